Background: an optimization exercise with open tools, aiming at small area, a short achievable clock period and few clock cycles per item. Do not read the settings as production practice. Function was checked by simulation only, so behaviour that the tests miss may differ from the original. Runs are listed by start time; runs that overlapped did not see each other's results, and the first one shown may already differ from the original design. The series may have gaps, and a smaller design here may also do less where the tests do not look.

===== design/flow/run.sh =====
#!/bin/bash
# synth_recipe.tcl (not shown) runs the flow's synth.tcl, then flattens the netlist and writes it again
# the make line also repeats each setting of config.mk as NAME=value (left out here)
make -C /OpenROAD-flow-scripts/flow DESIGN_CONFIG=/design/flow/config.mk WORK_HOME=/design/flow/orfs CLKGATE_MAP_FILE= SYNTH_SCRIPT=/design/flow/synth_recipe.tcl finish

===== design/flow/config.mk =====
export PLATFORM = sky130hd
export DESIGN_NAME = seal_tag
export DESIGN_NICKNAME = seal_tag
export VERILOG_FILES = /design/flow/design.v
export SDC_FILE = /design/flow/constraint.sdc
export NUM_CORES = 4
export LEC_CHECK = 0
export CAP_MARGIN = 20
export CORE_MARGIN = 2
export CORE_UTILIZATION = 25
export PLACE_DENSITY = 0.35
export SLEW_MARGIN = 20

===== design/flow/constraint.sdc =====
create_clock -name core_clock -period 10.0 [get_ports {clk}]
set_input_delay 2.0000 -clock core_clock [delete_from_list [all_inputs] [get_ports {clk}]]
set_output_delay 2.0000 -clock core_clock [all_outputs]
set_load 0.01 [all_outputs]

===== design/flow/design.v =====
module seal_sbox (
    input  wire [7:0] a,
    output reg  [7:0] y
);
    always @(*) begin
        case (a)
            8'h00: y = 8'h63;
            8'h01: y = 8'h7c;
            8'h02: y = 8'h77;
            8'h03: y = 8'h7b;
            8'h04: y = 8'hf2;
            8'h05: y = 8'h6b;
            8'h06: y = 8'h6f;
            8'h07: y = 8'hc5;
            8'h08: y = 8'h30;
            8'h09: y = 8'h01;
            8'h0a: y = 8'h67;
            8'h0b: y = 8'h2b;
            8'h0c: y = 8'hfe;
            8'h0d: y = 8'hd7;
            8'h0e: y = 8'hab;
            8'h0f: y = 8'h76;
            8'h10: y = 8'hca;
            8'h11: y = 8'h82;
            8'h12: y = 8'hc9;
            8'h13: y = 8'h7d;
            8'h14: y = 8'hfa;
            8'h15: y = 8'h59;
            8'h16: y = 8'h47;
            8'h17: y = 8'hf0;
            8'h18: y = 8'had;
            8'h19: y = 8'hd4;
            8'h1a: y = 8'ha2;
            8'h1b: y = 8'haf;
            8'h1c: y = 8'h9c;
            8'h1d: y = 8'ha4;
            8'h1e: y = 8'h72;
            8'h1f: y = 8'hc0;
            8'h20: y = 8'hb7;
            8'h21: y = 8'hfd;
            8'h22: y = 8'h93;
            8'h23: y = 8'h26;
            8'h24: y = 8'h36;
            8'h25: y = 8'h3f;
            8'h26: y = 8'hf7;
            8'h27: y = 8'hcc;
            8'h28: y = 8'h34;
            8'h29: y = 8'ha5;
            8'h2a: y = 8'he5;
            8'h2b: y = 8'hf1;
            8'h2c: y = 8'h71;
            8'h2d: y = 8'hd8;
            8'h2e: y = 8'h31;
            8'h2f: y = 8'h15;
            8'h30: y = 8'h04;
            8'h31: y = 8'hc7;
            8'h32: y = 8'h23;
            8'h33: y = 8'hc3;
            8'h34: y = 8'h18;
            8'h35: y = 8'h96;
            8'h36: y = 8'h05;
            8'h37: y = 8'h9a;
            8'h38: y = 8'h07;
            8'h39: y = 8'h12;
            8'h3a: y = 8'h80;
            8'h3b: y = 8'he2;
            8'h3c: y = 8'heb;
            8'h3d: y = 8'h27;
            8'h3e: y = 8'hb2;
            8'h3f: y = 8'h75;
            8'h40: y = 8'h09;
            8'h41: y = 8'h83;
            8'h42: y = 8'h2c;
            8'h43: y = 8'h1a;
            8'h44: y = 8'h1b;
            8'h45: y = 8'h6e;
            8'h46: y = 8'h5a;
            8'h47: y = 8'ha0;
            8'h48: y = 8'h52;
            8'h49: y = 8'h3b;
            8'h4a: y = 8'hd6;
            8'h4b: y = 8'hb3;
            8'h4c: y = 8'h29;
            8'h4d: y = 8'he3;
            8'h4e: y = 8'h2f;
            8'h4f: y = 8'h84;
            8'h50: y = 8'h53;
            8'h51: y = 8'hd1;
            8'h52: y = 8'h00;
            8'h53: y = 8'hed;
            8'h54: y = 8'h20;
            8'h55: y = 8'hfc;
            8'h56: y = 8'hb1;
            8'h57: y = 8'h5b;
            8'h58: y = 8'h6a;
            8'h59: y = 8'hcb;
            8'h5a: y = 8'hbe;
            8'h5b: y = 8'h39;
            8'h5c: y = 8'h4a;
            8'h5d: y = 8'h4c;
            8'h5e: y = 8'h58;
            8'h5f: y = 8'hcf;
            8'h60: y = 8'hd0;
            8'h61: y = 8'hef;
            8'h62: y = 8'haa;
            8'h63: y = 8'hfb;
            8'h64: y = 8'h43;
            8'h65: y = 8'h4d;
            8'h66: y = 8'h33;
            8'h67: y = 8'h85;
            8'h68: y = 8'h45;
            8'h69: y = 8'hf9;
            8'h6a: y = 8'h02;
            8'h6b: y = 8'h7f;
            8'h6c: y = 8'h50;
            8'h6d: y = 8'h3c;
            8'h6e: y = 8'h9f;
            8'h6f: y = 8'ha8;
            8'h70: y = 8'h51;
            8'h71: y = 8'ha3;
            8'h72: y = 8'h40;
            8'h73: y = 8'h8f;
            8'h74: y = 8'h92;
            8'h75: y = 8'h9d;
            8'h76: y = 8'h38;
            8'h77: y = 8'hf5;
            8'h78: y = 8'hbc;
            8'h79: y = 8'hb6;
            8'h7a: y = 8'hda;
            8'h7b: y = 8'h21;
            8'h7c: y = 8'h10;
            8'h7d: y = 8'hff;
            8'h7e: y = 8'hf3;
            8'h7f: y = 8'hd2;
            8'h80: y = 8'hcd;
            8'h81: y = 8'h0c;
            8'h82: y = 8'h13;
            8'h83: y = 8'hec;
            8'h84: y = 8'h5f;
            8'h85: y = 8'h97;
            8'h86: y = 8'h44;
            8'h87: y = 8'h17;
            8'h88: y = 8'hc4;
            8'h89: y = 8'ha7;
            8'h8a: y = 8'h7e;
            8'h8b: y = 8'h3d;
            8'h8c: y = 8'h64;
            8'h8d: y = 8'h5d;
            8'h8e: y = 8'h19;
            8'h8f: y = 8'h73;
            8'h90: y = 8'h60;
            8'h91: y = 8'h81;
            8'h92: y = 8'h4f;
            8'h93: y = 8'hdc;
            8'h94: y = 8'h22;
            8'h95: y = 8'h2a;
            8'h96: y = 8'h90;
            8'h97: y = 8'h88;
            8'h98: y = 8'h46;
            8'h99: y = 8'hee;
            8'h9a: y = 8'hb8;
            8'h9b: y = 8'h14;
            8'h9c: y = 8'hde;
            8'h9d: y = 8'h5e;
            8'h9e: y = 8'h0b;
            8'h9f: y = 8'hdb;
            8'ha0: y = 8'he0;
            8'ha1: y = 8'h32;
            8'ha2: y = 8'h3a;
            8'ha3: y = 8'h0a;
            8'ha4: y = 8'h49;
            8'ha5: y = 8'h06;
            8'ha6: y = 8'h24;
            8'ha7: y = 8'h5c;
            8'ha8: y = 8'hc2;
            8'ha9: y = 8'hd3;
            8'haa: y = 8'hac;
            8'hab: y = 8'h62;
            8'hac: y = 8'h91;
            8'had: y = 8'h95;
            8'hae: y = 8'he4;
            8'haf: y = 8'h79;
            8'hb0: y = 8'he7;
            8'hb1: y = 8'hc8;
            8'hb2: y = 8'h37;
            8'hb3: y = 8'h6d;
            8'hb4: y = 8'h8d;
            8'hb5: y = 8'hd5;
            8'hb6: y = 8'h4e;
            8'hb7: y = 8'ha9;
            8'hb8: y = 8'h6c;
            8'hb9: y = 8'h56;
            8'hba: y = 8'hf4;
            8'hbb: y = 8'hea;
            8'hbc: y = 8'h65;
            8'hbd: y = 8'h7a;
            8'hbe: y = 8'hae;
            8'hbf: y = 8'h08;
            8'hc0: y = 8'hba;
            8'hc1: y = 8'h78;
            8'hc2: y = 8'h25;
            8'hc3: y = 8'h2e;
            8'hc4: y = 8'h1c;
            8'hc5: y = 8'ha6;
            8'hc6: y = 8'hb4;
            8'hc7: y = 8'hc6;
            8'hc8: y = 8'he8;
            8'hc9: y = 8'hdd;
            8'hca: y = 8'h74;
            8'hcb: y = 8'h1f;
            8'hcc: y = 8'h4b;
            8'hcd: y = 8'hbd;
            8'hce: y = 8'h8b;
            8'hcf: y = 8'h8a;
            8'hd0: y = 8'h70;
            8'hd1: y = 8'h3e;
            8'hd2: y = 8'hb5;
            8'hd3: y = 8'h66;
            8'hd4: y = 8'h48;
            8'hd5: y = 8'h03;
            8'hd6: y = 8'hf6;
            8'hd7: y = 8'h0e;
            8'hd8: y = 8'h61;
            8'hd9: y = 8'h35;
            8'hda: y = 8'h57;
            8'hdb: y = 8'hb9;
            8'hdc: y = 8'h86;
            8'hdd: y = 8'hc1;
            8'hde: y = 8'h1d;
            8'hdf: y = 8'h9e;
            8'he0: y = 8'he1;
            8'he1: y = 8'hf8;
            8'he2: y = 8'h98;
            8'he3: y = 8'h11;
            8'he4: y = 8'h69;
            8'he5: y = 8'hd9;
            8'he6: y = 8'h8e;
            8'he7: y = 8'h94;
            8'he8: y = 8'h9b;
            8'he9: y = 8'h1e;
            8'hea: y = 8'h87;
            8'heb: y = 8'he9;
            8'hec: y = 8'hce;
            8'hed: y = 8'h55;
            8'hee: y = 8'h28;
            8'hef: y = 8'hdf;
            8'hf0: y = 8'h8c;
            8'hf1: y = 8'ha1;
            8'hf2: y = 8'h89;
            8'hf3: y = 8'h0d;
            8'hf4: y = 8'hbf;
            8'hf5: y = 8'he6;
            8'hf6: y = 8'h42;
            8'hf7: y = 8'h68;
            8'hf8: y = 8'h41;
            8'hf9: y = 8'h99;
            8'hfa: y = 8'h2d;
            8'hfb: y = 8'h0f;
            8'hfc: y = 8'hb0;
            8'hfd: y = 8'h54;
            8'hfe: y = 8'hbb;
            8'hff: y = 8'h16;
            default: y = 8'h00;
        endcase
    end
endmodule
module seal_aes256 (
    input  wire         clk,
    input  wire         rst,
    input  wire         start,
    input  wire [255:0] key,
    input  wire [127:0] block,
    output reg          done,
    output wire [127:0] result
);
    reg  [127:0] state;
    reg  [255:0] win;       
    reg  [7:0]   rcon;
    reg  [3:0]   round;     
    reg          busy;
    assign result = state;
    function [7:0] xtime(input [7:0] b);
        xtime = {b[6:0], 1'b0} ^ (b[7] ? 8'h1b : 8'h00);
    endfunction
    wire [127:0] sb;
    genvar i;
    generate
        for (i = 0; i < 16; i = i + 1) begin : g_sb
            seal_sbox u_sbox (.a(state[127-8*i -: 8]), .y(sb[127-8*i -: 8]));
        end
    endgenerate
    wire [127:0] sr;
    genvar c, r;
    generate
        for (c = 0; c < 4; c = c + 1) begin : g_src
            for (r = 0; r < 4; r = r + 1) begin : g_srr
                assign sr[127-8*(4*c+r) -: 8] = sb[127-8*(4*((c+r)%4)+r) -: 8];
            end
        end
    endgenerate
    wire [127:0] mc;
    generate
        for (c = 0; c < 4; c = c + 1) begin : g_mc
            wire [7:0] a0 = sr[127-32*c      -: 8];
            wire [7:0] a1 = sr[127-32*c-8    -: 8];
            wire [7:0] a2 = sr[127-32*c-16   -: 8];
            wire [7:0] a3 = sr[127-32*c-24   -: 8];
            assign mc[127-32*c    -: 8] = xtime(a0) ^ xtime(a1) ^ a1 ^ a2 ^ a3;
            assign mc[127-32*c-8  -: 8] = a0 ^ xtime(a1) ^ xtime(a2) ^ a2 ^ a3;
            assign mc[127-32*c-16 -: 8] = a0 ^ a1 ^ xtime(a2) ^ xtime(a3) ^ a3;
            assign mc[127-32*c-24 -: 8] = xtime(a0) ^ a0 ^ a1 ^ a2 ^ xtime(a3);
        end
    endgenerate
    wire         last_round = (round == 4'd14);
    wire [127:0] round_out  = (last_round ? sr : mc) ^ win[255:128];
    wire [255:0] kwin  = busy ? win : key;    
    wire [7:0]   krcon = busy ? rcon : 8'h01;
    wire         kodd  = busy ? round[0] : 1'b0;    
    wire [31:0] w7 = kwin[31:0];
    wire [31:0] sub_in = kodd ? w7 : {w7[23:0], w7[31:24]};
    wire [31:0] sub_out;
    generate
        for (i = 0; i < 4; i = i + 1) begin : g_ks
            seal_sbox u_sbox (.a(sub_in[31-8*i -: 8]), .y(sub_out[31-8*i -: 8]));
        end
    endgenerate
    wire [31:0] temp = kodd ? sub_out : (sub_out ^ {krcon, 24'h0});
    wire [31:0] n0 = kwin[255:224] ^ temp;
    wire [31:0] n1 = kwin[223:192] ^ n0;
    wire [31:0] n2 = kwin[191:160] ^ n1;
    wire [31:0] n3 = kwin[159:128] ^ n2;
    wire [255:0] next_win = {kwin[127:0], n0, n1, n2, n3};
    always @(posedge clk) begin
        if (rst) begin
            busy  <= 1'b0;
            done  <= 1'b0;
            round <= 4'd0;
        end else begin
            done <= 1'b0;
            if (start && !busy) begin
                state <= block ^ key[255:128];
                win   <= next_win;
                rcon  <= xtime(8'h01);
                round <= 4'd1;
                busy  <= 1'b1;
            end else if (busy) begin
                state <= round_out;
                win   <= next_win;
                if (!round[0])
                    rcon <= xtime(rcon);
                if (last_round) begin
                    busy <= 1'b0;
                    done <= 1'b1;
                end
                round <= round + 4'd1;
            end
        end
    end
endmodule
module seal_ghash_mul (
    input  wire         clk,
    input  wire         rst,
    input  wire         start,
    input  wire [127:0] x,
    input  wire [127:0] h,
    output reg          done,
    output reg  [127:0] z
);
    reg  [127:0] xs;      
    reg  [127:0] v;
    reg  [6:0]   cnt;
    reg          busy;
    wire [127:0] z_next = xs[127] ? (z ^ v) : z;
    wire [127:0] v_next = v[0] ? ((v >> 1) ^ {8'he1, 120'h0}) : (v >> 1);
    always @(posedge clk) begin
        if (rst) begin
            busy <= 1'b0;
            done <= 1'b0;
            cnt  <= 7'd0;
        end else begin
            done <= 1'b0;
            if (start && !busy) begin
                xs   <= x;
                v    <= h;
                z    <= 128'h0;
                cnt  <= 7'd0;
                busy <= 1'b1;
            end else if (busy) begin
                z   <= z_next;
                v   <= v_next;
                xs  <= {xs[126:0], 1'b0};
                cnt <= cnt + 7'd1;
                if (cnt == 7'd127) begin
                    busy <= 1'b0;
                    done <= 1'b1;
                end
            end
        end
    end
endmodule
module seal_tag (
    input  wire         clk,
    input  wire         rst,
    input  wire         start,
    input  wire [255:0] key,
    input  wire [95:0]  nonce,
    input  wire [15:0]  aad_len,      
    output wire         ready,
    input  wire         in_valid,
    input  wire [127:0] in_data,
    output wire         in_ready,
    output reg          done,
    output reg  [63:0]  tag
);
    localparam [2:0] S_IDLE = 3'd0,
                     S_H    = 3'd1,
                     S_J0   = 3'd2,
                     S_BLK  = 3'd3,
                     S_MUL  = 3'd4;
    reg [2:0]   st;
    reg [255:0] key_q;
    reg [95:0]  nonce_q;
    reg [15:0]  len_q;       
    reg [15:0]  rem;         
    reg         len_phase;   
    reg [127:0] h;
    reg [63:0]  ej0;
    reg [127:0] x;           
    reg          aes_start;
    reg  [127:0] aes_block;
    wire         aes_done;
    wire [127:0] aes_result;
    seal_aes256 u_aes (
        .clk    (clk),
        .rst    (rst),
        .start  (aes_start),
        .key    (key_q),
        .block  (aes_block),
        .done   (aes_done),
        .result (aes_result)
    );
    reg          mul_start;
    reg  [127:0] mul_x;
    wire         mul_done;
    wire [127:0] mul_z;
    seal_ghash_mul u_mul (
        .clk   (clk),
        .rst   (rst),
        .start (mul_start),
        .x     (mul_x),
        .h     (h),
        .done  (mul_done),
        .z     (mul_z)
    );
    assign ready    = (st == S_IDLE);
    assign in_ready = (st == S_BLK);
    wire [127:0] keep_mask = (rem >= 16'd16) ? {128{1'b1}}
                                             : ~({128{1'b1}} >> (8 * rem[3:0]));
    wire [127:0] len_block = {29'h0, len_q, 3'b000, 64'h0};
    always @(posedge clk) begin
        if (rst) begin
            st        <= S_IDLE;
            done      <= 1'b0;
            aes_start <= 1'b0;
            mul_start <= 1'b0;
        end else begin
            done      <= 1'b0;
            aes_start <= 1'b0;
            mul_start <= 1'b0;
            case (st)
                S_IDLE: begin
                    if (start) begin
                        key_q     <= key;
                        nonce_q   <= nonce;
                        len_q     <= aad_len;
                        rem       <= aad_len;
                        aes_block <= 128'h0;
                        aes_start <= 1'b1;
                        st        <= S_H;
                    end
                end
                S_H: begin
                    if (aes_done) begin
                        h         <= aes_result;
                        aes_block <= {nonce_q, 32'h1};
                        aes_start <= 1'b1;
                        st        <= S_J0;
                    end
                end
                S_J0: begin
                    if (aes_done) begin
                        ej0 <= aes_result[127:64];
                        x   <= 128'h0;
                        if (rem != 16'd0) begin
                            st <= S_BLK;
                        end else begin
                            mul_x     <= len_block;
                            mul_start <= 1'b1;
                            len_phase <= 1'b1;
                            st        <= S_MUL;
                        end
                    end
                end
                S_BLK: begin
                    if (in_valid) begin
                        mul_x     <= x ^ (in_data & keep_mask);
                        mul_start <= 1'b1;
                        len_phase <= 1'b0;
                        rem       <= (rem >= 16'd16) ? rem - 16'd16 : 16'd0;
                        st        <= S_MUL;
                    end
                end
                S_MUL: begin
                    if (mul_done) begin
                        x <= mul_z;
                        if (len_phase) begin
                            tag  <= ej0 ^ mul_z[127:64];
                            done <= 1'b1;
                            st   <= S_IDLE;
                        end else if (rem != 16'd0) begin
                            st <= S_BLK;
                        end else begin
                            mul_x     <= mul_z ^ len_block;
                            mul_start <= 1'b1;
                            len_phase <= 1'b1;
                        end
                    end
                end
                default: st <= S_IDLE;
            endcase
        end
    end
endmodule

==> results of run 1 <==
## per-layer routing
layer | global-route usage [%] | up-vias
met2 | 43.03 | 8593
met3 | 6.009 | 1440
li1 | - | 63740
met5 | 0 | -
met4 | 12.33 | 24
met1 | 39.73 | 75430
## critical path: stages (launching register included)
cell	delay, ns
dfxtp_1	1.11
xnor3_1	0.57
xnor2_1	0.14
o21ai_0	0.72
xor2_1	0.22
a21oi_2	0.19
buf_4	0.30
ha_1	0.47
buf_4	0.30
or3_1	0.38
o22ai_1	0.68
a21oi_1	0.20
nand2_1	0.15
o31ai_1	0.12
a221oi_1	0.33
nor3_1	0.11
o311ai_0	0.68
## state kept, by name, indices dropped and copies added, names as in the netlist, 64 cells and up
name,cells
key_q,256
h,128
u_mul.z,128
mul_x,128
u_aes.state,128
x,128
aes_block,97
nonce_q,96
tag,64
u_mul.v,128
u_aes.win,256
ej0,64
u_mul.xs,128
## placed cells by master (no fill, tap or decap), types with 244 or more instances in the layout
cell type,synthesis,final
clkdlybuf4s50_1,0,565
o21ai_0,1331,1324
o211ai_1,363,363
and2_1,294,292
nand2_1,1849,1847
nor2_1,1562,1556
mux2_2,390,390
nand3_1,462,461
xor2_1,331,325
a211oi_1,369,363
nor3_1,484,483
edfxtp_1,1770,1770
a21oi_1,1307,1273
xnor2_1,800,781
ha_1,244,244
a31oi_1,335,334
clkbuf_16,0,244
buf_4,55,594
## path summary, 6_finish.rpt
path	startpoint	to	slack [ns]	depth (start not counted)
worst min register to register	u_aes.state[29]	h[29]	0.44	0
worst min-delay path	u_aes.state[29]	h[29]	0.44	0
worst max register to register	u_aes.g_mc[2].a2[0]	u_aes.g_mc[1].a1[4]	3.04	16
worst max-delay path	u_aes.g_mc[2].a2[0]	u_aes.g_mc[1].a1[4]	3.04	16
## synthesized netlist by cell type, types with 53 or more instances
cell,n,area [um2]
nor4_1,88,550.5
o221ai_1,180,1577
a31oi_1,335,2096
a21oi_1,1307,6541
a311oi_1,229,2006
and3_1,61,381.6
xnor2_1,800,7007
nand4_1,89,556.8
a211o_1,53,464.2
nand2b_1,82,513.0
buf_4,55,412.9
a2111oi_0,99,867.1
nand2_1,1849,6940
xor2_1,331,2899
nand3_1,462,2312
a221oi_1,170,1489
mux2i_1,195,1952
a21o_1,221,1659
nor3_1,484,2422
inv_1,122,457.9
buf_2,578,2893
edfxtp_1,1770,53150
ha_1,244,3053
a22oi_1,72,540.5
or3_1,58,362.9
o211ai_1,363,2725
o2111ai_1,78,683.2
nor2_1,1562,5863
buf_1,159,596.8
mux2_2,390,4392
o311ai_0,204,1787
a211oi_1,369,2770
dfxtp_1,149,2983
xnor3_1,84,1892
clkbuf_1,833,3127
o31ai_1,106,795.8
o22ai_1,179,1120
and2_1,294,1839
o21ai_0,1331,6661
o32ai_1,58,508.0
## metrics by stage
stage	instance area, um2	utilization (%)
2_1_floorplan	148600	-
3_3_place_gp	162800	27.44
3_5_place_dp	162800	27.45
4_1_cts	170800	28.80
5_1_grt	171000	28.83
6_report	171000	28.83
## logic make-up (layout without fill, tap and decap cells)
logic type	count (synthesis)	count (layout)	share of synthesized area (%)
and+or+nand+nor	5177	5177	15.36
buffers and inverters	1809	1786	5.293
DFF	1919	1919	37.77
adders and majority gates	244	244	2.054
xor gates and xnor gates	1258	1258	8.531
muxes	591	591	4.338
other	0	48	0
AOI/OAI and AO/OA	5933	5933	26.66
## cell type report
| class | instances | area (um2) |
|---|---|---|
| tap | 7837 | 9806 |
| clock buffer | 287 | 6327 |
| fill | 63380 | 422100 |
| multi-input combinational | 13200 | 85780 |
| sequential | 1919 | 56150 |
| inverter | 161 | 636.9 |
| antenna | 48 | 120.1 |
| timing repair buffer | 1180 | 10520 |
| clock inverter | 158 | 1690 |
==> impl_metrics.csv, run 1 <==
group,metric,value,unit
sta,hold_viol_final,0,
global_routing,grt_max_degree,159,
clocking,cts_buffer_depth,4,
worst_setup_path,setup.worst_path.end_class,"register",
floorplanning,die_w,775.0,um
global_routing,antenna_found_initial,75,
sta,maxSlewViolCount,0,
clocking,cts_tree,"built",
yosys,synthArstFlopShare,0,%
detailed_routing,routed_via_density,6.019,
finish,areaGrowthSynthToFinish,15.07,%
sta,setup_viol,0,
clocking,cts-resized-gates,0,
run,drv_cap,0,
placement,dp_hpwl,663.9,mm
yosys,ys.flop_type,"edfxtp_1",
placement,gp_congestion,0.9894,
yosys,synth_cell_types,115,
placement,place_inst,24300,
placement,io_buffers,566,
clocking,post_cts_buffers,0,
sta,rsz0062_at_grt,"false",
detailed_routing,wl,906.5,mm
global_routing,grt_overflow,0,
detailed_routing,wl_met3,79.44,mm
placement,place_ws,2.042,ns
floorplanning,dieHeight,775.0,um
clocking,insertion_delay,1.03,ns
sta,skew,0.1365,ns
worst_setup_path,startpoint_type,"register",
finish,nets,17450,
floorplanning,coreArea,593100,um2
detailed_routing,antenna_left,0,
worst_setup_path,crit_path_max_fanout,21,
run_status,outcome,"timing/DRC/antenna clean",
clocking,cts_inserted_buffers,241,
sta,max_freq,143.7,MHz
clocking,cts_root_buf,"clkbuf_16",
yosys,synth_edf_count,1770,
floorplanning,num_rows,283,
yosys,ys_ff_latch,1919,
detailed_routing,drc,0,
worst_setup_path,cp.required,10.77,ns
detailed_routing,met1Wirelength,393.1,mm
clocking,clkTransAtPathRegs,0.07,ns
floorplanning,initial_utilization,25.06,%
global_routing,grt_pass1_vias,140900,
floorplanning,io_pins,567,
sta,fin_crit_sh,69.61,%
yosys,syn_nets,17680,
clocking,htree_levels,4,
detailed_routing,drt_iter0_drc,21480,
detailed_routing,wl_per_cell,36.56,um
finish,layout.cells.non_filler,24790,
detailed_routing,vias,149200,
worst_setup_path,crit_type,"reg -> reg",
sta,fin_hold_ws,0.4362,ns
finish,drive_above_1_share,10.04,%
yosys,synth_area,148600,um2
yosys,yosysWarnings,4,
sta,finalCriticalPeriod,6.961,ns
worst_setup_path,worstPathArrival,7.73,ns
yosys,synth_seq_area_share,37.77,%
detailed_routing,first_pass_iters,9,
detailed_routing,wl_met2,385.5,mm
yosys,synth_cells,16930,
min_path,hold_class,"reg -> reg",
sta,tns,0,ns
floorplanning,dieArea,600700,um2
yosys,avgSynthCellArea,8.778,um2
global_routing,grt_usage,28.68,%
clocking,ctsHoldBuffers,0,
sta,slew_headroom,14.27,%
clocking,cts.sinks,1919,
sta,worst_slack,3.039,ns
global_routing,grt_pass1_wl,1238,mm
sta,tightestPinTransition,1.282,ns
detailed_routing,top_layer_used,"met5",
Testbench counts, summed over its fixed seeds: cycles 570,500, packets 192.
Power of run 1 is not shown: the default activity estimate is doubtful for this run.
==> run 2: too many edits to list; what changed since run 1 <==
design/flow/design.v: 533 -> 14167 lines; modules unchanged: 0
  seal_sbox: edited, 266 -> 135 lines
  seal_aes256: edited, 93 -> 67 lines
  seal_aes_round: new, 40 lines
  seal_ghash_mul: edited, 41 -> 13814 lines, shown in part
  seal_tag: edited, 133 -> 111 lines
==> module seal_sbox as of run 2 <==
module seal_sbox (
    input  wire [7:0] a,
    output wire [7:0] y
);
    wire U0 = a[7], U1 = a[6], U2 = a[5], U3 = a[4];
    wire U4 = a[3], U5 = a[2], U6 = a[1], U7 = a[0];
    wire T1  = U0 ^ U3;
    wire T2  = U0 ^ U5;
    wire T3  = U0 ^ U6;
    wire T4  = U3 ^ U5;
    wire T5  = U4 ^ U6;
    wire T6  = T1 ^ T5;
    wire T7  = U1 ^ U2;
    wire T8  = U7 ^ T6;
    wire T9  = U7 ^ T7;
    wire T10 = T6 ^ T7;
    wire T11 = U1 ^ U5;
    wire T12 = U2 ^ U5;
    wire T13 = T3 ^ T4;
    wire T14 = T6 ^ T11;
    wire T15 = T5 ^ T11;
    wire T16 = T5 ^ T12;
    wire T17 = T9 ^ T16;
    wire T18 = U3 ^ U7;
    wire T19 = T7 ^ T18;
    wire T20 = T1 ^ T19;
    wire T21 = U6 ^ U7;
    wire T22 = T7 ^ T21;
    wire T23 = T2 ^ T22;
    wire T24 = T2 ^ T10;
    wire T25 = T20 ^ T17;
    wire T26 = T3 ^ T16;
    wire T27 = T1 ^ T12;
    wire M1  = T13 & T6;
    wire M2  = T23 & T8;
    wire M3  = T14 ^ M1;
    wire M4  = T19 & U7;
    wire M5  = M4 ^ M1;
    wire M6  = T3 & T16;
    wire M7  = T22 & T9;
    wire M8  = T26 ^ M6;
    wire M9  = T20 & T17;
    wire M10 = M9 ^ M6;
    wire M11 = T1 & T15;
    wire M12 = T4 & T27;
    wire M13 = M12 ^ M11;
    wire M14 = T2 & T10;
    wire M15 = M14 ^ M11;
    wire M16 = M3 ^ M2;
    wire M17 = M5 ^ T24;
    wire M18 = M8 ^ M7;
    wire M19 = M10 ^ M15;
    wire M20 = M16 ^ M13;
    wire M21 = M17 ^ M15;
    wire M22 = M18 ^ M13;
    wire M23 = M19 ^ T25;
    wire M24 = M22 ^ M23;
    wire M25 = M22 & M20;
    wire M26 = M21 ^ M25;
    wire M27 = M20 ^ M21;
    wire M28 = M23 ^ M25;
    wire M29 = M28 & M27;
    wire M30 = M26 & M24;
    wire M31 = M20 & M23;
    wire M32 = M27 & M31;
    wire M33 = M27 ^ M25;
    wire M34 = M21 & M22;
    wire M35 = M24 & M34;
    wire M36 = M24 ^ M25;
    wire M37 = M21 ^ M29;
    wire M38 = M32 ^ M33;
    wire M39 = M23 ^ M30;
    wire M40 = M35 ^ M36;
    wire M41 = M38 ^ M40;
    wire M42 = M37 ^ M39;
    wire M43 = M37 ^ M38;
    wire M44 = M39 ^ M40;
    wire M45 = M42 ^ M41;
    wire M46 = M44 & T6;
    wire M47 = M40 & T8;
    wire M48 = M39 & U7;
    wire M49 = M43 & T16;
    wire M50 = M38 & T9;
    wire M51 = M37 & T17;
    wire M52 = M42 & T15;
    wire M53 = M45 & T27;
    wire M54 = M41 & T10;
    wire M55 = M44 & T13;
    wire M56 = M40 & T23;
    wire M57 = M39 & T19;
    wire M58 = M43 & T3;
    wire M59 = M38 & T22;
    wire M60 = M37 & T20;
    wire M61 = M42 & T1;
    wire M62 = M45 & T4;
    wire M63 = M41 & T2;
    wire L0  = M61 ^ M62;
    wire L1  = M50 ^ M56;
    wire L2  = M46 ^ M48;
    wire L3  = M47 ^ M55;
    wire L4  = M54 ^ M58;
    wire L5  = M49 ^ M61;
    wire L6  = M62 ^ L5;
    wire L7  = M46 ^ L3;
    wire L8  = M51 ^ M59;
    wire L9  = M52 ^ M53;
    wire L10 = M53 ^ L4;
    wire L11 = M60 ^ L2;
    wire L12 = M48 ^ M51;
    wire L13 = M50 ^ L0;
    wire L14 = M52 ^ M61;
    wire L15 = M55 ^ L1;
    wire L16 = M56 ^ L0;
    wire L17 = M57 ^ L1;
    wire L18 = M58 ^ L8;
    wire L19 = M63 ^ L4;
    wire L20 = L0 ^ L1;
    wire L21 = L1 ^ L7;
    wire L22 = L3 ^ L12;
    wire L23 = L18 ^ L2;
    wire L24 = L15 ^ L9;
    wire L25 = L6 ^ L10;
    wire L26 = L7 ^ L9;
    wire L27 = L8 ^ L10;
    wire L28 = L11 ^ L14;
    wire L29 = L11 ^ L17;
    assign y[7] = L6 ^ L24;
    assign y[6] = ~(L16 ^ L26);
    assign y[5] = ~(L19 ^ L28);
    assign y[4] = L6 ^ L21;
    assign y[3] = L20 ^ L22;
    assign y[2] = L25 ^ L29;
    assign y[1] = ~(L13 ^ L27);
    assign y[0] = ~(L6 ^ L23);
endmodule
==> module seal_aes256 as of run 2 <==
module seal_aes256 (
    input  wire         clk,
    input  wire         rst,
    input  wire         start,
    input  wire [255:0] key,
    input  wire [95:0]  nonce,
    output reg          busy,
    output wire         fin,        
    output wire [127:0] h,
    output wire [127:0] ej
);
    reg  [127:0] sa;        
    reg  [127:0] sb;        
    reg  [255:0] win;       
    reg  [7:0]   rcon;
    reg  [3:0]   round;     
    assign h  = sa;
    assign ej = sb;
    function [7:0] xtime(input [7:0] b);
        xtime = {b[6:0], 1'b0} ^ (b[7] ? 8'h1b : 8'h00);
    endfunction
    wire         last_round = (round == 4'd14);
    assign fin = busy && last_round;
    wire [127:0] rk = win[127:0];
    wire [127:0] ra, rb;
    seal_aes_round u_ra (.s(sa), .last(last_round), .rk(rk), .y(ra));
    seal_aes_round u_rb (.s(sb), .last(last_round), .rk(rk), .y(rb));
    wire [31:0] w7 = win[31:0];
    wire [31:0] sub_in = round[0] ? {w7[23:0], w7[31:24]} : w7;
    wire [31:0] sub_out;
    genvar i;
    generate
        for (i = 0; i < 4; i = i + 1) begin : g_ks
            seal_sbox u_sbox (.a(sub_in[31-8*i -: 8]), .y(sub_out[31-8*i -: 8]));
        end
    endgenerate
    wire [31:0] temp = round[0] ? (sub_out ^ {rcon, 24'h0}) : sub_out;
    wire [31:0] n0 = win[255:224] ^ temp;
    wire [31:0] n1 = win[223:192] ^ n0;
    wire [31:0] n2 = win[191:160] ^ n1;
    wire [31:0] n3 = win[159:128] ^ n2;
    always @(posedge clk) begin
        if (rst) begin
            busy  <= 1'b0;
        end else if (start && !busy) begin
            busy  <= 1'b1;
        end else if (busy && last_round) begin
            busy  <= 1'b0;
        end
    end
    always @(posedge clk) begin
        if (start && !busy) begin
            sa    <= key[255:128];
            sb    <= {nonce, 32'h1} ^ key[255:128];
            win   <= key;
            rcon  <= 8'h01;
            round <= 4'd1;
        end else if (busy) begin
            sa    <= ra;
            sb    <= rb;
            win   <= {win[127:0], n0, n1, n2, n3};
            if (round[0])
                rcon <= xtime(rcon);
            round <= round + 4'd1;
        end
    end
endmodule
==> module seal_aes_round as of run 2 <==
module seal_aes_round (
    input  wire [127:0] s,
    input  wire         last,
    input  wire [127:0] rk,
    output wire [127:0] y
);
    function [7:0] xtime(input [7:0] b);
        xtime = {b[6:0], 1'b0} ^ (b[7] ? 8'h1b : 8'h00);
    endfunction
    wire [127:0] sb;
    genvar i;
    generate
        for (i = 0; i < 16; i = i + 1) begin : g_sb
            seal_sbox u_sbox (.a(s[127-8*i -: 8]), .y(sb[127-8*i -: 8]));
        end
    endgenerate
    wire [127:0] sr;
    genvar c, r;
    generate
        for (c = 0; c < 4; c = c + 1) begin : g_src
            for (r = 0; r < 4; r = r + 1) begin : g_srr
                assign sr[127-8*(4*c+r) -: 8] = sb[127-8*(4*((c+r)%4)+r) -: 8];
            end
        end
    endgenerate
    wire [127:0] mc;
    generate
        for (c = 0; c < 4; c = c + 1) begin : g_mc
            wire [7:0] a0 = sr[127-32*c      -: 8];
            wire [7:0] a1 = sr[127-32*c-8    -: 8];
            wire [7:0] a2 = sr[127-32*c-16   -: 8];
            wire [7:0] a3 = sr[127-32*c-24   -: 8];
            assign mc[127-32*c    -: 8] = xtime(a0) ^ xtime(a1) ^ a1 ^ a2 ^ a3;
            assign mc[127-32*c-8  -: 8] = a0 ^ xtime(a1) ^ xtime(a2) ^ a2 ^ a3;
            assign mc[127-32*c-16 -: 8] = a0 ^ a1 ^ xtime(a2) ^ xtime(a3) ^ a3;
            assign mc[127-32*c-24 -: 8] = xtime(a0) ^ a0 ^ a1 ^ a2 ^ xtime(a3);
        end
    endgenerate
    assign y = (last ? sr : mc) ^ rk;
endmodule
==> module seal_ghash_mul, changes in run 2, first 60 of 13851 lines <==
@@ -1,41 +1,13814 @@
 module seal_ghash_mul (
-    input  wire         clk,
-    input  wire         rst,
-    input  wire         start,
     input  wire [127:0] x,
     input  wire [127:0] h,
-    output reg          done,
-    output reg  [127:0] z
+    output wire [127:0] z
 );
-    reg  [127:0] xs;      
-    reg  [127:0] v;
-    reg  [6:0]   cnt;
-    reg          busy;
-    wire [127:0] z_next = xs[127] ? (z ^ v) : z;
-    wire [127:0] v_next = v[0] ? ((v >> 1) ^ {8'he1, 120'h0}) : (v >> 1);
-    always @(posedge clk) begin
-        if (rst) begin
-            busy <= 1'b0;
-            done <= 1'b0;
-            cnt  <= 7'd0;
-        end else begin
-            done <= 1'b0;
-            if (start && !busy) begin
-                xs   <= x;
-                v    <= h;
-                z    <= 128'h0;
-                cnt  <= 7'd0;
-                busy <= 1'b1;
-            end else if (busy) begin
-                z   <= z_next;
-                v   <= v_next;
-                xs  <= {xs[126:0], 1'b0};
-                cnt <= cnt + 7'd1;
-                if (cnt == 7'd127) begin
-                    busy <= 1'b0;
-                    done <= 1'b1;
-                end
-            end
-        end
-    end
+    wire n1 = x[127] & h[127];
+    wire n2 = x[127] & h[126];
+    wire n3 = x[126] & h[127];
+    wire n4 = n2 ^ n3;
+    wire n5 = x[127] & h[125];
+    wire n6 = x[126] & h[126];
+    wire n7 = x[125] & h[127];
+    wire n8 = n5 ^ n6;
+    wire n9 = n7 ^ n8;
+    wire n10 = x[127] & h[124];
+    wire n11 = x[126] & h[125];
+    wire n12 = x[125] & h[126];
+    wire n13 = x[124] & h[127];
+    wire n14 = n10 ^ n11;
+    wire n15 = n12 ^ n13;
+    wire n16 = n14 ^ n15;
+    wire n17 = x[127] & h[123];
+    wire n18 = x[126] & h[124];
==> module seal_tag as of run 2 <==
module seal_tag (
    input  wire         clk,
    input  wire         rst,
    input  wire         start,
    input  wire [255:0] key,
    input  wire [95:0]  nonce,
    input  wire [15:0]  aad_len,      
    output wire         ready,
    input  wire         in_valid,
    input  wire [127:0] in_data,
    output wire         in_ready,
    output reg          done,
    output reg  [63:0]  tag
);
    wire         aes_busy, aes_fin;
    wire [127:0] aes_h, aes_ej;
    reg          aes_full;    
    reg  [15:0]  n_len;       
    reg  [12:0]  n_nb;        
    reg          f_active;    
    reg  [15:0]  f_len;
    reg  [12:0]  f_rem;       
    reg  [127:0] h;
    reg  [63:0]  ej0;
    reg  [127:0] y;           
    reg  [127:0] a_q;         
    reg          a_valid;
    reg          a_len;       
    wire switch_now = aes_full && !f_active;
    wire accept     = start && ready;
    assign ready    = !aes_busy && (!aes_full || !f_active);
    assign in_ready = switch_now ? (n_nb != 13'd0) : (f_active && f_rem != 13'd0);
    wire take = in_valid && in_ready;
    seal_aes256 u_aes (
        .clk   (clk),
        .rst   (rst),
        .start (accept),
        .key   (key),
        .nonce (nonce),
        .busy  (aes_busy),
        .fin   (aes_fin),
        .h     (aes_h),
        .ej    (aes_ej)
    );
    wire [3:0]   m_oct  = switch_now ? n_len[3:0] : f_len[3:0];
    wire         m_last = switch_now ? (n_nb == 13'd1) : (f_rem == 13'd1);
    wire [127:0] keep_mask = (m_last && m_oct != 4'd0) ? ~({128{1'b1}} >> {m_oct, 3'b000})
                                                       : {128{1'b1}};
    wire [127:0] len_block = {45'h0, f_len, 3'b000, 64'h0};
    wire [127:0] prod;
    seal_ghash_mul u_mul (
        .x (y ^ a_q),
        .h (h),
        .z (prod)
    );
    always @(posedge clk) begin
        if (rst) begin
            aes_full <= 1'b0;
        end else if (aes_fin) begin
            aes_full <= 1'b1;
        end else if (switch_now) begin
            aes_full <= 1'b0;
        end
        if (accept) begin
            n_len <= aad_len;
            n_nb  <= {1'b0, aad_len[15:4]} + {12'h0, aad_len[3:0] != 4'd0};
        end
    end
    always @(posedge clk) begin
        if (rst) begin
            f_active <= 1'b0;
        end else if (switch_now) begin
            f_active <= 1'b1;
            f_len    <= n_len;
            f_rem    <= n_nb - {12'h0, take};
            h        <= aes_h;
            ej0      <= aes_ej[127:64];
        end else if (f_active) begin
            if (f_rem == 13'd0)
                f_active <= 1'b0;
            else if (take)
                f_rem <= f_rem - 13'd1;
        end
    end
    always @(posedge clk) begin
        if (rst) begin
            a_valid <= 1'b0;
        end else begin
            a_valid <= take || (!switch_now && f_active && f_rem == 13'd0);
        end
        if (take) begin
            a_q   <= in_data & keep_mask;
            a_len <= 1'b0;
        end else if (!switch_now && f_active && f_rem == 13'd0) begin
            a_q   <= len_block;
            a_len <= 1'b1;
        end
    end
    always @(posedge clk) begin
        if (rst) begin
            y    <= 128'h0;
            done <= 1'b0;
        end else begin
            done <= a_valid && a_len;
            if (a_valid)
                y <= a_len ? 128'h0 : prod;
        end
        if (a_valid && a_len)
            tag <= ej0 ^ prod[127:64];
    end
endmodule
==> impl_metrics.csv, run 2 <==
group,metric,value,unit
worst_setup_path,startpoint_type,"register",
floorplanning,dieHeight,936.1,um
min_path,hold_class,"reg -> reg",
clocking,cts_tree,"built",
yosys,ys.flop_type,"edfxtp_1",
clocking,cts.sinks,1100,
worst_setup_path,crit_path_max_fanout,13,
global_routing,grt_overflow,0,
finish,final_cell_mix,"xnor2_1 (7111), nor2_1 (5354), nand2_1 (2563), xor2_1 (2307), buf_4 (1661)",
floorplanning,coreArea,866500,um2
yosys,synthSimpleGateAreaFrac,17.86,%
yosys,synth_comb_area_leader,"XOR/XNOR gates",
sta,rsz0062_at_grt,"false",
yosys,synth_cell_types,120,
global_routing,antenna_found_initial,143,
yosys,synth_common_cells,"xnor2_1 (7495), nor2_1 (5358), nand2_1 (2565), xor2_1 (2448), a21oi_1 (979)",
yosys,synth_seq_area_share,14.53,%
clocking,ctsHoldBuffers,0,
sta,skew,0.07731,ns
floorplanning,die_w,936.1,um
yosys,synth_area,217200,um2
clocking,cts_root_buf,"clkbuf_16",
run,drv_cap,0,
worst_setup_path,r2r-start,"u_aes.sa[5]",
clocking,post_cts_buffers,0,
placement,io_buffers,566,
placement,dp_hpwl,1258,mm
yosys,synth-adder-area-share,0.6406,%
yosys,synth_edf_count,954,
yosys,yosysWarnings,3,
sta,tightestPinTransition,1.378,ns
floorplanning,dieArea,876300,um2
yosys,synth_top_area_share,30.22,%
detailed_routing,first_pass_iters,7,
detailed_routing,vias,210000,
worst_setup_path,r2r_cells,19,
global_routing,grt_usage,33.34,%
detailed_routing,wl_per_cell,38.13,um
clocking,cts_buffer_depth,4,
clocking,clkTransAtPathRegs,0.06,ns
yosys,avgSynthCellArea,7.981,um2
finish,top_register,"u_aes.win",
worst_setup_path,r2r-end,"u_aes.sa[101]",
yosys,synth.area.top_cells,"xnor2_1 (30%), edfxtp_1 (13%), xnor3_1 (10%), xor2_1 (9.9%), nor2_1 (9.3%)",
yosys,synthArstFlopShare,0,%
global_routing,grt_max_degree,124,
worst_setup_path,worstPathArrival,9.32,ns
yosys,synth_top_cell_by_area,"xnor2_1",
yosys,synth_compound_area_share,10.24,%
finish,nets,28780,
global_routing,grt_pass1_vias,198200,
detailed_routing,drt_iter0_drc,25860,
detailed_routing,drc,0,
detailed_routing,routed_via_density,5.255,
placement,gp_congestion,1.037,
sta,fin_crit_sh,87.44,%
detailed_routing,antenna_left,0,
finish,drive_above_1_share,9.885,%
min_path,hold_depth,0,
floorplanning,io_pins,567,
yosys,yosysMostFrequentCell,"xnor2_1",
detailed_routing,wl,1524,mm
worst_setup_path,crit_type,"reg -> reg",
sta,setup_viol,0,
clocking,htree_levels,4,
yosys,syn_nets,27800,
floorplanning,initial_utilization,25.07,%
worst_setup_path,setup.worst_path.end_class,"register",
worst_setup_path,cp.required,10.57,ns
sta,maxSlewViolCount,0,
floorplanning,num_rows,342,
clocking,cts-resized-gates,0,
clocking,insertion_delay,0.95,ns
sta,finalCriticalPeriod,8.744,ns
global_routing,grt_pass1_wl,1975,mm
sta,hold_viol_final,0,
yosys,ys_ff_latch,1100,
finish,final_common_cell,"xnor2_1",
sta,tns,0,ns
worst_setup_path,r2r_slack,1.26,ns
finish,areaGrowthSynthToFinish,17.30,%
run_status,outcome,"timing/DRC/antenna clean",
yosys,synth_xor_area_share,52.08,%
yosys,synth_cells,27220,
clocking,cts_inserted_buffers,151,
min_path,min-delay-start,"n_len[10]",
finish,largest_reg_flops,256,
min_path,worstHoldEndpoint,"f_len[10]",
yosys,synthMuxAreaShare,1.702,%
sta,max_freq,114.4,MHz
sta,slew_headroom,7.178,%
[run 2: kinds of logic (layout without fill, tap and decap cells)]
| family | count (synthesis) | after routing |
|---|---|---|
| xor gates and xnor gates | 11120 | 11120 |
| and+or+nand+nor | 9454 | 9454 |
| AOI/OAI and AO/OA | 3486 | 3486 |
| buffers and inverters | 1577 | 2678 |
| DFF | 1100 | 1100 |
| muxes | 361 | 361 |
| adders and majority gates | 119 | 119 |
| other | 0 | 127 |
[run 2: worst max-delay path, stage by stage, from the launching register on]
cell and delay (ns):
edfxtp_1 1.09, xnor3_1 0.74, xor2_1 0.26, xnor2_1 0.61, ha_1 0.37, xor2_1 0.17
xnor2_1 0.37, xnor3_1 0.63, nand4_1 0.27, a211o_1 0.16, o2111ai_1 0.18, nor4_4 0.55
xor2_1 0.35, xnor2_1 0.17, xnor2_1 0.71, xor2_1 0.22, xnor3_1 0.24, o21ai_0 0.40
xor2_1 0.14, o21ai_0 0.74
[run 2: metrics by stage]
| stage | area, um2 | setup WS [ns] | cells | hold WS (ns) | util, % |
|---|---|---|---|---|---|
| floorplan | 217200 | 0.6685 | 27220 | 0.4003 | - |
| global placement | 248200 | 0.2157 | 39530 | 0.4019 | 28.65 |
| detailed placement | 249300 | 1.323 | 39570 | 0.4045 | 28.77 |
| CTS | 254300 | 1.287 | 39840 | 0.4003 | 29.34 |
| global route | 254700 | 0.7573 | 39930 | 0.4071 | 29.39 |
| finish | 254800 | 1.256 | 39970 | 0.4106 | 29.40 |
[run 2: worst max path at each step]
| stage | start | to | slack, ns | cells after the start |
|---|---|---|---|---|
| final | u_aes.sa[5] | u_aes.sa[101] | 1.26 | 19 |
| after CTS | u_aes.sa[5] | u_aes.sa[101] | 1.29 | 19 |
| after global routing | u_aes.sa[127] | u_aes.sa[101] | 0.76 | 19 |
| after floorplan | start | u_aes.sa[0] | 0.67 | 4 |
| after detailed placement | u_aes.sa[127] | u_aes.sa[106] | 1.32 | 19 |
| after global placement | u_aes.sb[76] | u_aes.sb[17] | 0.22 | 18 |
[run 2: area by class of cell]
| cell class | instances | area [um2] |
|---|---|---|
| fillers | 93260 | 611700 |
| multi-input cells | 24540 | 184100 |
| flip-flops and latches | 1100 | 31580 |
| repair buffers | 2268 | 18860 |
| well taps | 11520 | 14420 |
| clock buffers | 192 | 4056 |
| clock inverters | 80 | 877.1 |
| inverters | 138 | 530.5 |
| diodes | 127 | 317.8 |
[run 2: per-layer routing]
layer | global-route usage (%) | up-vias | wire [um]
met4 | 25.97 | 54 | 147900
met1 | 41.49 | 105700 | 608400
met5 | 0 | - | 351
li1 | - | 92080 | -
met2 | 51.92 | 9777 | 669300
met3 | 4.746 | 2434 | 98000
Testbench counts for the RTL of run 2, summed over its fixed seeds: cycles 4,766, packets 192.
Power of run 2 is left out: the tool's default activity adds up to more than one toggle a clock period on the data nets, which glitch-free logic cannot reach.
==> run 3: changes to the inputs <==
--- a/design/flow/design.v
+++ b/design/flow/design.v
@@ -138,2 +138,3 @@
     input  wire         rst,
+    input  wire         load,
     input  wire         start,
@@ -172,6 +173,9 @@
     wire [31:0] temp = round[0] ? (sub_out ^ {rcon, 24'h0}) : sub_out;
+    wire [31:0] p1 = win[255:224] ^ win[223:192];
+    wire [31:0] p2 = p1 ^ win[191:160];
+    wire [31:0] p3 = p1 ^ (win[191:160] ^ win[159:128]);
     wire [31:0] n0 = win[255:224] ^ temp;
-    wire [31:0] n1 = win[223:192] ^ n0;
-    wire [31:0] n2 = win[191:160] ^ n1;
-    wire [31:0] n3 = win[159:128] ^ n2;
+    wire [31:0] n1 = p1 ^ temp;
+    wire [31:0] n2 = p2 ^ temp;
+    wire [31:0] n3 = p3 ^ temp;
     always @(posedge clk) begin
@@ -179,3 +183,3 @@
             busy  <= 1'b0;
-        end else if (start && !busy) begin
+        end else if (load && start) begin
             busy  <= 1'b1;
@@ -186,3 +190,3 @@
     always @(posedge clk) begin
-        if (start && !busy) begin
+        if (load) begin
             sa    <= key[255:128];
@@ -14074,6 +14078,7 @@
     reg  [15:0]  n_len;       
-    reg  [12:0]  n_nb;        
     reg          f_active;    
     reg  [15:0]  f_len;
-    reg  [12:0]  f_rem;       
+    reg  [15:0]  f_rem;       
+    reg          f_has;       
+    reg          f_last;      
     reg  [127:0] h;
@@ -14085,5 +14090,6 @@
     wire switch_now = aes_full && !f_active;
-    wire accept     = start && ready;
+    wire len_load   = f_active && !f_has;
     assign ready    = !aes_busy && (!aes_full || !f_active);
-    assign in_ready = switch_now ? (n_nb != 13'd0) : (f_active && f_rem != 13'd0);
+    wire   n_has    = (n_len != 16'd0);
+    assign in_ready = switch_now ? n_has : (f_active && f_has);
     wire take = in_valid && in_ready;
@@ -14092,3 +14098,4 @@
         .rst   (rst),
-        .start (accept),
+        .load  (ready),
+        .start (start),
         .key   (key),
@@ -14100,4 +14107,4 @@
     );
-    wire [3:0]   m_oct  = switch_now ? n_len[3:0] : f_len[3:0];
-    wire         m_last = switch_now ? (n_nb == 13'd1) : (f_rem == 13'd1);
+    wire [3:0]   m_oct  = switch_now ? n_len[3:0] : f_rem[3:0];
+    wire         m_last = switch_now ? (n_len[15:4] == 12'd0 || n_len == 16'd16) : f_last;
     wire [127:0] keep_mask = (m_last && m_oct != 4'd0) ? ~({128{1'b1}} >> {m_oct, 3'b000})
@@ -14119,7 +14126,9 @@
         end
-        if (accept) begin
+        if (ready)
             n_len <= aad_len;
-            n_nb  <= {1'b0, aad_len[15:4]} + {12'h0, aad_len[3:0] != 4'd0};
-        end
     end
+    wire [15:0] rem_now  = switch_now ? n_len : f_rem;
+    wire [15:0] rem_next = (rem_now[15:4] == 12'd0) ? 16'd0
+                                                    : {rem_now[15:4] - 12'd1, rem_now[3:0]};
+    wire [15:0] rem_upd  = take ? rem_next : rem_now;
     always @(posedge clk) begin
@@ -14129,11 +14138,14 @@
             f_active <= 1'b1;
-            f_len    <= n_len;
-            f_rem    <= n_nb - {12'h0, take};
-            h        <= aes_h;
-            ej0      <= aes_ej[127:64];
-        end else if (f_active) begin
-            if (f_rem == 13'd0)
-                f_active <= 1'b0;
-            else if (take)
-                f_rem <= f_rem - 13'd1;
+        end else if (len_load) begin
+            f_active <= 1'b0;
+        end
+        if (switch_now) begin
+            f_len <= n_len;
+            h     <= aes_h;
+            ej0   <= aes_ej[127:64];
+        end
+        if (switch_now || take) begin
+            f_rem  <= rem_upd;
+            f_has  <= (rem_upd != 16'd0);
+            f_last <= (rem_upd[15:4] == 12'd0) || (rem_upd == 16'd16);
         end
@@ -14144,8 +14156,8 @@
         end else begin
-            a_valid <= take || (!switch_now && f_active && f_rem == 13'd0);
+            a_valid <= take || len_load;
         end
-        if (take) begin
+        if (in_ready) begin
             a_q   <= in_data & keep_mask;
             a_len <= 1'b0;
-        end else if (!switch_now && f_active && f_rem == 13'd0) begin
+        end else if (len_load) begin
             a_q   <= len_block;
--- a/design/flow/config.mk
+++ b/design/flow/config.mk
@@ -9,4 +9,5 @@
 export CORE_MARGIN = 2
-export CORE_UTILIZATION = 25
-export PLACE_DENSITY = 0.35
+export CORE_UTILIZATION = 35
+export PLACE_DENSITY = 0.45
+export SETUP_SLACK_MARGIN = 4
 export SLEW_MARGIN = 20
==> impl_metrics.csv, run 3 <==
group,metric,value,unit
run_status,outcome,"failed layout checks",
run_status,violatedChecks,"capacitance limit, slew limit",
floorplanning,dieHeight,790.8,um
detailed_routing,drt_iter0_drc,30780,
placement,gp_congestion,1.137,
run,drv_cap,1,
worst_setup_path,critPathBufInv,6,
clocking,cts_inserted_buffers,164,
finish,fillers,60070,
yosys,synth_cell_types,124,
clocking,insertion_delay,1.03,ns
global_routing,grt_pass1_wl,2026,mm
clocking,cts_root_buf,"clkbuf_16",
yosys,avgSynthCellArea,7.690,um2
sta,tns,0,ns
yosys,synth_top_area_share,34.42,%
floorplanning,initial_utilization,35.06,%
detailed_routing,first_pass_iters,7,
detailed_routing,vias,232800,
sta,fin_crit_sh,65.17,%
finish,multi_input_area,212000,um2
min_path,hold_class,"reg -> reg",
yosys,yosysWarnings,3,
clocking,cts_buffer_depth,4,
yosys,yosysMostFrequentCell,"xnor2_1",
global_routing,grt_pass1_vias,212100,
yosys,synth_top_cell_by_area,"xnor2_1",
yosys,synth_common_cells,"xnor2_1 (8514), nor2_1 (5376), nand2_1 (2646), xor2_1 (2537), a21oi_1 (1037)",
placement,dp_hpwl,1226,mm
worst_setup_path,worst_path_max_delay_cell,"xnor2_2",
yosys,syn_nets,28750,
worst_setup_path,crit_type,"reg -> reg",
finish,areaGrowthSynthToFinish,37.67,%
worst_setup_path,cp.required,10.82,ns
sta,skew,0.1011,ns
yosys,synth_edf_count,946,
clocking,cts_tree,"built",
sta,finalCriticalPeriod,6.517,ns
worst_setup_path,crit_path_max_fanout,11,
clocking,htree_levels,4,
placement,io_buffers,566,
finish,final_cell_mix,"xnor2_1 (6471), nor2_1 (5289), buf_4 (3123), nand2_1 (2593), xor2_1 (2067)",
worst_setup_path,cp_cell_sequence,"buf_8 -> xor2_4 -> buf_12 -> buf_8 -> xnor2_1 -> buf_4 -> nor2_1 -> xnor2_1 -> xnor2_1 -> xnor2_2 -> buf_4 -> buf_4 -> xnor2_1 -> xnor2_2 -> xnor2_1 -> xnor2_1 -> xnor2_2 -> xnor2_1 -> xnor2_1 -> xnor2_1 -> nor3_1 -> a21oi_1 -> nor2_1",
floorplanning,num_rows,289,
yosys,ys_ff_latch,1092,
clocking,cts.sinks,1092,
yosys,synth_cells,28180,
finish,final_util,48.27,%
finish,drive_above_1_share,24.85,%
sta,tightestPinTransition,1.700,ns
yosys,synthArstFlopShare,0,%
global_routing,grt_usage,47.84,%
detailed_routing,drc,0,
detailed_routing,wl_per_cell,39.59,um
sta,slew_headroom,-13.91,%
clocking,clkTransAtPathRegs,0.06,ns
worst_setup_path,critical-path-top-delay-family,"XOR/XNOR gates",
floorplanning,dieArea,625400,um2
floorplanning,coreArea,618000,um2
floorplanning,die_w,790.8,um
yosys,synth.area.top_cells,"xnor2_1 (34%), edfxtp_1 (13%), xor2_1 (10%), nor2_1 (9.3%), nand2_1 (4.6%)",
finish,seq_area,31360,um2
finish,top_register,"u_aes.win",
finish,final_common_cell,"xnor2_1",
global_routing,grt_overflow,0,
finish,largest_reg_flops,256,
floorplanning,io_pins,567,
worst_setup_path,worstPathArrival,7.34,ns
sta,setup_viol,0,
yosys,ys.flop_type,"edfxtp_1",
detailed_routing,antenna_left,0,
sta,rsz0062_at_grt,"true",
sta,maxSlewViolCount,3,
worst_setup_path,cpPeakStageDelay,1.29,ns
sta,max_freq,153.5,MHz
detailed_routing,wl,1566,mm
global_routing,grt_max_degree,138,
worst_setup_path,startpoint_type,"register",
yosys,synth_area,216700,um2
sta,hold_viol_final,0,
finish,nets,31710,
worst_setup_path,crit_top_cell,"xnor2_1",
worst_setup_path,setup.worst_path.end_class,"register",
global_routing,antenna_found_initial,150,
detailed_routing,routed_via_density,5.887,
yosys,synth_seq_area_share,14.46,%
==> run 3: changes by cell type in the layout (fill, tap and decap cells not counted), sizes merged, moves of 22 or more <==
cell    delta
xnor2   +1109
a31oi     +24
o21ai    +125
nand3     +49
a21oi     +61
nand2b    -22
xnor3    -579
xor2     +114
buf     +1992
mux2i     -75
xor3      -34
nand2     +79
==> run 3: path summary, 6_finish.rpt <==
check	from	cells after the start	slack, ns	endpoint
max reg2reg	a_q[118]	23	3.48	y[79]
max	a_q[118]	23	3.48	y[79]
min reg2reg	u_aes.rcon[5]	2	0.48	u_aes.rcon[6]
min	u_aes.rcon[5]	2	0.48	u_aes.rcon[6]
==> run 3: final cells by class <==
| class | instances | area share [%] |
|---|---|---|
| flip-flops and latches | 1092 | 10.51 |
| inverters | 123 | 0.1707 |
| multi-input cells | 25490 | 71.07 |
| clock buffers | 199 | 1.451 |
| repair buffers | 4266 | 12.93 |
| well taps | 8148 | 3.418 |
| clock inverters | 99 | 0.3351 |
| diodes | 132 | 0.1107 |
==> run 3: logic make-up (layout without fill, tap and decap cells) <==
kind of cell,after synthesis,count (layout),share of synthesized area [%]
compound gates,3824,3824,11.32
xor+xnor,11710,11730,51.12
fa+ha+maj,120,120,0.6433
buf+inv,1612,4687,3.113
flops,1092,1092,14.46
mux,288,288,1.388
other cells,0,132,0
simple gates,9526,9530,17.96
==> run 3: layer usage <==
metal	share of wire, %	routed length (um)	vias to the layer above	GRT usage [%]
li1	-	-	98730	-
met1	35	546300	114100	53.34
met2	42	650800	15060	69.70
met3	9.4	147800	4915	12.85
met4	14	220400	44	54.04
met5	0.038	592	-	0.2746
==> run 3: worst reg2reg max path, delay by kind of cell, from the launching register on <==
kind | cells | cell delay, ns
AO/OA/AOI/OAI | 1 | 0.15
flip-flops | 1 | 0.66
XOR/XNOR | 13 | 4.01
buffers and inverters | 6 | 1.31
AND/OR/NAND/NOR | 3 | 0.24
==> run 3: repair_timing <==
item	4_1_cts	5_1_grt
cloned	17	19
hold buffers	0	0
setup endpoints to repair	576	465
setup buffers	1218	807
gates resized for setup	2762	1542
endpoints found under the hold margin	0	0
pin swaps	551	730
==> run 3: per-stage QoR <==
| step | setup slack (ns) | hold WS (ns) | area (um2) | instances |
|---|---|---|---|---|
| after floorplan | 1.374 | 0.4206 | 216700 | 28180 |
| after global placement | 1.042 | 0.4587 | 242700 | 37020 |
| after detailed placement | 1.512 | 0.4677 | 243500 | 37050 |
| after CTS | 3.870 | 0.4755 | 280200 | 38580 |
| after global routing | 3.539 | 0.5060 | 298000 | 39450 |
| final | 3.483 | 0.4763 | 298300 | 39550 |
Testbench counts for the RTL of run 3, summed over its fixed seeds: cycles 4,766, packets 192.
Power of run 3 is left out for the same reason.
==> run 4: too many edits to list; what changed since run 3 <==
design/flow/design.v: 14179 -> 13695 lines; modules unchanged: 2
  seal_aes256: edited, 71 -> 73 lines
  seal_ghash_mul: edited, 13814 -> 13334 lines, shown in part
  seal_tag: edited, 119 -> 113 lines
==> module seal_aes256, changes in run 4 <==
@@ -56,4 +56,9 @@
         if (load) begin
-            sa    <= key[255:128];
-            sb    <= {nonce, 32'h1} ^ key[255:128];
+            sa <= key[255:128];
+            sb <= {nonce, 32'h1} ^ key[255:128];
+        end else if (busy) begin
+            sa <= ra;
+            sb <= rb;
+        end
+        if (load) begin
             win   <= key;
@@ -61,8 +66,5 @@
             round <= 4'd1;
-        end else if (busy) begin
-            sa    <= ra;
-            sb    <= rb;
+        end else begin
             win   <= {win[127:0], n0, n1, n2, n3};
-            if (round[0])
-                rcon <= xtime(rcon);
+            rcon  <= round[0] ? xtime(rcon) : rcon;
             round <= round + 4'd1;
==> module seal_ghash_mul, changes in run 4, first 61 of 26081 lines <==
@@ -360,140 +360,140 @@
     wire n355 = n234 & n242;
-    wire n356 = n1 ^ n114;
-    wire n357 = n243 ^ n356;
-    wire n358 = n357 ^ n77;
-    wire n359 = n4 ^ n117;
-    wire n360 = n246 ^ n359;
-    wire n361 = n88 ^ n360;
-    wire n362 = n9 ^ n122;
-    wire n363 = n97 ^ n251;
-    wire n364 = n362 ^ n363;
-    wire n365 = n104 ^ n16;
-    wire n366 = n129 ^ n258;
-    wire n367 = n365 ^ n366;
-    wire n368 = n109 ^ n25;
-    wire n369 = n138 ^ n267;
-    wire n370 = n368 ^ n369;
-    wire n371 = n112 ^ n36;
-    wire n372 = n149 ^ n278;
-    wire n373 = n371 ^ n372;
-    wire n374 = n113 ^ n49;
-    wire n375 = n162 ^ n291;
-    wire n376 = n374 ^ n375;
+    wire n356 = n114 ^ n77;
+    wire n357 = n117 ^ n88;
+    wire n358 = n122 ^ n97;
+    wire n359 = n104 ^ n129;
+    wire n360 = n109 ^ n138;
+    wire n361 = n112 ^ n149;
+    wire n362 = n113 ^ n162;
+    wire n363 = n1 ^ n243;
+    wire n364 = n363 ^ n356;
+    wire n365 = n4 ^ n246;
+    wire n366 = n365 ^ n357;
+    wire n367 = n9 ^ n251;
+    wire n368 = n358 ^ n367;
+    wire n369 = n16 ^ n258;
+    wire n370 = n359 ^ n369;
+    wire n371 = n25 ^ n267;
+    wire n372 = n360 ^ n371;
+    wire n373 = n36 ^ n278;
+    wire n374 = n361 ^ n373;
+    wire n375 = n49 ^ n291;
+    wire n376 = n362 ^ n375;
     wire n377 = n64 ^ n177;
     wire n378 = n306 ^ n377;
-    wire n379 = n114 ^ n77;
-    wire n380 = n190 ^ n319;
-    wire n381 = n379 ^ n380;
-    wire n382 = n117 ^ n88;
-    wire n383 = n201 ^ n330;
-    wire n384 = n382 ^ n383;
-    wire n385 = n122 ^ n97;
-    wire n386 = n210 ^ n339;
-    wire n387 = n385 ^ n386;
-    wire n388 = n104 ^ n217;
-    wire n389 = n129 ^ n346;
-    wire n390 = n388 ^ n389;
-    wire n391 = n109 ^ n222;
-    wire n392 = n351 ^ n138;
-    wire n393 = n391 ^ n392;
==> module seal_tag, changes in run 4 <==
@@ -98,9 +98,4 @@
         end
-        if (in_ready) begin
-            a_q   <= in_data & keep_mask;
-            a_len <= 1'b0;
-        end else if (len_load) begin
-            a_q   <= len_block;
-            a_len <= 1'b1;
-        end
+        a_q   <= in_ready ? (in_data & keep_mask) : len_block;
+        a_len <= !in_ready;
     end
@@ -115,4 +110,3 @@
         end
-        if (a_valid && a_len)
-            tag <= ej0 ^ prod[127:64];
+        tag <= ej0 ^ prod[127:64];
     end
removed: design/flow/run.sh
==> design/flow/flow/run.sh (new file) <==
#!/bin/bash
# Own flow: the standard layout (standard.sh) with one change to
# synthesis: ABC maps the logic with flow/abc_xor.script, a mapping that
# keeps XOR-rich logic (S-boxes, MixColumns, the GF(2^128) multiplier)
# compact, instead of ORFS's abc_speed.script. Everything else, registers
# included, is the standard synthesis and layout.
set -euo pipefail
W=$(pwd)
cat > "$W/own_synth.tcl" <<EOT
# ORFS passes -script <its abc script>; swap in ours, keep every other option
proc abc {args} {
  set i [lsearch -exact \$args -script]
  if {\$i >= 0} {
    set args [lreplace \$args [expr {\$i + 1}] [expr {\$i + 1}] {$W/flow/abc_xor.script}]
  }
  puts "own flow: abc \$args"
  yosys abc {*}\$args
}
source {$W/synth_recipe.tcl}
EOT
sed "s#SYNTH_SCRIPT=[^ ]*synth_recipe.tcl#SYNTH_SCRIPT=$W/own_synth.tcl#" standard.sh > "$W/own_standard.sh"
grep -q "SYNTH_SCRIPT=$W/own_synth.tcl" "$W/own_standard.sh"
bash "$W/own_standard.sh" > "$W/own_flow_make.log" 2>&1
==> design/flow/flow/abc_xor.script (new file) <==
strash
dc2
&get -n
&dch -f
&nf
&put
==> design/flow/standard.sh (new file) <==
#!/bin/bash
# synth_recipe.tcl (not shown) runs the flow's synth.tcl, then flattens the netlist and writes it again
# the make line also repeats each setting of config.mk as NAME=value (left out here)
make -C /OpenROAD-flow-scripts/flow DESIGN_CONFIG=/design/flow/config.mk WORK_HOME=/design/flow/orfs CLKGATE_MAP_FILE= SYNTH_SCRIPT=/design/flow/synth_recipe.tcl "${@:-finish}"
--- a/design/flow/config.mk
+++ b/design/flow/config.mk
@@ -9,4 +9,4 @@
 export CORE_MARGIN = 2
-export CORE_UTILIZATION = 35
-export PLACE_DENSITY = 0.45
+export CORE_UTILIZATION = 45
+export PLACE_DENSITY = 0.55
 export SETUP_SLACK_MARGIN = 4
==> impl_metrics.csv, run 4 <==
group,metric,value,unit
run_status,outcome,"timing/DRC/antenna clean",
yosys,synth_cells,22450,
placement,place_ws,1.431,ns
sta,skew,0.08154,ns
finish,drive_above_1_share,21.58,%
floorplanning,coreArea,406100,um2
global_routing,grt_usage,51.87,%
finish,areaGrowthSynthToFinish,34.75,%
clocking,cts_root_buf,"clkbuf_16",
yosys,avgSynthCellArea,8.169,um2
sta,tns,0,ns
clocking,htree_levels,4,
placement,gp_congestion,1.162,
clocking,ctsHoldBuffers,0,
floorplanning,dieArea,412700,um2
global_routing,grtUsageMet2,73.02,%
yosys,synth_cell_types,72,
worst_setup_path,setup.worst_path.end_class,"register",
detailed_routing,drt_iter0_drc,27030,
yosys,synthArstFlopShare,0,%
clocking,cts_buffer_depth,4,
yosys,ys.flop_type,"dfxtp_1",
yosys,ys_ff_latch,1092,
detailed_routing,routed_via_density,6.020,
sta,slew_headroom,7.255,%
sta,rsz0062_at_grt,"true",
finish,fillers,35120,
clocking,clkTransAtPathRegs,0.08,ns
detailed_routing,antenna_left,0,
yosys,yosysWarnings,3,
sta,tightestPinTransition,1.381,ns
clocking,cts.sinks,1092,
detailed_routing,first_pass_iters,9,
yosys,synth_seq_area_share,14.64,%
clocking,insertion_delay,1.00,ns
sta,maxSlewViolCount,0,
worst_setup_path,crit_path_max_fanout,9,
yosys,synth.area.top_cells,"xnor2_1 (38%), xor2_1 (12%), nor2_1 (10%), xnor3_1 (8.3%), edfxtp_1 (8.2%)",
floorplanning,io_pins,567,
global_routing,grt_pass1_vias,169700,
sta,finalCriticalPeriod,6.764,ns
worst_setup_path,startpoint_type,"register",
run,drv_cap,0,
yosys,yosysMostFrequentCell,"xnor2_1",
global_routing,antenna_found_initial,116,
detailed_routing,drc,0,
yosys,synth_top_area_share,37.72,%
min_path,hold_class,"reg -> reg",
detailed_routing,vias,188600,
floorplanning,die_w,642.4,um
finish,top_register,"u_aes.win",
yosys,synth_edf_count,498,
detailed_routing,wl_per_cell,36.09,um
global_routing,grt_max_degree,146,
global_routing,busiest_layer,"met2",
sta,hold_viol_final,0,
sta,fin_crit_sh,67.64,%
placement,io_buffers,566,
detailed_routing,wl,1131,mm
yosys,synth_area,183400,um2
finish,multi_input_area,181500,um2
finish,nets,26180,
placement,dp_hpwl,869.8,mm
clocking,cts_tree,"built",
yosys,synth_common_cells,"xnor2_1 (7899), nor2_1 (4989), xor2_1 (2578), nand2_1 (2101), xnor3_1 (678)",
finish,largest_reg_flops,256,
yosys,syn_nets,23030,
global_routing,grt_overflow,0,
finish,finalInstanceArea,247100,um2
global_routing,use_met1,58.23,%
global_routing,grtUsageMet3,18.65,%
yosys,synth_top_cell_by_area,"xnor2_1",
worst_setup_path,cp.required,10.85,ns
finish,final_cell_mix,"xnor2_1 (6285), nor2_1 (4939), buf_4 (2222), xor2_1 (2104), nand2_1 (2080)",
worst_setup_path,crit_type,"reg -> reg",
floorplanning,initial_utilization,45.16,%
global_routing,grt_pass1_wl,1473,mm
floorplanning,dieHeight,642.4,um
worst_setup_path,worstPathArrival,7.61,ns
finish,seq_area,26880,um2
placement,dpl_cell_area,207000,um2
placement,place_inst,29590,
finish,final_common_cell,"xnor2_1",
finish,layout.cells.non_filler,31330,
sta,max_freq,147.8,MHz
sta,setup_viol,0,
clocking,cts_inserted_buffers,154,
sta,worst_slack,3.236,ns
floorplanning,num_rows,234,
[run 4: cell type report]
class	count	share of cell area, %
Multi-Input combinational cell	21280	73.44
Timing Repair Buffer	2997	10.52
Sequential cell	1092	10.88
Clock buffer	198	1.735
Clock inverter	80	0.3701
Inverter	85	0.1362
Tap cell	5428	2.748
Antenna cell	176	0.1782
[run 4: worst paths after layout]
kind	slack [ns]	end	cells past startpoint	startpoint
min reg2reg	0.44	tag[62]	1	ej0[62]
max reg2reg	3.24	y[72]	22	y[58]
max	3.24	y[72]	22	y[58]
min	0.44	tag[62]	1	ej0[62]
[run 4: worst max-delay path, cell delays in order, from the launching register on]
cell,delay (ns)
dfxtp_1,0.49
xor2_4,0.67
buf_4,0.23
xnor2_1,0.27
buf_4,0.31
nor2_1,0.08
xor2_1,0.19
xnor2_1,0.15
xnor2_1,0.55
xnor2_1,0.30
xnor2_4,0.22
buf_12,0.17
buf_4,0.15
xnor2_1,0.13
xnor2_1,0.38
xnor2_4,0.27
xnor2_4,0.64
xnor2_1,0.26
xnor2_1,0.20
xnor2_1,0.30
buf_4,0.31
o2bb2ai_1,0.10
and2_0,0.16
[run 4: cell families (layout without fill, tap and decap cells)]
family          Yosys count  after routing  synth area share (%)
simple gates           8037           8037                 17.77
other cells               0            176                     0
compound gates         1668           1668                 5.920
flops                  1092           1092                 14.64
buf+inv                  85           3360                0.1740
mux                     234            234                 1.286
fa+ha+maj                76             76                0.5185
xor+xnor              11260          11260                 59.70
[run 4: through the flow]
stage / hold WS (ns) / utilization, %
floorplan: 0.4178 / -
global placement: 0.4287 / 50.85
detailed placement: 0.4282 / 50.96
CTS: 0.4233 / 56.76
global route: 0.4565 / 60.80
finish: 0.4399 / 60.86
[run 4: per-layer routing]
metal	share of wire, %	up-vias
li1	-	78950
met1	34	90110
met2	40	14740
met3	13	4785
met4	14	34
met5	0.039	-
[run 4: timing repair]
| action | in CTS | in global routing |
|---|---|---|
| gates resized for setup | 1973 | 1446 |
| setup endpoints to repair | 562 | 484 |
| pin swaps | 246 | 522 |
| setup buffers | 519 | 765 |
| hold endpoints to repair | 0 | 0 |
| gates cloned | 1 | 2 |
Testbench counts for the RTL of run 4, summed over its fixed seeds: cycles 4,766, packets 192.
Power of run 4 is left out for the same reason.
==> run 5: changes to the inputs <==
--- a/design/flow/design.v
+++ b/design/flow/design.v
@@ -159,8 +159,9 @@
     assign fin = busy && last_round;
-    wire [127:0] rk = win[127:0];
+    wire [127:0] rk = load ? key[255:128] : win[127:0];
     wire [127:0] ra, rb;
-    seal_aes_round u_ra (.s(sa), .last(last_round), .rk(rk), .y(ra));
-    seal_aes_round u_rb (.s(sb), .last(last_round), .rk(rk), .y(rb));
+    seal_aes_round u_ra (.s(sa), .last(last_round), .init(load), .blk(128'h0),
+                         .rk(rk), .y(ra));
+    seal_aes_round u_rb (.s(sb), .last(last_round), .init(load), .blk({nonce, 32'h1}),
+                         .rk(rk), .y(rb));
     wire [31:0] w7 = win[31:0];
-    wire [31:0] sub_in = round[0] ? {w7[23:0], w7[31:24]} : w7;
     wire [31:0] sub_out;
@@ -169,6 +170,7 @@
         for (i = 0; i < 4; i = i + 1) begin : g_ks
-            seal_sbox u_sbox (.a(sub_in[31-8*i -: 8]), .y(sub_out[31-8*i -: 8]));
+            seal_sbox u_sbox (.a(w7[31-8*i -: 8]), .y(sub_out[31-8*i -: 8]));
         end
     endgenerate
-    wire [31:0] temp = round[0] ? (sub_out ^ {rcon, 24'h0}) : sub_out;
+    wire [31:0] temp = round[0] ? ({sub_out[23:0], sub_out[31:24]} ^ {rcon, 24'h0})
+                                : sub_out;
     wire [31:0] p1 = win[255:224] ^ win[223:192];
@@ -190,6 +192,3 @@
     always @(posedge clk) begin
-        if (load) begin
-            sa <= key[255:128];
-            sb <= {nonce, 32'h1} ^ key[255:128];
-        end else if (busy) begin
+        if (load || busy) begin
             sa <= ra;
@@ -211,2 +210,4 @@
     input  wire         last,
+    input  wire         init,       
+    input  wire [127:0] blk,
     input  wire [127:0] rk,
@@ -246,3 +247,3 @@
     endgenerate
-    assign y = (last ? sr : mc) ^ rk;
+    assign y = (init ? blk : last ? sr : mc) ^ rk;
 endmodule
@@ -13600,2 +13601,6 @@
     reg  [15:0]  n_len;       
+    reg          q_full;
+    reg  [127:0] q_h;
+    reg  [63:0]  q_ej;
+    reg  [15:0]  q_len;
     reg          f_active;    
@@ -13611,6 +13616,7 @@
     reg          a_len;       
-    wire switch_now = aes_full && !f_active;
+    wire switch_now = q_full && !f_active;
+    wire move_now   = aes_full && (!q_full || switch_now);
     wire len_load   = f_active && !f_has;
-    assign ready    = !aes_busy && (!aes_full || !f_active);
-    wire   n_has    = (n_len != 16'd0);
+    assign ready    = !aes_busy && (!aes_full || move_now);
+    wire   n_has    = (q_len != 16'd0);
     assign in_ready = switch_now ? n_has : (f_active && f_has);
@@ -13629,4 +13635,4 @@
     );
-    wire [3:0]   m_oct  = switch_now ? n_len[3:0] : f_rem[3:0];
-    wire         m_last = switch_now ? (n_len[15:4] == 12'd0 || n_len == 16'd16) : f_last;
+    wire [3:0]   m_oct  = switch_now ? q_len[3:0] : f_rem[3:0];
+    wire         m_last = switch_now ? (q_len[15:4] == 12'd0 || q_len == 16'd16) : f_last;
     wire [127:0] keep_mask = (m_last && m_oct != 4'd0) ? ~({128{1'b1}} >> {m_oct, 3'b000})
@@ -13635,5 +13641,6 @@
     wire [127:0] prod;
+    wire [127:0] h_op = a_valid ? h : {1'b1, 127'h0};
     seal_ghash_mul u_mul (
         .x (y ^ a_q),
-        .h (h),
+        .h (h_op),
         .z (prod)
@@ -13645,3 +13652,3 @@
             aes_full <= 1'b1;
-        end else if (switch_now) begin
+        end else if (move_now) begin
             aes_full <= 1'b0;
@@ -13650,4 +13657,16 @@
             n_len <= aad_len;
+        if (rst) begin
+            q_full <= 1'b0;
+        end else if (move_now) begin
+            q_full <= 1'b1;
+        end else if (switch_now) begin
+            q_full <= 1'b0;
+        end
+        if (move_now) begin
+            q_h   <= aes_h;
+            q_ej  <= aes_ej[127:64];
+            q_len <= n_len;
+        end
     end
-    wire [15:0] rem_now  = switch_now ? n_len : f_rem;
+    wire [15:0] rem_now  = switch_now ? q_len : f_rem;
     wire [15:0] rem_next = (rem_now[15:4] == 12'd0) ? 16'd0
@@ -13664,5 +13683,5 @@
         if (switch_now) begin
-            f_len <= n_len;
-            h     <= aes_h;
-            ej0   <= aes_ej[127:64];
+            f_len <= q_len;
+            h     <= q_h;
+            ej0   <= q_ej;
         end
@@ -13680,4 +13699,9 @@
         end
-        a_q   <= in_ready ? (in_data & keep_mask) : len_block;
-        a_len <= !in_ready;
+        if (rst) begin
+            a_q   <= 128'h0;
+            a_len <= 1'b0;
+        end else begin
+            a_q   <= take ? (in_data & keep_mask) : len_load ? len_block : 128'h0;
+            a_len <= len_load;
+        end
     end
@@ -13688,5 +13712,4 @@
         end else begin
-            done <= a_valid && a_len;
-            if (a_valid)
-                y <= a_len ? 128'h0 : prod;
+            done <= a_len;
+            y    <= a_len ? 128'h0 : prod;
         end
==> impl_metrics.csv, run 5 <==
group,metric,value,unit
clocking,cts_root_buf,"clkbuf_16",
detailed_routing,antenna_left,0,
worst_setup_path,cp.required,10.83,ns
floorplanning,dieHeight,638.1,um
global_routing,grt_pass1_wl,1450,mm
floorplanning,initial_utilization,45.26,%
yosys,ys_ff_latch,1301,
sta,rsz0062_at_grt,"true",
run,drv_cap,0,
yosys,synth_cells,22400,
finish,drive_above_1_share,17.89,%
worst_setup_path,worstPathArrival,7.35,ns
yosys,yosysMostFrequentCell,"xnor2_1",
sta,fin_crit_sh,65.19,%
yosys,synth_top_area_share,38.66,%
clocking,insertion_delay,1.05,ns
global_routing,grt_overflow,0,
global_routing,grt_pass1_vias,168100,
yosys,synth.area.top_cells,"xnor2_1 (39%), xor2_1 (17%), edfxtp_1 (12%), nand2_1 (9.8%), dfxtp_1 (6.6%)",
yosys,synth_seq_area_share,18.30,%
clocking,cts_tree,"built",
yosys,synth_edf_count,706,
yosys,synth_area,180900,um2
detailed_routing,first_pass_iters,9,
yosys,yosysWarnings,3,
floorplanning,die_w,638.1,um
sta,tns,0,ns
detailed_routing,vias,182400,
placement,dp_hpwl,863.5,mm
detailed_routing,drt_iter0_drc,25870,
sta,setup_viol,0,
sta,fin_hold_ws,0.3544,ns
global_routing,grt_max_degree,177,
yosys,synth_cell_types,68,
clocking,htree_levels,4,
clocking,clkTransAtPathRegs,0.07,ns
yosys,syn_nets,22970,
worst_setup_path,startpoint_type,"register",
sta,skew,0.1600,ns
worst_setup_path,crit_type,"reg -> reg",
min_path,hold_class,"reg -> reg",
yosys,ys.flop_type,"edfxtp_1",
yosys,avgSynthCellArea,8.078,um2
finish,areaGrowthSynthToFinish,30.79,%
detailed_routing,routed_via_density,5.951,
clocking,cts.sinks,1301,
run_status,outcome,"timing/DRC/antenna clean",
detailed_routing,drc,0,
global_routing,grt_usage,51.77,%
finish,nets,25740,
detailed_routing,wl,1106,mm
yosys,synth_common_cells,"xnor2_1 (7986), nand2_1 (4735), xor2_1 (3463), nor2_1 (1733), edfxtp_1 (706)",
floorplanning,dieArea,407100,um2
detailed_routing,wl_per_cell,36.09,um
placement,gp_congestion,1.163,
sta,hold_viol_final,0,
clocking,ctsHoldBuffers,0,
sta,max_freq,153.4,MHz
sta,tightestPinTransition,1.433,ns
worst_setup_path,setup.worst_path.end_class,"register",
yosys,synth_top_cell_by_area,"xnor2_1",
sta,slew_headroom,4.162,%
floorplanning,num_rows,232,
sta,finalCriticalPeriod,6.519,ns
finish,final_util,59.20,%
clocking,cts_inserted_buffers,163,
finish,top_register,"u_aes.win",
sta,maxSlewViolCount,0,
finish,largest_reg_flops,256,
finish,final_common_cell,"xnor2_1",
floorplanning,coreArea,399700,um2
worst_setup_path,crit_path_max_fanout,35,
clocking,cts_buffer_depth,4,
finish,final_cell_mix,"xnor2_1 (6766), nand2_1 (4657), xor2_1 (2878), buf_4 (1863), nor2_1 (1722)",
global_routing,antenna_found_initial,83,
placement,io_buffers,566,
yosys,synthArstFlopShare,0,%
floorplanning,io_pins,567,
==> run 5: timing repair <==
action                                   CTS  global route
cloned                                     1             1
pin swaps                                123           241
setup buffers                            335           407
endpoints found under the hold margin      0             0
endpoints found under the setup margin   537           464
gates resized for setup                 1399          1027
==> run 5: final timing paths <==
path | end | slack, ns | cells past startpoint | start
worst min-delay path | h[95] | 0.35 | 0 | q_h[95]
worst max register to register | tag[57] | 3.48 | 21 | a_valid
worst min register to register | h[95] | 0.35 | 0 | q_h[95]
worst max-delay path | tag[57] | 3.48 | 21 | a_valid
==> run 5: cell type report <==
cell class / instances / area (um2)
Sequential cell: 1301 / 33150
Tap cell: 5265 / 6588
Timing Repair Buffer: 2601 / 22820
Fill cell: 34870 / 163100
Multi-Input combinational cell: 20910 / 167600
Inverter: 188 / 720.7
Antenna cell: 98 / 245.2
Clock inverter: 99 / 1135
Clock buffer: 196 / 4338
==> run 5: through the flow <==
step	setup slack [ns]	instance area, um2	instances
finish	3.481	236600	30660
global route	3.459	236500	30600
CTS	3.954	225500	30150
detailed placement	0.9369	206200	29520
global placement	0.7243	205900	29510
floorplan	-2.679	180900	22400
==> run 5: per-layer routing <==
layer  part of all wire (%)  routed length [um]  up-vias  global-route usage, %
li1                       -                   -    77100                      -
met1                     34              380000    87310                  58.85
met2                     40              442800    13670                  73.29
met3                     12              137000     4327                  17.56
met4                     13              146300       28                  54.42
met5                  0.017                 189        -                0.02363
==> run 5: cells by family (layout without fill, tap and decap cells) <==
group                      after synthesis  count (layout)  share of synthesized area [%]
AOI/OAI and AO/OA                     1813            1813                          5.948
and+or+nand+nor                       7167            7167                          15.82
xor gates and xnor gates             11640           11640                          57.83
other                                    0              98                              0
DFF                                   1301            1301                          18.30
buffers and inverters                  188            3084                         0.3900
adders and majority gates               76              76                         0.5256
muxes                                  212             212                          1.180
==> run 5: critical path, cell delays in order (launching register included) <==
cell and delay, ns:
dfxtp_4 0.38, buf_12 0.15, buf_12 0.26, nand2_1 0.18, buf_4 0.29, o22ai_1 0.32
buf_4 0.27, nand2_1 0.09, xnor2_1 0.23, xnor2_1 0.10, xnor2_1 0.34, xor2_1 0.54
xnor2_1 0.20, xnor2_2 0.89, xnor2_1 0.33, xnor2_4 0.21, buf_12 0.17, xnor2_2 0.36
xnor2_2 0.20, xnor2_1 0.43, xnor2_2 0.20, xnor2_1 0.16
Testbench counts for the RTL of run 5, summed over its fixed seeds: cycles 4,519, packets 192.
Power of run 5 is left out for the same reason.
==> run 6: changes to the inputs <==
--- a/design/flow/config.mk
+++ b/design/flow/config.mk
@@ -7,3 +7,3 @@
 export LEC_CHECK = 0
-export CAP_MARGIN = 20
+export CAP_MARGIN = 35
 export CORE_MARGIN = 2
@@ -12,2 +12,2 @@
 export SETUP_SLACK_MARGIN = 4
-export SLEW_MARGIN = 20
+export SLEW_MARGIN = 35
==> impl_metrics.csv, run 6 <==
group,metric,value,unit
yosys,synth.area.top_cells,"xnor2_1 (39%), xor2_1 (17%), edfxtp_1 (12%), nand2_1 (9.8%), dfxtp_1 (6.6%)",
finish,final_common_cell,"xnor2_1",
yosys,synth_area,180900,um2
detailed_routing,wl_per_cell,36.06,um
worst_setup_path,critPathBufInv,6,
sta,rsz0062_at_grt,"true",
worst_setup_path,worstPathArrival,7.07,ns
sta,worst_slack,3.690,ns
clocking,cts.sinks,1301,
finish,top_register,"u_aes.win",
sta,finalCriticalPeriod,6.310,ns
sta,fin_crit_sh,63.10,%
run,drv_cap,0,
sta,hold_viol_final,0,
sta,slew_headroom,25.45,%
yosys,synth_seq_area_share,18.30,%
clocking,ctsHoldBuffers,0,
worst_setup_path,cpPeakStageDelay,0.51,ns
run_status,outcome,"timing/DRC/antenna clean",
floorplanning,num_rows,232,
detailed_routing,antenna_left,0,
yosys,synth_common_cells,"xnor2_1 (7986), nand2_1 (4735), xor2_1 (3463), nor2_1 (1733), edfxtp_1 (706)",
yosys,synth_edf_count,706,
yosys,avgSynthCellArea,8.078,um2
worst_setup_path,crit_path_max_fanout,35,
yosys,ys.flop_type,"edfxtp_1",
yosys,synthArstFlopShare,0,%
finish,nets,25790,
global_routing,grt_max_degree,177,
placement,gp_congestion,1.163,
detailed_routing,wl,1107,mm
floorplanning,dieArea,407100,um2
clocking,cts_inserted_buffers,162,
floorplanning,initial_utilization,45.26,%
finish,layout.cells.non_filler,30700,
global_routing,grt_usage,51.71,%
sta,setup_viol,0,
floorplanning,die_w,638.1,um
global_routing,grt_pass1_vias,168300,
worst_setup_path,crit_top_cell,"xnor2_1",
yosys,syn_nets,22970,
detailed_routing,routed_via_density,5.966,
clocking,cts_tree,"built",
detailed_routing,drc,0,
worst_setup_path,setup.worst_path.end_class,"register",
floorplanning,dieHeight,638.1,um
yosys,yosysMostFrequentCell,"xnor2_1",
clocking,cts_root_buf,"clkbuf_16",
floorplanning,coreArea,399700,um2
min_path,hold_class,"reg -> reg",
yosys,synth_top_cell_by_area,"xnor2_1",
worst_setup_path,startpoint_type,"register",
finish,largest_reg_flops,256,
worst_setup_path,crit_type,"reg -> reg",
detailed_routing,first_pass_iters,9,
global_routing,grt_overflow,0,
global_routing,antenna_found_initial,91,
finish,areaGrowthSynthToFinish,30.98,%
finish,drive_above_1_share,18.26,%
sta,skew,0.1121,ns
worst_setup_path,critical-path-top-delay-family,"XOR/XNOR gates",
yosys,yosysWarnings,3,
sta,max_freq,158.5,MHz
clocking,cts_buffer_depth,4,
yosys,synth_cells,22400,
finish,fillers,34760,
placement,io_buffers,566,
yosys,synth_cell_types,68,
yosys,ys_ff_latch,1301,
placement,place_inst,29530,
worst_setup_path,cp.required,10.76,ns
clocking,clkTransAtPathRegs,0.07,ns
sta,tightestPinTransition,1.113,ns
global_routing,grt_pass1_wl,1448,mm
placement,dp_hpwl,864.8,mm
worst_setup_path,cp_cell_sequence,"buf_12 -> buf_12 -> nand2_2 -> buf_4 -> o22ai_1 -> buf_4 -> nand2_1 -> xnor2_1 -> xnor2_1 -> xnor2_1 -> xnor2_1 -> xor2_1 -> xnor2_1 -> xnor2_2 -> xnor2_2 -> buf_4 -> xnor2_4 -> xnor2_2 -> xnor2_1 -> xnor2_2 -> buf_4 -> nor2_1",
placement,place_ws,1.289,ns
clocking,htree_levels,4,
floorplanning,io_pins,567,
detailed_routing,vias,183200,
clocking,insertion_delay,1.01,ns
sta,maxSlewViolCount,0,
detailed_routing,drt_iter0_drc,25750,
yosys,synth_top_area_share,38.66,%
finish,final_cell_mix,"xnor2_1 (6759), nand2_1 (4657), xor2_1 (2853), buf_4 (1924), nor2_1 (1721)",
worst_setup_path,worst_path_max_delay_cell,"xnor2_1",
==> run 6: path summary, 6_finish.rpt <==
kind            start      to  slack, ns  cells past startpoint
min          q_h[117]  h[117]       0.34                      0
max           a_valid   y[95]       3.69                     22
min reg2reg  q_h[117]  h[117]       0.34                      0
max reg2reg   a_valid   y[95]       3.69                     22
==> run 6: area by class of cell <==
type	instances	area (um2)	share of cell area [%]
clock inverters	67	668.1	0.2820
clock buffers	223	4726	1.994
flip-flops and latches	1301	33150	13.99
repair buffers	2650	23010	9.712
well taps	5265	6588	2.780
multi-input cells	20910	167800	70.83
inverters	188	720.7	0.3041
diodes	99	247.7	0.1045
==> run 6: stage by stage <==
step / setup TNS [ns] / area, um2 / util (%) / hold slack (ns)
2_1_floorplan: -1415.19 / 180900 / - / 0.4003
3_3_place_gp: 0 / 205900 / 51.51 / 0.4003
3_5_place_dp: 0 / 207400 / 51.89 / 0.4045
4_1_cts: 0 / 225300 / 56.37 / 0.3501
5_1_grt: 0 / 236800 / 59.25 / 0.3525
6_report: 0 / 237000 / 59.28 / 0.3367
==> run 6: repair_timing <==
action	4_1_cts	5_1_grt
gates cloned	1	1
pin swaps	120	245
resized for setup	1264	1039
endpoints found under the setup margin	537	460
setup buffers	324	460
==> run 6: cells by family (layout without fill, tap and decap cells) <==
| kind of cell | after synthesis | in the layout | synth area share, % |
|---|---|---|---|
| other | 0 | 99 | 0 |
| muxes | 212 | 212 | 1.180 |
| adders and majority gates | 76 | 76 | 0.5256 |
| AOI/OAI and AO/OA | 1813 | 1813 | 5.948 |
| DFF | 1301 | 1301 | 18.30 |
| buffers and inverters | 188 | 3128 | 0.3900 |
| xor gates and xnor gates | 11640 | 11640 | 57.83 |
| and+or+nand+nor | 7167 | 7167 | 15.82 |
==> run 6: layer usage <==
layer | global-route usage, % | up-vias | share of wire [%]
met5 | 0 | - | 0.019
met4 | 54.70 | 26 | 13
met3 | 17.17 | 4474 | 12
met2 | 73.28 | 13740 | 40
met1 | 58.82 | 87790 | 34
li1 | - | 77130 | -
==> run 6: worst register-to-register path: stages (launching register included) <==
cell and delay, ns:
dfxtp_4 0.38, buf_12 0.16, buf_12 0.25, nand2_2 0.28, buf_4 0.30, o22ai_1 0.47
buf_4 0.26, nand2_1 0.08, xnor2_1 0.21, xnor2_1 0.11, xnor2_1 0.51, xnor2_1 0.29
xor2_1 0.21, xnor2_1 0.22, xnor2_2 0.50, xnor2_2 0.21, buf_4 0.39, xnor2_4 0.24
xnor2_2 0.35, xnor2_1 0.17, xnor2_2 0.34, buf_4 0.19, nor2_1 0.04
Power of run 6 is left out for the same reason.
==> run 7: changes to the inputs <==
==> design/flow/run.sh (new file) <==
#!/bin/bash
# synth_recipe.tcl (not shown) runs the flow's synth.tcl, then flattens the netlist and writes it again
# the make line also repeats each setting of config.mk as NAME=value (left out here)
make -C /OpenROAD-flow-scripts/flow DESIGN_CONFIG=/design/flow/config.mk WORK_HOME=/design/flow/orfs CLKGATE_MAP_FILE= SYNTH_SCRIPT=/design/flow/synth_recipe.tcl finish
--- a/design/flow/config.mk
+++ b/design/flow/config.mk
@@ -9,4 +9,4 @@
 export CORE_MARGIN = 2
-export CORE_UTILIZATION = 45
-export PLACE_DENSITY = 0.55
+export CORE_UTILIZATION = 40
+export PLACE_DENSITY = 0.5
 export SETUP_SLACK_MARGIN = 4
removed: design/flow/flow/run.sh
removed: design/flow/flow/abc_xor.script
removed: design/flow/standard.sh
==> impl_metrics.csv, run 7 <==
group,metric,value,unit
sta,hold_viol_final,0,
clocking,cts.sinks,1301,
yosys,synth.area.top_cells,"xnor2_1 (31%), xor2_1 (11%), nor2_1 (9.8%), edfxtp_1 (9.8%), xnor3_1 (6.5%)",
min_path,hold_depth,0,
worst_setup_path,worstPathArrival,7.03,ns
clocking,insertion_delay,1.02,ns
finish,final_common_cell,"xnor2_1",
yosys,synth_edf_count,706,
finish,drive_above_1_share,20.98,%
sta,maxSlewViolCount,0,
floorplanning,coreArea,540900,um2
worst_setup_path,cp.required,10.77,ns
yosys,synth_cell_types,123,
placement,io_buffers,566,
placement,dp_hpwl,1074,mm
yosys,synth_top_area_share,30.81,%
detailed_routing,wl_per_cell,36.64,um
floorplanning,num_rows,270,
sta,setup_viol,0,
finish,top_register,"u_aes.win",
finish,nets,30210,
floorplanning,dieArea,549100,um2
yosys,synth_common_cells,"xnor2_1 (7644), nor2_1 (5670), xor2_1 (2612), nand2_1 (2328), a21oi_1 (934)",
clocking,cts_inserted_buffers,179,
clocking,cts_root_buf,"clkbuf_16",
global_routing,grt_overflow,0,
yosys,synth_area,217300,um2
min_path,worstHoldEndpoint,"h[57]",
floorplanning,die_w,741.0,um
sta,finalCriticalPeriod,6.265,ns
yosys,synth_seq_area_share,15.24,%
yosys,yosysMostFrequentCell,"xnor2_1",
global_routing,grt_pass1_vias,200200,
global_routing,grt_max_degree,121,
yosys,avgSynthCellArea,7.910,um2
run,drv_cap,0,
sta,fin_crit_sh,62.65,%
floorplanning,io_pins,567,
run_status,outcome,"timing/DRC/antenna clean",
detailed_routing,first_pass_iters,9,
global_routing,grt_usage,47.22,%
worst_setup_path,r2r-end,"y[34]",
clocking,cts_tree,"built",
worst_setup_path,r2r_cells,18,
min_path,min-delay-start,"q_h[57]",
finish,areaGrowthSynthToFinish,29.62,%
sta,tightestPinTransition,1.212,ns
yosys,yosysWarnings,3,
floorplanning,dieHeight,741.0,um
clocking,htree_levels,4,
worst_setup_path,crit_type,"reg -> reg",
yosys,synth_top_cell_by_area,"xnor2_1",
worst_setup_path,r2r-start,"h[125]",
sta,rsz0062_at_grt,"true",
detailed_routing,drc,0,
worst_setup_path,r2r_slack,3.73,ns
detailed_routing,wl,1360,mm
yosys,synth_cells,27470,
worst_setup_path,setup.worst_path.end_class,"register",
finish,fillers,50940,
yosys,ys_ff_latch,1301,
yosys,ys.flop_type,"edfxtp_1",
global_routing,grt_pass1_wl,1786,mm
global_routing,antenna_found_initial,136,
detailed_routing,drt_iter0_drc,30510,
worst_setup_path,crit_path_max_fanout,8,
sta,skew,0.1213,ns
placement,gp_congestion,1.144,
worst_setup_path,startpoint_type,"register",
detailed_routing,routed_via_density,5.923,
sta,max_freq,159.6,MHz
detailed_routing,vias,219800,
sta,slew_headroom,18.91,%
clocking,cts_buffer_depth,4,
yosys,syn_nets,28050,
yosys,synthArstFlopShare,0,%
finish,final_cell_mix,"xnor2_1 (6311), nor2_1 (5609), buf_4 (2402), nand2_1 (2228), xor2_1 (2076)",
finish,largest_reg_flops,256,
floorplanning,initial_utilization,40.17,%
clocking,clkTransAtPathRegs,0.07,ns
detailed_routing,antenna_left,0,
min_path,hold_class,"reg -> reg",
sta,tns,0,ns
[run 7: what timing repair did]
item                       4_1_cts  5_1_grt
setup buffers                  906      678
hold buffers                     0        0
cloned                          19       24
gates resized for setup       1846     1192
pin swaps                      342      470
setup endpoints to repair      573      451
[run 7: worst max-delay path, stage by stage, from the launching register on]
cell      delay [ns]
edfxtp_1        0.67
buf_8           0.26
xor2_1          0.63
nand2_1         0.42
nor2_1          0.22
xnor2_1         0.15
xnor2_1         0.16
xnor2_1         0.15
buf_4           0.24
xnor2_1         0.20
xnor2_4         0.56
xor2_1          0.36
xnor2_2         0.24
xnor2_1         0.48
xnor2_1         0.23
xnor2_1         0.16
buf_4           0.22
xnor2_1         0.10
nor2_1          0.61
[run 7: cells by family (layout without fill, tap and decap cells)]
group	count (synthesis)	count (layout)	synth area share (%)
fa+ha+maj	127	127	0.6731
other cells	0	116	0
compound gates	3505	3505	10.42
flops	1301	1301	15.24
buf+inv	1566	3848	3.210
simple gates	9373	9376	17.59
xor+xnor	11290	11320	51.41
mux	312	312	1.462
[run 7: layout make-up]
| type | instances | area, um2 | area share [%] |
|---|---|---|---|
| clock buffer | 229 | 4890 | 1.736 |
| inverter | 195 | 747.0 | 0.2652 |
| clock inverter | 102 | 1116 | 0.3963 |
| timing repair buffer | 3322 | 29680 | 10.54 |
| tap | 7208 | 9019 | 3.202 |
| sequential | 1301 | 33180 | 11.78 |
| antenna | 116 | 290.3 | 0.1031 |
| multi-input combinational | 24640 | 202700 | 71.98 |
[run 7: worst max path at each step]
stage	start	to	slack, ns
after floorplan	u_aes.sa[100]	u_aes.sa[84]	4.09
after detailed placement	u_aes.sa[79]	u_aes.sa[11]	1.28
after global routing	u_aes.sb[82]	u_aes.sb[106]	3.84
final	h[125]	y[34]	3.73
after global placement	a_valid	tag[42]	0.53
after CTS	u_aes.sa[73]	u_aes.sa[11]	3.84
[run 7: metal layers]
metal,GRT usage (%),vias up,share of wire (%)
met5,0.2708,-,0.039
met4,48.98,62,13
met3,11.79,4339,10
met2,68.95,14770,41
met1,54.82,106300,35
li1,-,94350,-
[run 7: per-stage QoR]
stage               util (%)  cells  setup WS (ns)  cell area [um2]  hold slack (ns)
finish                 52.07  37110          3.735           281700           0.3766
global route           52.03  37020          3.838           281400           0.3884
CTS                    49.39  36280          3.839           267100           0.3572
detailed placement     44.32  35020          1.285           239700           0.4045
global placement       43.84  34980         0.5330           237100           0.4009
floorplan                  -  27470          4.091           217300           0.4003
Power of run 7 is left out for the same reason.

[port drivers added, routing unchanged]
No port has a modelled driver above. Below, the same layouts with a new extraction and two added sets of constraints. Step 1 (the two cells are an assumption about what drives the block):
set clk [get_ports {clk}]
set_driving_cell -lib_cell sky130_fd_sc_hd__clkbuf_16 $clk
set_driving_cell -lib_cell sky130_fd_sc_hd__buf_2 [delete_from_list [all_inputs] $clk]
Step 2 also shifts input and output timing later by t, the mid clock arrival at the registers, as if the neighbouring blocks saw the same clock. a / b / c = ideal / step 1 / step 2; a / b = the first two.
run | shift t [ns] | setup slack, ns | worst register clock-pin slew, ns | pins driven straight from the clock port
run 1 | 1.092 | 3.039 / 2.928 / 1.836 | 0.08 / 0.08 | 1
run 2 | 1.043 | 1.256 / 1.256 / 1.256 | 0.08 / 0.08 | 1
run 3 | 1.118 | 3.483 / 3.483 / 3.483 | 0.09 / 0.09 | 1
run 4 | 1.088 | 3.236 / 3.236 / 3.236 | 0.08 / 0.08 | 1
run 5 | 1.103 | 3.481 / 3.481 / 3.481 | 0.08 / 0.08 | 1
run 6 | 1.092 | 3.690 / 3.690 / 3.690 | 0.08 / 0.08 | 1
run 7 | 1.092 | 3.735 / 3.735 / 3.735 | 0.11 / 0.11 | 1
The setup slack of run 1, which loses most, moves by -0.111 ns with the drivers and by -1.203 ns with both steps.
